Source: an optimization exercise on an open RTL-to-GDS flow (aim: small area, a short achievable clock period and few clock cycles per item). Production flows keep margins and buffers that such runs may drop.
The RTL was checked by simulation tests, not by an equivalence proof against the original design.
Order is by start time. A run may have started before the one above it ended, and the first run may already hold edits.
Some runs may be left out. An edit can pass the tests and still lose a function that they never use.

===== flow/design.v =====
module kernel_law (
    input  wire         clk,
    input  wire         rst,
    input  wire         start,
    input  wire [7:0]   y_fresh,
    input  wire [255:0] y,         
    input  wire [127:0] r,         
    input  wire [127:0] w,         
    input  wire [63:0]  u_min,     
    input  wire [63:0]  u_max,     
    output wire [9:0]   coef_addr,
    input  wire [31:0]  coef_data,
    output wire         ready,
    output reg          done,
    output wire [63:0]  idx,       
    output reg  [3:0]   limited,
    output reg          acc_sat,
    output reg          wrap_c,
    output reg          wrap_p,
    output reg  [3:0]   wrap_idx
);
    localparam PH_HDR = 3'd0, PH_EPS = 3'd1, PH_SC = 3'd2, PH_V = 3'd3,
               PH_PRED = 3'd4, PH_END = 3'd5, PH_IDLE = 3'd7;
    reg  [479:0] s;          
    reg  [479:0] s_c;        
    reg  [319:0] eps;        
    reg  [255:0] v;          
    reg  [255:0] y_l;
    reg  [127:0] r_l;
    reg  [127:0] w_l;
    reg  [63:0]  umin_l;
    reg  [63:0]  umax_l;
    reg  [7:0]   fresh_l;
    reg          fmt;        
    reg  [63:0]  idx_q;
    reg  [2:0] ph_a;
    reg  [3:0] row_a;
    reg  [4:0] col_a;
    reg  [3:0] nrows_a;
    reg  [4:0] ncols_a;
    always @* begin
        case (ph_a)
            PH_EPS:  begin nrows_a = 4'd8;  ncols_a = 5'd12; end
            PH_SC:   begin nrows_a = 4'd12; ncols_a = 5'd8;  end
            PH_V:    begin nrows_a = 4'd4;  ncols_a = 5'd20; end
            default: begin nrows_a = 4'd12; ncols_a = 5'd24; end
        endcase
    end
    reg [9:0] addr_a;
    always @* begin
        case (ph_a)
            PH_EPS: addr_a = 10'd16  + row_a * 10'd12 + col_a;
            PH_SC:  addr_a = 10'd112 + row_a * 10'd8  + col_a;
            PH_V: begin
                if (col_a < 5'd12)      addr_a = 10'd208 + row_a * 10'd12 + col_a;
                else if (col_a < 5'd16) addr_a = 10'd256 + row_a * 10'd4 + (col_a - 5'd12);
                else                    addr_a = 10'd272 + row_a * 10'd4 + (col_a - 5'd16);
            end
            PH_PRED: begin
                if (col_a < 5'd12)      addr_a = 10'd288 + row_a * 10'd12 + col_a;
                else if (col_a < 5'd16) addr_a = 10'd432 + row_a * 10'd4 + (col_a - 5'd12);
                else if (col_a < 5'd20) addr_a = 10'd480 + row_a * 10'd4 + (col_a - 5'd16);
                else                    addr_a = 10'd528 + row_a * 10'd4 + (col_a - 5'd20);
            end
            default: addr_a = 10'd0;     
        endcase
    end
    assign coef_addr = addr_a;
    assign ready     = (ph_a == PH_IDLE);
    wire last_col_a = (col_a == ncols_a - 5'd1);
    wire last_row_a = (row_a == nrows_a - 4'd1);
    wire issuing    = (ph_a >= PH_EPS) && (ph_a <= PH_PRED);
    reg        b_valid;
    reg  [2:0] b_ph;
    reg  [3:0] b_row;
    reg  [4:0] b_col;
    reg        b_last_col;
    reg        b_last_row;
    reg  [63:0] acc;
    reg         row_sat;     
    reg         any_sat;     
    reg         wrapped_c;
    reg         wrapped_p;
    reg  [3:0]  wrap_low;
    wire [63:0]  idx_n;
    wire [159:0] u_op;
    wire [3:0]   lim_n;
    genvar g;
    generate
        for (g = 0; g < 4; g = g + 1) begin : lim
            wire signed [63:0] vq   = v[64*g +: 64];
            wire signed [15:0] lo   = umin_l[16*g +: 16];
            wire signed [15:0] hi   = umax_l[16*g +: 16];
            wire signed [63:0] lo_w = {{15{lo[15]}}, lo, 33'd0};
            wire signed [63:0] hi_w = {{15{hi[15]}}, hi, 33'd0};
            wire signed [64:0] v_i  = {vq[63], vq} + 65'sd4294967296;    
            wire signed [64:0] v_u  = {vq[63], vq} + 65'sd65536;         
            wire over  = vq > hi_w;
            wire under = vq < lo_w;
            assign lim_n[g] = over | under;
            assign idx_n[16*g +: 16] = over ? hi : under ? lo : v_i[48:33];
            assign u_op[40*g +: 40]  = over  ? {{8{hi[15]}}, hi, 16'd0} :
                                       under ? {{8{lo[15]}}, lo, 16'd0} :
                                       v_u[56:17];
        end
    endgenerate
    reg [39:0] opnd;
    reg        neg;
    always @* begin
        opnd = 40'd0;
        neg  = 1'b0;
        case (b_ph)
            PH_EPS: begin opnd = s[40*b_col +: 40]; neg = 1'b1; end
            PH_SC:  opnd = eps[40*b_col[2:0] +: 40];
            PH_V: begin
                if (b_col < 5'd12) begin
                    opnd = s_c[40*b_col +: 40];
                    neg  = 1'b1;
                end else if (b_col < 5'd16)
                    opnd = {{8{r_l[32*(b_col-5'd12)+31]}}, r_l[32*(b_col-5'd12) +: 32]};
                else
                    opnd = {{8{w_l[32*(b_col-5'd16)+31]}}, w_l[32*(b_col-5'd16) +: 32]};
            end
            PH_PRED: begin
                if (b_col < 5'd12)      opnd = s_c[40*b_col +: 40];
                else if (b_col < 5'd16) opnd = u_op[40*(b_col-5'd12) +: 40];
                else if (b_col < 5'd20)
                    opnd = {{8{r_l[32*(b_col-5'd16)+31]}}, r_l[32*(b_col-5'd16) +: 32]};
                else
                    opnd = {{8{w_l[32*(b_col-5'd20)+31]}}, w_l[32*(b_col-5'd20) +: 32]};
            end
            default: ;
        endcase
    end
    reg [63:0] acc_init;
    always @* begin
        case (b_ph)
            PH_EPS:  acc_init = {{15{y_l[32*b_row[2:0]+31]}}, y_l[32*b_row[2:0] +: 32], 17'd0};
            PH_SC:   acc_init = {{7{s[40*b_row+39]}}, s[40*b_row +: 40], 17'd0};
            default: acc_init = 64'd0;
        endcase
    end
    wire signed [71:0] prod   = $signed(coef_data) * $signed(opnd);
    wire signed [71:0] prod_r = fmt ? ((prod + 72'sd64) >>> 7)
                                    : ((prod + 72'sd1024) >>> 11);
    wire signed [65:0] term   = prod_r[65:0];
    wire        first         = (b_col == 5'd0);
    wire signed [63:0] acc_in = first ? acc_init : acc;
    wire        sat_in        = first ? 1'b0 : row_sat;
    wire signed [65:0] acc_x  = {{2{acc_in[63]}}, acc_in};
    wire signed [65:0] sum    = neg ? acc_x - term : acc_x + term;
    wire        sum_hi        = sum > 66'sh0_7FFF_FFFF_FFFF_FFFF;
    wire        sum_lo        = sum < -66'sh0_8000_0000_0000_0000;
    wire [63:0] acc_next      = sat_in ? acc_in :
                                sum_hi ? 64'h7FFF_FFFF_FFFF_FFFF :
                                sum_lo ? 64'h8000_0000_0000_0000 :
                                sum[63:0];
    wire        sat_next      = sat_in | sum_hi | sum_lo;
    wire signed [64:0] nar    = ($signed({acc_next[63], acc_next}) + 65'sd65536) >>> 17;
    wire        nar_wrap      = nar[64:39] != {26{nar[39]}};
    wire [39:0] nar40         = nar[39:0];
    wire wr_row  = b_valid && b_last_col;
    wire end_now = (ph_a == PH_END) && !b_valid;
    generate
        for (g = 0; g < 12; g = g + 1) begin : st
            always @(posedge clk) begin
                if (rst)
                    s[40*g +: 40] <= 40'd0;
                else if (wr_row && b_ph == PH_PRED && b_row == g)
                    s[40*g +: 40] <= nar40;
                else if (end_now && wrapped_c)
                    s[40*g +: 40] <= s_c[40*g +: 40];
                if (wr_row && b_ph == PH_SC && b_row == g)
                    s_c[40*g +: 40] <= nar40;
            end
        end
        for (g = 0; g < 8; g = g + 1) begin : ep
            always @(posedge clk)
                if (wr_row && b_ph == PH_EPS && b_row == g)
                    eps[40*g +: 40] <= fresh_l[g] ? nar40 : 40'd0;
        end
        for (g = 0; g < 4; g = g + 1) begin : vo
            always @(posedge clk)
                if (wr_row && b_ph == PH_V && b_row == g)
                    v[64*g +: 64] <= acc_next;
        end
    endgenerate
    always @(posedge clk) begin
        done <= 1'b0;
        if (rst) begin
            ph_a     <= PH_IDLE;
            row_a    <= 4'd0;
            col_a    <= 5'd0;
            b_valid  <= 1'b0;
            b_ph     <= PH_IDLE;
            idx_q    <= 64'd0;
            limited  <= 4'd0;
            acc_sat  <= 1'b0;
            wrap_c   <= 1'b0;
            wrap_p   <= 1'b0;
            wrap_idx <= 4'hF;
        end else begin
            b_valid    <= issuing;
            b_ph       <= ph_a;
            b_row      <= row_a;
            b_col      <= col_a;
            b_last_col <= last_col_a;
            b_last_row <= last_row_a;
            case (ph_a)
                PH_IDLE: if (start) begin
                    y_l       <= y;
                    r_l       <= r;
                    w_l       <= w;
                    umin_l    <= u_min;
                    umax_l    <= u_max;
                    fresh_l   <= y_fresh;
                    ph_a      <= PH_HDR;
                    any_sat   <= 1'b0;
                    wrapped_c <= 1'b0;
                    wrapped_p <= 1'b0;
                    wrap_low  <= 4'hF;
                end
                PH_HDR: begin
                    ph_a  <= PH_EPS;
                    row_a <= 4'd0;
                    col_a <= 5'd0;
                end
                PH_EPS, PH_SC, PH_V, PH_PRED: begin
                    if (last_col_a) begin
                        col_a <= 5'd0;
                        if (last_row_a) begin
                            row_a <= 4'd0;
                            ph_a  <= (ph_a == PH_PRED) ? PH_END : ph_a + 3'd1;
                        end else
                            row_a <= row_a + 4'd1;
                    end else
                        col_a <= col_a + 5'd1;
                end
                default: ;
            endcase
            if (b_ph == PH_HDR)
                fmt <= coef_data[0];
            if (b_valid) begin
                acc     <= acc_next;
                row_sat <= sat_next;
                if (b_last_col) begin
                    if (!(b_ph == PH_EPS && !fresh_l[b_row[2:0]]))
                        any_sat <= any_sat | sat_next;
                    if (b_ph == PH_SC) begin
                        if (nar_wrap && !wrapped_c) begin
                            wrapped_c <= 1'b1;
                            wrap_low  <= b_row;
                        end
                        if (b_last_row && (wrapped_c || nar_wrap)) begin
                            ph_a    <= PH_END;
                            row_a   <= 4'd0;
                            col_a   <= 5'd0;
                            b_valid <= 1'b0;
                        end
                    end
                    if (b_ph == PH_PRED && nar_wrap && !wrapped_p) begin
                        wrapped_p <= 1'b1;
                        wrap_low  <= b_row;
                    end
                end
            end
            if (end_now) begin
                ph_a     <= PH_IDLE;
                done     <= 1'b1;
                acc_sat  <= any_sat;
                wrap_c   <= wrapped_c;
                wrap_p   <= wrapped_p;
                wrap_idx <= wrap_low;
                if (!wrapped_c) begin
                    idx_q   <= idx_n;
                    limited <= lim_n;
                end
            end
        end
    end
    assign idx = idx_q;
endmodule

===== flow/run.sh =====
#!/bin/bash
# synth_recipe.tcl (not shown) runs the flow's synth.tcl, then flattens the netlist and writes it again
# the make line also repeats each setting of config.mk as NAME=value (left out here)
make -C /OpenROAD-flow-scripts/flow DESIGN_CONFIG=/design/flow/config.mk WORK_HOME=/design/flow/orfs CLKGATE_MAP_FILE= SYNTH_SCRIPT=/design/flow/synth_recipe.tcl finish

===== flow/config.mk =====
export PLATFORM = sky130hd
export DESIGN_NAME = kernel_law
export DESIGN_NICKNAME = kernel_law
export VERILOG_FILES = /design/flow/design.v
export SDC_FILE = /design/flow/constraint.sdc
export NUM_CORES = 4
export LEC_CHECK = 0
export CAP_MARGIN = 20
export CELL_PAD_IN_SITES_DETAIL_PLACEMENT = 1
export CELL_PAD_IN_SITES_GLOBAL_PLACEMENT = 2
export CORE_MARGIN = 2
export CORE_UTILIZATION = 30
export PLACE_DENSITY = 0.5
export SLEW_MARGIN = 20

===== flow/constraint.sdc =====
create_clock -name core_clock -period 40.0 [get_ports {clk}]
set_input_delay 8.0000 -clock core_clock [delete_from_list [all_inputs] [get_ports {clk}]]
set_output_delay 8.0000 -clock core_clock [all_outputs]
set_load 0.01 [all_outputs]

==> results of run 1 <==
==> stage by stage <==
step           setup WS, ns  cells  hold slack (ns)  utilization, %  instance area (sq um)
3_3_place_gp           7.82  25600            0.443            33.3                 198000
5_1_grt                6.48  26200            0.485            35.0                 208000
6_report               7.99  26200            0.459            35.0                 208000
3_5_place_dp           7.84  25600            0.455            33.3                 198000
4_1_cts                8.06  26200            0.464            35.0                 208000
2_1_floorplan          2.76  17700            0.450               -                 179000
==> final cells by class <==
class	instances	share of cell area, %
Multi-Input combinational cell	12300	50.3
Sequential cell	2360	31.3
Timing Repair Buffer	1329	5.77
Tap cell	7837	4.71
Clock buffer	413	4.06
Inverter	1750	3.16
Clock inverter	144	0.657
Antenna cell	50	0.0601
==> worst paths after layout <==
kind,end,slack (ns),depth (start not counted),from
worst min register to register,idx_q[29],0.46,2,idx_q[29]
worst min-delay path,idx_q[29],0.46,2,idx_q[29]
worst max register to register,ph_a[2],7.99,85,umax_l[15]
worst max-delay path,ph_a[2],7.99,85,umax_l[15]
==> sequential cells by signal (all words and copies together) (netlist names), 5 cells and up <==
register and cells:
s 480, s_c 480, eps 320, v 256, y_l 256, r_l 128, w_l 128, acc 64
idx_q 64, umax_l 64, umin_l 64, fresh_l 8, b_col 5, col_a 5
==> kinds of logic after synthesis <==
| group | after synthesis |
|---|---|
| buffers and inverters | 2964 |
| AOI/OAI and AO/OA | 3097 |
| DFF | 2360 |
| adders and majority gates | 1931 |
| muxes | 822 |
| and+or+nand+nor | 5968 |
| xor gates and xnor gates | 531 |
==> synthesized netlist by cell type, drive strengths merged, types with 572 or more instances <==
cell | instances | area, sq um
edfxtp | 1788 | 53700
nand2 | 2580 | 9690
dfxtp | 572 | 11500
clkbuf | 1034 | 3880
o21ai | 668 | 3360
nor2 | 1089 | 4090
and2 | 815 | 5100
a21oi | 1007 | 5060
ha | 596 | 7460
mux4 | 588 | 13200
inv | 1745 | 6550
fa | 1335 | 26700
==> worst reg2reg max path, delay by kind of cell (launching register included) <==
kind | cells | cell delay (ns)
compound gates | 30 | 10.14
simple gates | 26 | 11.63
flops | 1 | 0.45
mux | 2 | 0.75
xor+xnor | 5 | 1.88
fa+ha+maj | 12 | 5.34
buf+inv | 10 | 1.76
==> routing by layer <==
layer | routed length (um) | vias up | global-route usage [%] | share of wire, %
met1 | 398000 | 76600 | 40.0 | 44
met5 | 364 | - | 0 | 0.040
met4 | 31400 | 54 | 8.57 | 3.4
met3 | 43800 | 903 | 3.67 | 4.8
met2 | 437000 | 3748 | 50.0 | 48
li1 | - | 62400 | - | -
==> cells in the final DEF, fill, tap and decap left out, types with 51 or more instances in the layout <==
master	synthesis	layout
sky130_fd_sc_hd__a21oi_1	1001	977
sky130_fd_sc_hd__clkbuf_1	1034	75
sky130_fd_sc_hd__o21bai_1	51	51
sky130_fd_sc_hd__nand3_1	283	277
sky130_fd_sc_hd__nand2_1	2579	2573
sky130_fd_sc_hd__clkdlybuf4s50_1	0	754
sky130_fd_sc_hd__edfxtp_1	1788	1788
sky130_fd_sc_hd__a311oi_1	267	267
sky130_fd_sc_hd__nand2b_1	71	71
sky130_fd_sc_hd__inv_1	1743	1740
sky130_fd_sc_hd__fa_1	1335	1335
sky130_fd_sc_hd__xor2_1	202	190
sky130_fd_sc_hd__mux2i_1	173	170
sky130_fd_sc_hd__a221oi_1	114	114
sky130_fd_sc_hd__dfxtp_1	572	571
sky130_fd_sc_hd__mux2_2	59	59
sky130_fd_sc_hd__nor4_1	114	101
sky130_fd_sc_hd__a31oi_1	76	75
sky130_fd_sc_hd__mux4_2	588	588
sky130_fd_sc_hd__and2_1	811	810
sky130_fd_sc_hd__buf_4	14	546
sky130_fd_sc_hd__xnor2_1	329	301
sky130_fd_sc_hd__a211oi_1	211	208
sky130_fd_sc_hd__o21ai_0	648	623
sky130_fd_sc_hd__o211ai_1	60	60
sky130_fd_sc_hd__nor3_1	199	190
sky130_fd_sc_hd__nor2b_1	145	141
sky130_fd_sc_hd__nor2_1	1089	1059
sky130_fd_sc_hd__nand4_1	193	193
sky130_fd_sc_hd__clkinv_1	5	55
sky130_fd_sc_hd__a21o_1	148	148
sky130_fd_sc_hd__or3_1	66	64
sky130_fd_sc_hd__and3_1	201	199
sky130_fd_sc_hd__ha_1	596	592
sky130_fd_sc_hd__clkbuf_16	0	312
==> results.rst, run 1 <==
.. list-table::
   :header-rows: 1

   * - Metric
     - Value
   * - Vias after detailed routing
     - 144000
   * - CP most frequent cell
     - sky130_fd_sc_hd__inv_1
   * - Clock root buffer
     - sky130_fd_sc_hd__clkbuf_16
   * - Row cnt
     - 283
   * - Post-Syn Instances
     - 17700
   * - Pins Over Slew Limit
     - 0
   * - Sequential element share of the synthesized area
     - 36.4%
   * - Highest cell delay on the worst timing path
     - 1.10 ns
   * - Post-Synthesis Mean Instance Area
     - 10.1 sq um
   * - Hold-fix buffers at CTS
     - 0
   * - Count of clock tree sinks
     - 2360
   * - Transition time at the pin with the least slew margin
     - 1.26 ns
   * - Count of state elements after synthesis
     - 2360
   * - Clock period minus worst slack
     - 32.01 ns
   * - Total CTS buffers
     - 305
   * - Initial standard-cell utilization of the core
     - 30.1%
   * - Layout area overhead
     - 16.1%
   * - Fill cell count
     - 65800
   * - Final Wtd Congestion
     - 0.917
   * - Post-DRT Antenna Nets
     - 0
   * - Simple-gate share of the synthesized area
     - 15.7%
   * - Max Root-Sink Buffers
     - 4
   * - Number of nets in the layout
     - 20700
   * - RSZ-0062 raised after global routing
     - false
   * - Min-Delay Path Class
     - flip-flop to flip-flop
   * - Main synth FF type
     - sky130_fd_sc_hd__edfxtp_1
   * - DR DRC count
     - 0
   * - Critical path peak fanout
     - 40
   * - Largest delay contributor family on the critical path
     - simple AND/OR/NAND/NOR gates
   * - Number of buffers inserted by port buffering
     - 769
   * - Sequential cell area
     - 0.0651 sq mm
   * - XOR/XNOR share of the synthesized area
     - 2.60%
   * - Final number of setup-violating endpoints
     - 0
   * - Layout cell share with drive strength beyond 1
     - 11.0%
   * - Setup repair bufs after CTS
     - 0
   * - Dominant combinational cell family by area after synthesis
     - adder cells
   * - Number of primary I/O pins
     - 770
   * - Count of TritonRoute iterations in the first routing pass
     - 6
   * - Aggregate global-route resource usage
     - 29.6%
   * - CP max-delay cell
     - sky130_fd_sc_hd__o21ai_0
   * - Mux contribution to synthesized area
     - 8.74%
   * - EDFF count, synth
     - 1788
   * - Core Box Area
     - 0.595 sq mm
   * - Max-cap viol count
     - 0
   * - Arrival time reported for the critical path endpoint
     - 32.89 ns
   * - Status
     - complete, no violations
   * - Die span in y
     - 777 um
   * - Fmax
     - 31.2 MHz
   * - Tightest slew margin relative to the limit
     - 15.9%
   * - Die span in x
     - 777 um
   * - Area of combinational cells with multiple inputs
     - 0.105 sq mm
   * - Worst setup path category
     - flip-flop to flip-flop
   * - Number of distinct library cell variants in the gate-level netlist after synthesis
     - 121
   * - Category of the worst setup path launch point
     - flip-flop
   * - Maximum number of pins on one net before global-route repair
     - 161
   * - Clock tree from TritonCTS
     - done
   * - Initial antenna violation count
     - 160
   * - Synth Net Count
     - 20300
   * - Synthesized-area fraction occupied by ao, oa, aoi and oai cells
     - 11.2%
   * - CTS-repair resized insts
     - 0
   * - Wire length after detailed routing
     - 911000 um
   * - Remaining global-route overflow
     - 0
   * - Synth async-reset ratio
     - 0%
   * - Hold Fails Final Rpt
     - 0
   * - Synth warn
     - 1
   * - Sum of buffers and inverters on the critical path
     - 10
   * - Synthesized-area fraction occupied by adder cells
     - 19.1%
   * - Post-synthesis instance area
     - 0.179 sq mm
   * - Kind of capture point of the worst setup path
     - flip-flop
   * - Die Outline Area
     - 0.604 sq mm
   * - Worst-skew pair later-pin latency
     - 1.04 ns
   * - Global-route wire length before repair
     - 1260000 um
   * - Post-DR wirelength/cell
     - 34.7 um
   * - Clock H-tree levels
     - 5
   * - Sum of net half-perimeters after detailed placement
     - 678000 um
   * - Post-Route Setup TNS
     - 0 ns
   * - Clock transition at path regs
     - 0.06 ns
   * - Number of global-route vias before repair
     - 151000
   * - Violation count after the first detailed-route iteration
     - 11600
   * - Setup Skew
     - 0.112 ns
   * - Via density
     - 5.48
   * - Fin crit share
     - 80.0%
   * - Critical path data required time
     - 40.88 ns
Testbench counts, summed over its fixed seeds: cycles 135,360, samples 240.
Power of run 1 is not shown: default switching activity piles up to over one toggle a cycle in this logic, so the estimate is an artifact.
==> run 2: changes to the inputs <==
==> flow/design.v (replaced) <==
module kernel_law (
    input  wire         clk,
    input  wire         rst,
    input  wire         start,
    input  wire [7:0]   y_fresh,
    input  wire [255:0] y,         
    input  wire [127:0] r,         
    input  wire [127:0] w,         
    input  wire [63:0]  u_min,     
    input  wire [63:0]  u_max,     
    output wire [9:0]   coef_addr,
    input  wire [31:0]  coef_data,
    output reg          ready,
    output reg          done,
    output wire [63:0]  idx,       
    output reg  [3:0]   limited,
    output reg          acc_sat,
    output reg          wrap_c,
    output reg          wrap_p,
    output reg  [3:0]   wrap_idx
);
    localparam P_IDLE = 3'd0, P_EPS = 3'd1, P_SC = 3'd2, P_V = 3'd3,
               P_PRED = 3'd4, P_WAIT = 3'd5, P_GAP = 3'd6;
    reg  [479:0] S;          
    reg  [319:0] T;          
    reg  [79:0]  E;          
    reg  [127:0] R;          
    reg  [127:0] W;          
    reg  [127:0] L;          
    reg  [63:0]  idx_q;
    reg  [7:0]   fresh_l;
    reg          fmt;        
    reg          hdr;        
    reg          z;          
    reg          sc_ran;     
    reg          rst_q;      
    always @(posedge clk)
        rst_q <= rst;
    reg  [2:0] ph;
    reg  [3:0] row;
    reg  [4:0] col;
    reg  [1:0] gap;
    reg        gap_v;        
    reg  [9:0] addr;
    assign coef_addr = addr;
    function [3:0] lowest;       
        input [7:0] m;
        integer k;
        begin
            lowest = 4'd8;
            for (k = 7; k >= 0; k = k - 1)
                if (m[k]) lowest = k;
        end
    endfunction
    function [2:0] highest;
        input [7:0] m;
        integer k;
        begin
            highest = 3'd0;
            for (k = 0; k < 8; k = k + 1)
                if (m[k]) highest = k;
        end
    endfunction
    function [7:0] above;        
        input [2:0] k;
        begin
            above = 8'hFE << k;
        end
    endfunction
    wire [3:0] ff     = lowest(fresh_l);
    wire [2:0] lf     = highest(fresh_l);
    wire [3:0] nxt_r  = lowest(fresh_l & above(row[2:0]));
    wire [3:0] nxt_c  = lowest(fresh_l & above(col[2:0]));
    wire [3:0] nfresh = fresh_l[0] + fresh_l[1] + fresh_l[2] + fresh_l[3] +
                        fresh_l[4] + fresh_l[5] + fresh_l[6] + fresh_l[7];
    wire       i_v    = (ph == P_EPS) ? fresh_l[row[2:0]] :
                        (ph == P_SC)  ? fresh_l[col[2:0]] :
                        (ph == P_V) || (ph == P_PRED);
    reg  [4:0] i_osel;           
    always @* begin
        case (ph)
            P_EPS:   i_osel = 5'd0;
            P_SC:    i_osel = 5'd12 + col;
            P_V:     i_osel = (col < 5'd12) ? 5'd0 :
                              (col < 5'd16) ? col + 5'd8 : col + 5'd8;
            default: i_osel = (col < 5'd12) ? 5'd0 :
                              (col < 5'd16) ? col + 5'd16 :
                              (col < 5'd20) ? col + 5'd4 : col + 5'd4;
        endcase
    end
    wire       i_first = (ph == P_SC) ? (col == {1'b0, ff}) : (col == 5'd0);
    wire       i_last  = (ph == P_EPS) ? (col == 5'd11) :
                         (ph == P_SC)  ? (col == {2'b0, lf}) :
                         (ph == P_V)   ? (col == 5'd19) : (col == 5'd23);
    wire       i_neg   = (ph == P_EPS) || ((ph == P_V) && (col < 5'd12));
    wire [4:0] i_isel  = (ph == P_EPS) ? 5'd12 + row :
                         (ph == P_SC)  ? ((row == 4'd0) ? 5'd0 : 5'd1) :
                         5'd31;
    wire       i_fin   = (ph == P_PRED) && (row == 4'd1) && (col == 5'd23);
    wire       i_sclst = (ph == P_SC) && (row == 4'd11) && (col == {2'b0, lf});
    reg  [2:0] n_ph;
    reg  [3:0] n_row;
    reg  [4:0] n_col;
    reg  [1:0] n_gap;
    reg        n_gap_v;
    always @* begin
        n_ph  = ph;
        n_row = row;
        n_col = col;
        n_gap = gap;
        n_gap_v = gap_v;
        case (ph)
            P_EPS:
                if (fresh_l[row[2:0]] && col != 5'd11)
                    n_col = col + 5'd1;
                else if (!nxt_r[3]) begin
                    n_row = nxt_r;
                    n_col = 5'd0;
                end else if (fresh_l == 8'd0) begin
                    n_ph  = P_V;
                    n_row = 4'd0;
                    n_col = 5'd0;
                end else if (nfresh < 4'd3) begin
                    n_ph  = P_GAP;
                    n_gap = (nfresh == 4'd1) ? 2'd1 : 2'd0;
                    n_gap_v = 1'b0;
                end else begin
                    n_ph  = P_SC;
                    n_row = 4'd0;
                    n_col = {1'b0, ff};
                end
            P_GAP:
                if (gap == 2'd0) begin
                    n_ph  = gap_v ? P_V : P_SC;
                    n_row = 4'd0;
                    n_col = gap_v ? 5'd0 : {1'b0, ff};
                end else
                    n_gap = gap - 2'd1;
            P_SC:
                if (!nxt_c[3])
                    n_col = {1'b0, nxt_c};
                else if (fresh_l == 8'd0) begin
                    n_ph  = P_V;
                    n_row = 4'd0;
                    n_col = 5'd0;
                end else if (row == 4'd11) begin
                    n_ph    = P_GAP;
                    n_gap   = 2'd0;
                    n_gap_v = 1'b1;
                end else begin
                    n_row = row + 4'd1;
                    n_col = {1'b0, ff};
                end
            P_V:
                if (col != 5'd19)
                    n_col = col + 5'd1;
                else if (row != 4'd3) begin
                    n_row = row + 4'd1;
                    n_col = 5'd0;
                end else begin
                    n_ph  = P_PRED;
                    n_row = 4'd2;
                    n_col = 5'd0;
                end
            P_PRED:
                if (col != 5'd23)
                    n_col = col + 5'd1;
                else begin
                    n_col = 5'd0;
                    if (row == 4'd11)     n_row = 4'd0;
                    else if (row == 4'd0) n_row = 4'd1;
                    else if (row == 4'd1) n_ph  = P_WAIT;
                    else                  n_row = row + 4'd1;
                end
            default: ;
        endcase
    end
    reg [9:0] n_addr;
    always @* begin
        case (n_ph)
            P_EPS:  n_addr = 10'd16  + n_row * 10'd12 + n_col;
            P_SC:   n_addr = 10'd112 + n_row * 10'd8  + n_col;
            P_V: begin
                if (n_col < 5'd12)      n_addr = 10'd208 + n_row * 10'd12 + n_col;
                else if (n_col < 5'd16) n_addr = 10'd256 + n_row * 10'd4 + (n_col - 5'd12);
                else                    n_addr = 10'd272 + n_row * 10'd4 + (n_col - 5'd16);
            end
            P_PRED: begin
                if (n_col < 5'd12)      n_addr = 10'd288 + n_row * 10'd12 + n_col;
                else if (n_col < 5'd16) n_addr = 10'd432 + n_row * 10'd4 + (n_col - 5'd12);
                else if (n_col < 5'd20) n_addr = 10'd480 + n_row * 10'd4 + (n_col - 5'd16);
                else                    n_addr = 10'd528 + n_row * 10'd4 + (n_col - 5'd20);
            end
            default: n_addr = 10'd0;     
        endcase
    end
    reg        t1_v, t2_v, t3_v, t4_v;
    reg [4:0]  t1_osel, t2_osel;
    reg        t1_first, t2_first, t3_first;
    reg        t1_last, t2_last, t3_last, t4_last;
    reg        t1_neg, t2_neg, t3_neg;
    reg [4:0]  t1_isel, t2_isel;
    reg        t1_fin, t2_fin, t3_fin, t4_fin;
    reg        t1_scl, t2_scl, t3_scl, t4_scl;
    reg [2:0]  t1_ph, t2_ph, t3_ph, t4_ph;
    reg [3:0]  t1_row, t2_row, t3_row, t4_row;
    reg [31:0] coef_q;
    reg [39:0] opnd;
    always @* begin
        case (t2_osel)
            5'd12: opnd = T[0 +: 40];
            5'd13: opnd = T[40 +: 40];
            5'd14: opnd = T[80 +: 40];
            5'd15: opnd = T[120 +: 40];
            5'd16: opnd = T[160 +: 40];
            5'd17: opnd = T[200 +: 40];
            5'd18: opnd = T[240 +: 40];
            5'd19: opnd = T[280 +: 40];
            5'd20: opnd = {{8{R[31]}},  R[0 +: 32]};
            5'd21: opnd = {{8{R[63]}},  R[32 +: 32]};
            5'd22: opnd = {{8{R[95]}},  R[64 +: 32]};
            5'd23: opnd = {{8{R[127]}}, R[96 +: 32]};
            5'd24: opnd = {{8{W[31]}},  W[0 +: 32]};
            5'd25: opnd = {{8{W[63]}},  W[32 +: 32]};
            5'd26: opnd = {{8{W[95]}},  W[64 +: 32]};
            5'd27: opnd = {{8{W[127]}}, W[96 +: 32]};
            5'd28: opnd = {{8{L[31]}},  L[0 +: 32]};
            5'd29: opnd = {{8{L[63]}},  L[32 +: 32]};
            5'd30: opnd = {{8{L[95]}},  L[64 +: 32]};
            5'd31: opnd = {{8{L[127]}}, L[96 +: 32]};
            default: opnd = S[0 +: 40];      
        endcase
    end
    wire [39:0] opnd_z = (z && !sc_ran && t2_osel < 5'd12) ? 40'd0 : opnd;
    wire [65:0] m_s, m_c;
    wire        m_cl;
    kl_mul mul (.a(coef_q), .b(opnd_z), .fmt(fmt), .ys(m_s), .yc(m_c), .cl(m_cl));
    reg [65:0] p_s, p_c;
    reg        p_cl;
    reg [63:0] acc;
    reg        row_sat;      
    reg        any_sat;      
    reg        wrapped_c, wrapped_p;
    reg [3:0]  wrap_low;
    reg [39:0] init40;
    always @* begin
        case (t2_isel)
            5'd0:  init40 = S[0 +: 40];
            5'd1:  init40 = S[40 +: 40];
            5'd2:  init40 = S[80 +: 40];
            5'd12: init40 = T[0 +: 40];
            5'd13: init40 = T[40 +: 40];
            5'd14: init40 = T[80 +: 40];
            5'd15: init40 = T[120 +: 40];
            5'd16: init40 = T[160 +: 40];
            5'd17: init40 = T[200 +: 40];
            5'd18: init40 = T[240 +: 40];
            5'd19: init40 = T[280 +: 40];
            default: init40 = 40'd0;
        endcase
    end
    wire [39:0] init_z = (z && t2_isel < 5'd12) ? 40'd0 : init40;
    reg  [39:0] init_q;
    wire [63:0] acc_in = t3_first ? {{7{init_q[39]}}, init_q, 17'd0} : acc;
    wire        sat_in = t3_first ? 1'b0 : row_sat;
    wire [65:0] ca = {{2{acc_in[63]}}, acc_in};
    wire [65:0] cb = t3_neg ? ~p_s : p_s;
    wire [65:0] cc = t3_neg ? ~p_c : p_c;
    wire [65:0] cs = ca ^ cb ^ cc;
    wire [65:0] cy = {(ca[64:0] & cb[64:0]) | (ca[64:0] & cc[64:0]) | (cb[64:0] & cc[64:0]), t3_neg};
    wire        cin = t3_neg ^ p_cl;
    wire [66:0] sum_x;
    kl_bk #(.N(67)) cpa (.a({cs, 1'b1}), .b({cy, cin}), .s(sum_x));
    wire [65:0] sum = sum_x[66:1];
    wire        sum_hi = !sum[65] && (sum[64:63] != 2'b00);
    wire        sum_lo =  sum[65] && (sum[64:63] != 2'b11);
    wire [63:0] acc_next = sat_in ? acc_in :
                           sum_hi ? 64'h7FFF_FFFF_FFFF_FFFF :
                           sum_lo ? 64'h8000_0000_0000_0000 :
                           sum[63:0];
    wire        sat_next = sat_in | sum_hi | sum_lo;
    wire [39:0] nar2 = acc_next[56:17] + {39'd0, acc_next[16]};
    wire [7:0]  a2_top = acc_next[63:56];
    wire        a2_cy  = &acc_next[55:16];
    wire        wrap2  = a2_cy ? (a2_top[7:1] != 7'h7F)
                               : !(a2_top == 8'h00 || a2_top == 8'hFF);
    wire        fin_now = t3_v && t3_last && t3_fin;
    wire [39:0] nar = acc[56:17] + {39'd0, acc[16]};
    wire        wb  = t4_v && t4_last;
    wire [7:0]  an_top = acc[63:56];
    wire        an_cy  = &acc[55:16];
    wire        wrap_now = an_cy ? (an_top[7:1] != 7'h7F)
                                 : !(an_top == 8'h00 || an_top == 8'hFF);
    wire        st_row  = (t4_ph == P_SC) || (t4_ph == P_PRED);
    wire        wlow    = st_row && wrap_now && (t4_row < wrap_low);
    wire [3:0]  wrap_low_n = wlow ? t4_row : wrap_low;
    wire        abort   = wb && t4_scl && (wrapped_c || wrap_now);
    wire [31:0] lim_w = L[32*t4_row[1:0] +: 32];
    wire signed [15:0] lo = lim_w[15:0];
    wire signed [15:0] hi = lim_w[31:16];
    wire        a_in  = (acc[63:48] == {16{acc[48]}});
    wire signed [15:0] a16 = acc[48:33];
    wire        a_low = |acc[32:0];
    wire over  = a_in ? ((a16 > hi) || (a16 == hi && a_low)) : !acc[63];
    wire under = a_in ? (a16 < lo) : acc[63];
    wire [15:0] idx_n  = over ? hi : under ? lo : acc[48:33] + {15'd0, acc[32]};
    wire [31:0] ubar_n = over ? {hi, 16'd0} : under ? {lo, 16'd0} :
                         acc[48:17] + {31'd0, acc[16]};
    wire wb_eps  = wb && (t4_ph == P_EPS);
    wire wb_sc   = wb && (t4_ph == P_SC);
    wire wb_v    = wb && (t4_ph == P_V);
    wire wb_pred = wb && (t4_ph == P_PRED);
    wire s_rot   = t2_v && (t2_osel == 5'd0) && (t2_ph != P_SC) && !abort;
    wire s_push  = t3_v && t3_last && (t3_ph == P_SC);
    genvar g;
    generate
        for (g = 0; g < 12; g = g + 1) begin : st
            always @(posedge clk) begin
                if (g == 1 && wb_pred && t4_row == 4'd1)
                    S[40*g +: 40] <= nar;
                else if (g >= 2 && fin_now)
                    S[40*g +: 40] <= (g < 10) ? T[40*(g-2) +: 40] : E[40*(g-10) +: 40];
                else if (g == 10 && wb_pred && t4_row == 4'd0)
                    S[40*g +: 40] <= nar;    
                else if (g == 11 && s_push)
                    S[40*g +: 40] <= nar2;
                else if (g == 11 && s_rot)
                    S[40*g +: 40] <= S[0 +: 40];
                else if (g < 11 && (s_rot || s_push))
                    S[40*g +: 40] <= S[40*(g+1) +: 40];
            end
        end
        for (g = 0; g < 8; g = g + 1) begin : tt
            always @(posedge clk) begin
                if (ready)
                    T[40*g +: 40] <= {{8{y[32*g+31]}}, y[32*g +: 32]};
                else if ((wb_eps && t4_row == g) || (wb_pred && t4_row == g + 2))
                    T[40*g +: 40] <= nar;
            end
        end
        for (g = 0; g < 2; g = g + 1) begin : ee
            always @(posedge clk)
                if (wb_pred && t4_row == g + 10)
                    E[40*g +: 40] <= nar;
        end
        for (g = 0; g < 4; g = g + 1) begin : lv
            always @(posedge clk) begin
                if (ready)
                    L[32*g +: 32] <= {u_max[16*g +: 16], u_min[16*g +: 16]};
                else if (wb_v && t4_row == g)
                    L[32*g +: 32] <= ubar_n;
                if (rst_q) begin
                    idx_q[16*g +: 16] <= 16'd0;
                    limited[g]        <= 1'b0;
                end else if (wb_v && t4_row == g) begin
                    idx_q[16*g +: 16] <= idx_n;
                    limited[g]        <= over | under;
                end
            end
        end
    endgenerate
    assign idx = idx_q;
    always @(posedge clk) begin
        if (ready) begin
            R       <= r;
            W       <= w;
            fresh_l <= y_fresh;
        end
        coef_q <= coef_data;
        if (hdr)
            fmt <= coef_data[0];
        p_s  <= m_s;
        p_c  <= m_c;
        p_cl <= m_cl;
        if (t3_v) begin
            acc     <= acc_next;
            row_sat <= sat_next;
        end
        t1_osel <= i_osel;  t2_osel <= t1_osel;
        t1_first <= i_first; t2_first <= t1_first; t3_first <= t2_first;
        t1_last <= i_last;  t2_last <= t1_last;  t3_last <= t2_last;  t4_last <= t3_last;
        t1_neg <= i_neg;    t2_neg <= t1_neg;    t3_neg <= t2_neg;
        t1_isel <= i_isel;  t2_isel <= t1_isel;
        init_q <= init_z;
        t1_fin <= i_fin;    t2_fin <= t1_fin;    t3_fin <= t2_fin;    t4_fin <= t3_fin;
        t1_scl <= i_sclst;  t2_scl <= t1_scl;    t3_scl <= t2_scl;    t4_scl <= t3_scl;
        t1_ph <= ph;        t2_ph <= t1_ph;      t3_ph <= t2_ph;      t4_ph <= t3_ph;
        t1_row <= row;      t2_row <= t1_row;    t3_row <= t2_row;    t4_row <= t3_row;
        done <= 1'b0;
        hdr  <= 1'b0;
        if (rst_q) begin
            ph       <= P_IDLE;
            ready    <= 1'b1;
            addr     <= 10'd0;
            z        <= 1'b1;
            t1_v     <= 1'b0;
            t2_v     <= 1'b0;
            t3_v     <= 1'b0;
            t4_v     <= 1'b0;
            acc_sat  <= 1'b0;
            wrap_c   <= 1'b0;
            wrap_p   <= 1'b0;
            wrap_idx <= 4'hF;
        end else begin
            t1_v <= i_v;
            t2_v <= t1_v;
            t3_v <= t2_v;
            t4_v <= t3_v;
            if (fin_now || abort)
                z <= 1'b0;
            if (ph == P_SC && i_v)
                sc_ran <= 1'b1;
            if (ph == P_IDLE) begin
                if (ready && start) begin
                    ready     <= 1'b0;
                    hdr       <= 1'b1;
                    sc_ran    <= 1'b0;
                    ph        <= z ? P_SC : P_EPS;
                    row       <= 4'd0;
                    col       <= 5'd0;
                    addr      <= z ? 10'd112 : 10'd16;
                    any_sat   <= 1'b0;
                    wrapped_c <= 1'b0;
                    wrapped_p <= 1'b0;
                    wrap_low  <= 4'hF;
                end
            end else begin
                ph   <= n_ph;
                row  <= n_row;
                col  <= n_col;
                gap  <= n_gap;
                gap_v <= n_gap_v;
                addr <= n_addr;
            end
            if (wb && !t4_fin) begin
                any_sat  <= any_sat | row_sat;
                wrap_low <= wrap_low_n;
                if (wrap_now && t4_ph == P_SC)   wrapped_c <= 1'b1;
                if (wrap_now && t4_ph == P_PRED) wrapped_p <= 1'b1;
            end
            if (fin_now || abort) begin
                done     <= 1'b1;
                ready    <= 1'b1;
                ph       <= P_IDLE;
                addr     <= 10'd0;
            end
            if (fin_now) begin
                acc_sat  <= any_sat | sat_next;
                wrap_c   <= 1'b0;
                wrap_p   <= wrapped_p || wrap2;
                wrap_idx <= (wrap2 && t3_row < wrap_low) ? t3_row : wrap_low;
            end
            if (abort) begin
                acc_sat  <= any_sat | row_sat;
                wrap_c   <= 1'b1;
                wrap_p   <= 1'b0;
                wrap_idx <= wrap_low_n;
            end
            if (abort) begin
                t1_v <= 1'b0;
                t2_v <= 1'b0;
                t3_v <= 1'b0;
                t4_v <= 1'b0;
            end
        end
        if (rst) begin
            ready <= 1'b0;
            done  <= 1'b0;
        end
    end
endmodule
module kl_bk #(parameter N = 67) (input [N-1:0] a, input [N-1:0] b, output [N-1:0] s);
  localparam L = 7;            
  wire [N-1:0] g0 = a & b, p0 = a ^ b;
  wire [N-1:0] g [0:2*L], p [0:2*L];
  assign g[0] = g0; assign p[0] = p0;
  genvar i, k;
  generate
    for (k = 0; k < L; k = k + 1) begin : up
      for (i = 0; i < N; i = i + 1) begin : c
        if (((i + 1) % (2 << k)) == 0) begin
          assign g[k+1][i] = g[k][i] | (p[k][i] & g[k][i - (1 << k)]);
          assign p[k+1][i] = p[k][i] & p[k][i - (1 << k)];
        end else begin
          assign g[k+1][i] = g[k][i];
          assign p[k+1][i] = p[k][i];
        end
      end
    end
    for (k = L - 2; k >= 0; k = k - 1) begin : dn
      for (i = 0; i < N; i = i + 1) begin : c
        if (((i + 1) % (2 << k)) == (1 << k) && i >= (2 << k)) begin
          assign g[2*L-1-k][i] = g[2*L-2-k][i] | (p[2*L-2-k][i] & g[2*L-2-k][i - (1 << k)]);
          assign p[2*L-1-k][i] = p[2*L-2-k][i] & p[2*L-2-k][i - (1 << k)];
        end else begin
          assign g[2*L-1-k][i] = g[2*L-2-k][i];
          assign p[2*L-1-k][i] = p[2*L-2-k][i];
        end
      end
    end
  endgenerate
  wire [N-1:0] gc = g[2*L-1];
  assign s = p0 ^ {gc[N-2:0], 1'b0};
endmodule
module kl_mul (
    input  wire [31:0] a,       
    input  wire [39:0] b,       
    input  wire        fmt,     
    output wire [65:0] ys,      
    output wire [65:0] yc,
    output wire        cl
);
    wire [32:0] ax = {a, 1'b0};
    wire [40:0] bx = {b[39], b};
    wire [15:0] one, two, ng;
    assign one[0] = ax[1] ^ ax[0];
    assign two[0] = (ax[2] & ~ax[1] & ~ax[0]) | (~ax[2] & ax[1] & ax[0]);
    assign ng[0] = ax[2];
    assign one[1] = ax[3] ^ ax[2];
    assign two[1] = (ax[4] & ~ax[3] & ~ax[2]) | (~ax[4] & ax[3] & ax[2]);
    assign ng[1] = ax[4];
    assign one[2] = ax[5] ^ ax[4];
    assign two[2] = (ax[6] & ~ax[5] & ~ax[4]) | (~ax[6] & ax[5] & ax[4]);
    assign ng[2] = ax[6];
    assign one[3] = ax[7] ^ ax[6];
    assign two[3] = (ax[8] & ~ax[7] & ~ax[6]) | (~ax[8] & ax[7] & ax[6]);
    assign ng[3] = ax[8];
    assign one[4] = ax[9] ^ ax[8];
    assign two[4] = (ax[10] & ~ax[9] & ~ax[8]) | (~ax[10] & ax[9] & ax[8]);
    assign ng[4] = ax[10];
    assign one[5] = ax[11] ^ ax[10];
    assign two[5] = (ax[12] & ~ax[11] & ~ax[10]) | (~ax[12] & ax[11] & ax[10]);
    assign ng[5] = ax[12];
    assign one[6] = ax[13] ^ ax[12];
    assign two[6] = (ax[14] & ~ax[13] & ~ax[12]) | (~ax[14] & ax[13] & ax[12]);
    assign ng[6] = ax[14];
    assign one[7] = ax[15] ^ ax[14];
    assign two[7] = (ax[16] & ~ax[15] & ~ax[14]) | (~ax[16] & ax[15] & ax[14]);
    assign ng[7] = ax[16];
    assign one[8] = ax[17] ^ ax[16];
    assign two[8] = (ax[18] & ~ax[17] & ~ax[16]) | (~ax[18] & ax[17] & ax[16]);
    assign ng[8] = ax[18];
    assign one[9] = ax[19] ^ ax[18];
    assign two[9] = (ax[20] & ~ax[19] & ~ax[18]) | (~ax[20] & ax[19] & ax[18]);
    assign ng[9] = ax[20];
    assign one[10] = ax[21] ^ ax[20];
    assign two[10] = (ax[22] & ~ax[21] & ~ax[20]) | (~ax[22] & ax[21] & ax[20]);
    assign ng[10] = ax[22];
    assign one[11] = ax[23] ^ ax[22];
    assign two[11] = (ax[24] & ~ax[23] & ~ax[22]) | (~ax[24] & ax[23] & ax[22]);
    assign ng[11] = ax[24];
    assign one[12] = ax[25] ^ ax[24];
    assign two[12] = (ax[26] & ~ax[25] & ~ax[24]) | (~ax[26] & ax[25] & ax[24]);
    assign ng[12] = ax[26];
    assign one[13] = ax[27] ^ ax[26];
    assign two[13] = (ax[28] & ~ax[27] & ~ax[26]) | (~ax[28] & ax[27] & ax[26]);
    assign ng[13] = ax[28];
    assign one[14] = ax[29] ^ ax[28];
    assign two[14] = (ax[30] & ~ax[29] & ~ax[28]) | (~ax[30] & ax[29] & ax[28]);
    assign ng[14] = ax[30];
    assign one[15] = ax[31] ^ ax[30];
    assign two[15] = (ax[32] & ~ax[31] & ~ax[30]) | (~ax[32] & ax[31] & ax[30]);
    assign ng[15] = ax[32];
    wire [40:0] pp0 = ({41{one[0]}} & bx) ^ ({41{two[0]}} & {bx[39:0], 1'b0}) ^ {41{ng[0]}};
    wire [40:0] pp1 = ({41{one[1]}} & bx) ^ ({41{two[1]}} & {bx[39:0], 1'b0}) ^ {41{ng[1]}};
    wire [40:0] pp2 = ({41{one[2]}} & bx) ^ ({41{two[2]}} & {bx[39:0], 1'b0}) ^ {41{ng[2]}};
    wire [40:0] pp3 = ({41{one[3]}} & bx) ^ ({41{two[3]}} & {bx[39:0], 1'b0}) ^ {41{ng[3]}};
    wire [40:0] pp4 = ({41{one[4]}} & bx) ^ ({41{two[4]}} & {bx[39:0], 1'b0}) ^ {41{ng[4]}};
    wire [40:0] pp5 = ({41{one[5]}} & bx) ^ ({41{two[5]}} & {bx[39:0], 1'b0}) ^ {41{ng[5]}};
    wire [40:0] pp6 = ({41{one[6]}} & bx) ^ ({41{two[6]}} & {bx[39:0], 1'b0}) ^ {41{ng[6]}};
    wire [40:0] pp7 = ({41{one[7]}} & bx) ^ ({41{two[7]}} & {bx[39:0], 1'b0}) ^ {41{ng[7]}};
    wire [40:0] pp8 = ({41{one[8]}} & bx) ^ ({41{two[8]}} & {bx[39:0], 1'b0}) ^ {41{ng[8]}};
    wire [40:0] pp9 = ({41{one[9]}} & bx) ^ ({41{two[9]}} & {bx[39:0], 1'b0}) ^ {41{ng[9]}};
    wire [40:0] pp10 = ({41{one[10]}} & bx) ^ ({41{two[10]}} & {bx[39:0], 1'b0}) ^ {41{ng[10]}};
    wire [40:0] pp11 = ({41{one[11]}} & bx) ^ ({41{two[11]}} & {bx[39:0], 1'b0}) ^ {41{ng[11]}};
    wire [40:0] pp12 = ({41{one[12]}} & bx) ^ ({41{two[12]}} & {bx[39:0], 1'b0}) ^ {41{ng[12]}};
    wire [40:0] pp13 = ({41{one[13]}} & bx) ^ ({41{two[13]}} & {bx[39:0], 1'b0}) ^ {41{ng[13]}};
    wire [40:0] pp14 = ({41{one[14]}} & bx) ^ ({41{two[14]}} & {bx[39:0], 1'b0}) ^ {41{ng[14]}};
    wire [40:0] pp15 = ({41{one[15]}} & bx) ^ ({41{two[15]}} & {bx[39:0], 1'b0}) ^ {41{ng[15]}};
    wire [1:0] q0 = {pp0[24]} + {pp1[22]};
    wire [1:0] q1 = {pp0[25]} + {pp1[23]};
    wire [1:0] q2 = {pp0[26]} + {pp1[24]} + {pp2[22]};
    wire [1:0] q3 = {pp3[20]} + {pp4[18]};
    wire [1:0] q4 = {pp0[27]} + {pp1[25]} + {pp2[23]};
    wire [1:0] q5 = {pp3[21]} + {pp4[19]};
    wire [1:0] q6 = {pp0[28]} + {pp1[26]} + {pp2[24]};
    wire [1:0] q7 = {pp3[22]} + {pp4[20]} + {pp5[18]};
    wire [1:0] q8 = {pp6[16]} + {pp7[14]};
    wire [1:0] q9 = {pp0[29]} + {pp1[27]} + {pp2[25]};
    wire [1:0] q10 = {pp3[23]} + {pp4[21]} + {pp5[19]};
    wire [1:0] q11 = {pp6[17]} + {pp7[15]};
    wire [1:0] q12 = {pp0[30]} + {pp1[28]} + {pp2[26]};
    wire [1:0] q13 = {pp3[24]} + {pp4[22]} + {pp5[20]};
    wire [1:0] q14 = {pp6[18]} + {pp7[16]} + {pp8[14]};
    wire [1:0] q15 = {pp9[12]} + {pp10[10]};
    wire [1:0] q16 = {pp0[31]} + {pp1[29]} + {pp2[27]};
    wire [1:0] q17 = {pp3[25]} + {pp4[23]} + {pp5[21]};
    wire [1:0] q18 = {pp6[19]} + {pp7[17]} + {pp8[15]};
    wire [1:0] q19 = {pp9[13]} + {pp10[11]};
    wire [1:0] q20 = {pp0[32]} + {pp1[30]} + {pp2[28]};
    wire [1:0] q21 = {pp3[26]} + {pp4[24]} + {pp5[22]};
    wire [1:0] q22 = {pp6[20]} + {pp7[18]} + {pp8[16]};
    wire [1:0] q23 = {pp9[14]} + {pp10[12]};
    wire [1:0] q24 = {pp0[33]} + {pp1[31]} + {pp2[29]};
    wire [1:0] q25 = {pp3[27]} + {pp4[25]} + {pp5[23]};
    wire [1:0] q26 = {pp6[21]} + {pp7[19]} + {pp8[17]};
    wire [1:0] q27 = {pp9[15]} + {pp10[13]};
    wire [1:0] q28 = {pp0[34]} + {pp1[32]} + {pp2[30]};
    wire [1:0] q29 = {pp3[28]} + {pp4[26]} + {pp5[24]};
    wire [1:0] q30 = {pp6[22]} + {pp7[20]} + {pp8[18]};
    wire [1:0] q31 = {pp9[16]} + {pp10[14]};
    wire [1:0] q32 = {pp0[35]} + {pp1[33]} + {pp2[31]};
    wire [1:0] q33 = {pp3[29]} + {pp4[27]} + {pp5[25]};
    wire [1:0] q34 = {pp6[23]} + {pp7[21]} + {pp8[19]};
    wire [1:0] q35 = {pp9[17]} + {pp10[15]};
    wire [1:0] q36 = {pp0[36]} + {pp1[34]} + {pp2[32]};
    wire [1:0] q37 = {pp3[30]} + {pp4[28]} + {pp5[26]};
    wire [1:0] q38 = {pp6[24]} + {pp7[22]} + {pp8[20]};
    wire [1:0] q39 = {pp9[18]} + {pp10[16]};
    wire [1:0] q40 = {pp0[37]} + {pp1[35]} + {pp2[33]};
    wire [1:0] q41 = {pp3[31]} + {pp4[29]} + {pp5[27]};
    wire [1:0] q42 = {pp6[25]} + {pp7[23]} + {pp8[21]};
    wire [1:0] q43 = {pp9[19]} + {pp10[17]};
    wire [1:0] q44 = {pp0[38]} + {pp1[36]} + {pp2[34]};
    wire [1:0] q45 = {pp3[32]} + {pp4[30]} + {pp5[28]};
    wire [1:0] q46 = {pp6[26]} + {pp7[24]} + {pp8[22]};
    wire [1:0] q47 = {pp9[20]} + {pp10[18]};
    wire [1:0] q48 = {pp0[39]} + {pp1[37]} + {pp2[35]};
    wire [1:0] q49 = {pp3[33]} + {pp4[31]} + {pp5[29]};
    wire [1:0] q50 = {pp6[27]} + {pp7[25]} + {pp8[23]};
    wire [1:0] q51 = {pp9[21]} + {pp10[19]};
    wire [1:0] q52 = {~pp0[40]} + {pp1[38]} + {pp2[36]};
    wire [1:0] q53 = {pp3[34]} + {pp4[32]} + {pp5[30]};
    wire [1:0] q54 = {pp6[28]} + {pp7[26]} + {pp8[24]};
    wire [1:0] q55 = {pp9[22]} + {pp10[20]} + {pp11[18]};
    wire [1:0] q56 = {pp1[39]} + {pp2[37]} + {pp3[35]};
    wire [1:0] q57 = {pp4[33]} + {pp5[31]} + {pp6[29]};
    wire [1:0] q58 = {pp7[27]} + {pp8[25]} + {pp9[23]};
    wire [1:0] q59 = {pp10[21]} + {pp11[19]};
    wire [1:0] q60 = {~pp1[40]} + {pp2[38]} + {pp3[36]};
    wire [1:0] q61 = {pp4[34]} + {pp5[32]} + {pp6[30]};
    wire [1:0] q62 = {pp7[28]} + {pp8[26]} + {pp9[24]};
    wire [1:0] q63 = {pp2[39]} + {pp3[37]} + {pp4[35]};
    wire [1:0] q64 = {pp5[33]} + {pp6[31]} + {pp7[29]};
    wire [1:0] q65 = {pp8[27]} + {pp9[25]};
    wire [1:0] q66 = {~pp2[40]} + {pp3[38]} + {pp4[36]};
    wire [1:0] q67 = {pp5[34]} + {pp6[32]} + {pp7[30]};
    wire [1:0] q68 = {pp3[39]} + {pp4[37]} + {pp5[35]};
    wire [1:0] q69 = {pp6[33]} + {pp7[31]};
    wire [1:0] q70 = {~pp3[40]} + {pp4[38]} + {pp5[36]};
    wire [1:0] q71 = {pp4[39]} + {pp5[37]};
    wire [1:0] q72 = {pp0[16]} + {pp1[14]};
    wire [1:0] q73 = {pp0[17]} + {pp1[15]};
    wire [1:0] q74 = {pp0[18]} + {pp1[16]} + {pp2[14]};
    wire [1:0] q75 = {pp3[12]} + {pp4[10]};
    wire [1:0] q76 = {pp0[19]} + {pp1[17]} + {pp2[15]};
    wire [1:0] q77 = {pp3[13]} + {pp4[11]};
    wire [1:0] q78 = {pp0[20]} + {pp1[18]} + {pp2[16]};
    wire [1:0] q79 = {pp3[14]} + {pp4[12]} + {pp5[10]};
    wire [1:0] q80 = {pp6[8]} + {pp7[6]};
    wire [1:0] q81 = {pp0[21]} + {pp1[19]} + {pp2[17]};
    wire [1:0] q82 = {pp3[15]} + {pp4[13]} + {pp5[11]};
    wire [1:0] q83 = {pp6[9]} + {pp7[7]};
    wire [1:0] q84 = {pp0[22]} + {pp1[20]} + {pp2[18]};
    wire [1:0] q85 = {pp3[16]} + {pp4[14]} + {pp5[12]};
    wire [1:0] q86 = {pp6[10]} + {pp7[8]} + {pp8[6]};
    wire [1:0] q87 = {pp9[4]} + {pp10[2]};
    wire [1:0] q88 = {pp0[23]} + {pp1[21]} + {pp2[19]};
    wire [1:0] q89 = {pp3[17]} + {pp4[15]} + {pp5[13]};
    wire [1:0] q90 = {pp6[11]} + {pp7[9]} + {pp8[7]};
    wire [1:0] q91 = {pp9[5]} + {pp10[3]};
    wire [1:0] q92 = {q0[0]} + {pp2[20]} + {pp3[18]};
    wire [1:0] q93 = {pp4[16]} + {pp5[14]} + {pp6[12]};
    wire [1:0] q94 = {pp7[10]} + {pp8[8]} + {pp9[6]};
    wire [1:0] q95 = {pp10[4]} + {pp11[2]} + {pp12[0]};
    wire [1:0] q96 = {q1[0]} + {pp2[21]} + {pp3[19]};
    wire [1:0] q97 = {pp4[17]} + {pp5[15]} + {pp6[13]};
    wire [1:0] q98 = {pp7[11]} + {pp8[9]} + {pp9[7]};
    wire [1:0] q99 = {pp10[5]} + {pp11[3]} + {pp12[1]};
    wire [1:0] q100 = {q2[0]} + {q3[0]} + {pp5[16]};
    wire [1:0] q101 = {pp6[14]} + {pp7[12]} + {pp8[10]};
    wire [1:0] q102 = {pp9[8]} + {pp10[6]} + {pp11[4]};
    wire [1:0] q103 = {pp12[2]} + {pp13[0]} + {ng[13]};
    wire [1:0] q104 = {q4[0]} + {q5[0]} + {pp5[17]};
    wire [1:0] q105 = {pp6[15]} + {pp7[13]} + {pp8[11]};
    wire [1:0] q106 = {pp9[9]} + {pp10[7]} + {pp11[5]};
    wire [1:0] q107 = {pp12[3]} + {pp13[1]} + {q2[1]};
    wire [1:0] q108 = {q6[0]} + {q7[0]} + {q8[0]};
    wire [1:0] q109 = {pp8[12]} + {pp9[10]} + {pp10[8]};
    wire [1:0] q110 = {pp11[6]} + {pp12[4]} + {pp13[2]};
    wire [1:0] q111 = {pp14[0]} + {ng[14]} + {q4[1]};
    wire [1:0] q112 = {q9[0]} + {q10[0]} + {q11[0]};
    wire [1:0] q113 = {pp8[13]} + {pp9[11]} + {pp10[9]};
    wire [1:0] q114 = {pp11[7]} + {pp12[5]} + {pp13[3]};
    wire [1:0] q115 = {pp14[1]} + {q6[1]} + {q7[1]};
    wire [1:0] q116 = {q12[0]} + {q13[0]} + {q14[0]};
    wire [1:0] q117 = {q15[0]} + {pp11[8]} + {pp12[6]};
    wire [1:0] q118 = {pp13[4]} + {pp14[2]} + {pp15[0]};
    wire [1:0] q119 = {ng[15]} + {q9[1]} + {q10[1]};
    wire [1:0] q120 = {q16[0]} + {q17[0]} + {q18[0]};
    wire [1:0] q121 = {q19[0]} + {pp11[9]} + {pp12[7]};
    wire [1:0] q122 = {pp13[5]} + {pp14[3]} + {pp15[1]};
    wire [1:0] q123 = {q12[1]} + {q13[1]} + {q14[1]};
    wire [1:0] q124 = {q20[0]} + {q21[0]} + {q22[0]};
    wire [1:0] q125 = {q23[0]} + {pp11[10]} + {pp12[8]};
    wire [1:0] q126 = {pp13[6]} + {pp14[4]} + {pp15[2]};
    wire [1:0] q127 = {q16[1]} + {q17[1]} + {q18[1]};
    wire [1:0] q128 = {q24[0]} + {q25[0]} + {q26[0]};
    wire [1:0] q129 = {q27[0]} + {pp11[11]} + {pp12[9]};
    wire [1:0] q130 = {pp13[7]} + {pp14[5]} + {pp15[3]};
    wire [1:0] q131 = {q20[1]} + {q21[1]} + {q22[1]};
    wire [1:0] q132 = {q28[0]} + {q29[0]} + {q30[0]};
    wire [1:0] q133 = {q31[0]} + {pp11[12]} + {pp12[10]};
    wire [1:0] q134 = {pp13[8]} + {pp14[6]} + {pp15[4]};
    wire [1:0] q135 = {q24[1]} + {q25[1]} + {q26[1]};
    wire [1:0] q136 = {q32[0]} + {q33[0]} + {q34[0]};
    wire [1:0] q137 = {q35[0]} + {pp11[13]} + {pp12[11]};
    wire [1:0] q138 = {pp13[9]} + {pp14[7]} + {pp15[5]};
    wire [1:0] q139 = {q28[1]} + {q29[1]} + {q30[1]};
    wire [1:0] q140 = {q36[0]} + {q37[0]} + {q38[0]};
    wire [1:0] q141 = {q39[0]} + {pp11[14]} + {pp12[12]};
    wire [1:0] q142 = {pp13[10]} + {pp14[8]} + {pp15[6]};
    wire [1:0] q143 = {q32[1]} + {q33[1]} + {q34[1]};
    wire [1:0] q144 = {q40[0]} + {q41[0]} + {q42[0]};
    wire [1:0] q145 = {q43[0]} + {pp11[15]} + {pp12[13]};
    wire [1:0] q146 = {pp13[11]} + {pp14[9]} + {pp15[7]};
    wire [1:0] q147 = {q36[1]} + {q37[1]} + {q38[1]};
    wire [1:0] q148 = {q44[0]} + {q45[0]} + {q46[0]};
    wire [1:0] q149 = {q47[0]} + {pp11[16]} + {pp12[14]};
    wire [1:0] q150 = {pp13[12]} + {pp14[10]} + {pp15[8]};
    wire [1:0] q151 = {q40[1]} + {q41[1]} + {q42[1]};
    wire [1:0] q152 = {q48[0]} + {q49[0]} + {q50[0]};
    wire [1:0] q153 = {q51[0]} + {pp11[17]} + {pp12[15]};
    wire [1:0] q154 = {pp13[13]} + {pp14[11]} + {pp15[9]};
    wire [1:0] q155 = {q44[1]} + {q45[1]} + {q46[1]};
    wire [1:0] q156 = {q52[0]} + {q53[0]} + {q54[0]};
    wire [1:0] q157 = {q55[0]} + {pp12[16]} + {pp13[14]};
    wire [1:0] q158 = {pp14[12]} + {pp15[10]} + {1'b1};
    wire [1:0] q159 = {q48[1]} + {q49[1]} + {q50[1]};
    wire [1:0] q160 = {q56[0]} + {q57[0]} + {q58[0]};
    wire [1:0] q161 = {q59[0]} + {pp12[17]} + {pp13[15]};
    wire [1:0] q162 = {pp14[13]} + {pp15[11]} + {1'b1};
    wire [1:0] q163 = {q52[1]} + {q53[1]} + {q54[1]};
    wire [1:0] q164 = {q60[0]} + {q61[0]} + {q62[0]};
    wire [1:0] q165 = {pp10[22]} + {pp11[20]} + {pp12[18]};
    wire [1:0] q166 = {pp13[16]} + {pp14[14]} + {pp15[12]};
    wire [1:0] q167 = {q56[1]} + {q57[1]} + {q58[1]};
    wire [1:0] q168 = {q63[0]} + {q64[0]} + {q65[0]};
    wire [1:0] q169 = {pp10[23]} + {pp11[21]} + {pp12[19]};
    wire [1:0] q170 = {pp13[17]} + {pp14[15]} + {pp15[13]};
    wire [1:0] q171 = {1'b1} + {q60[1]} + {q61[1]};
    wire [1:0] q172 = {q66[0]} + {q67[0]} + {pp8[28]};
    wire [1:0] q173 = {pp9[26]} + {pp10[24]} + {pp11[22]};
    wire [1:0] q174 = {pp12[20]} + {pp13[18]} + {pp14[16]};
    wire [1:0] q175 = {pp15[14]} + {q63[1]} + {q64[1]};
    wire [1:0] q176 = {q68[0]} + {q69[0]} + {pp8[29]};
    wire [1:0] q177 = {pp9[27]} + {pp10[25]} + {pp11[23]};
    wire [1:0] q178 = {pp12[21]} + {pp13[19]} + {pp14[17]};
    wire [1:0] q179 = {pp15[15]} + {1'b1} + {q66[1]};
    wire [1:0] q180 = {q70[0]} + {pp6[34]} + {pp7[32]};
    wire [1:0] q181 = {pp8[30]} + {pp9[28]} + {pp10[26]};
    wire [1:0] q182 = {pp11[24]} + {pp12[22]} + {pp13[20]};
    wire [1:0] q183 = {pp14[18]} + {pp15[16]} + {q68[1]};
    wire [1:0] q184 = {q71[0]} + {pp6[35]} + {pp7[33]};
    wire [1:0] q185 = {pp8[31]} + {pp9[29]} + {pp10[27]};
    wire [1:0] q186 = {pp11[25]} + {pp12[23]} + {pp13[21]};
    wire [1:0] q187 = {pp14[19]} + {pp15[17]} + {1'b1};
    wire [1:0] q188 = {~pp4[40]} + {pp5[38]} + {pp6[36]};
    wire [1:0] q189 = {pp7[34]} + {pp8[32]} + {pp9[30]};
    wire [1:0] q190 = {pp10[28]} + {pp11[26]} + {pp12[24]};
    wire [1:0] q191 = {pp13[22]} + {pp14[20]} + {pp15[18]};
    wire [1:0] q192 = {pp5[39]} + {pp6[37]} + {pp7[35]};
    wire [1:0] q193 = {pp8[33]} + {pp9[31]} + {pp10[29]};
    wire [1:0] q194 = {pp11[27]} + {pp12[25]} + {pp13[23]};
    wire [1:0] q195 = {pp14[21]} + {pp15[19]};
    wire [1:0] q196 = {~pp5[40]} + {pp6[38]} + {pp7[36]};
    wire [1:0] q197 = {pp8[34]} + {pp9[32]} + {pp10[30]};
    wire [1:0] q198 = {pp11[28]} + {pp12[26]} + {pp13[24]};
    wire [1:0] q199 = {pp6[39]} + {pp7[37]} + {pp8[35]};
    wire [1:0] q200 = {pp9[33]} + {pp10[31]} + {pp11[29]};
    wire [1:0] q201 = {pp12[27]} + {pp13[25]};
    wire [1:0] q202 = {~pp6[40]} + {pp7[38]} + {pp8[36]};
    wire [1:0] q203 = {pp9[34]} + {pp10[32]} + {pp11[30]};
    wire [1:0] q204 = {pp7[39]} + {pp8[37]} + {pp9[35]};
    wire [1:0] q205 = {pp10[33]} + {pp11[31]};
    wire [1:0] q206 = {~pp7[40]} + {pp8[38]} + {pp9[36]};
    wire [1:0] q207 = {pp8[39]} + {pp9[37]};
    wire [1:0] q208 = {pp0[10]} + {pp1[8]} + {pp2[6]};
    wire [1:0] q209 = {pp0[11]} + {pp1[9]};
    wire [1:0] q210 = {pp0[12]} + {pp1[10]} + {pp2[8]};
    wire [1:0] q211 = {pp3[6]} + {pp4[4]};
    wire [1:0] q212 = {pp0[13]} + {pp1[11]} + {pp2[9]};
    wire [1:0] q213 = {pp3[7]} + {pp4[5]};
    wire [1:0] q214 = {pp0[14]} + {pp1[12]} + {pp2[10]};
    wire [1:0] q215 = {pp3[8]} + {pp4[6]} + {pp5[4]};
    wire [1:0] q216 = {pp6[2]} + {pp7[0]};
    wire [1:0] q217 = {pp0[15]} + {pp1[13]} + {pp2[11]};
    wire [1:0] q218 = {pp3[9]} + {pp4[7]} + {pp5[5]};
    wire [1:0] q219 = {pp6[3]} + {pp7[1]};
    wire [1:0] q220 = {q72[0]} + {pp2[12]} + {pp3[10]};
    wire [1:0] q221 = {pp4[8]} + {pp5[6]} + {pp6[4]};
    wire [1:0] q222 = {pp7[2]} + {pp8[0]} + {ng[8]};
    wire [1:0] q223 = {q73[0]} + {pp2[13]} + {pp3[11]};
    wire [1:0] q224 = {pp4[9]} + {pp5[7]} + {pp6[5]};
    wire [1:0] q225 = {pp7[3]} + {pp8[1]} + {q72[1]};
    wire [1:0] q226 = {q74[0]} + {q75[0]} + {pp5[8]};
    wire [1:0] q227 = {pp6[6]} + {pp7[4]} + {pp8[2]};
    wire [1:0] q228 = {pp9[0]} + {ng[9]} + {q73[1]};
    wire [1:0] q229 = {q76[0]} + {q77[0]} + {pp5[9]};
    wire [1:0] q230 = {pp6[7]} + {pp7[5]} + {pp8[3]};
    wire [1:0] q231 = {pp9[1]} + {q74[1]} + {q75[1]};
    wire [1:0] q232 = {q78[0]} + {q79[0]} + {q80[0]};
    wire [1:0] q233 = {pp8[4]} + {pp9[2]} + {pp10[0]};
    wire [1:0] q234 = {ng[10]} + {q76[1]} + {q77[1]};
    wire [1:0] q235 = {q81[0]} + {q82[0]} + {q83[0]};
    wire [1:0] q236 = {pp8[5]} + {pp9[3]} + {pp10[1]};
    wire [1:0] q237 = {q78[1]} + {q79[1]} + {q80[1]};
    wire [1:0] q238 = {q84[0]} + {q85[0]} + {q86[0]};
    wire [1:0] q239 = {q87[0]} + {pp11[0]} + {ng[11]};
    wire [1:0] q240 = {q81[1]} + {q82[1]} + {q83[1]};
    wire [1:0] q241 = {q88[0]} + {q89[0]} + {q90[0]};
    wire [1:0] q242 = {q91[0]} + {pp11[1]} + {q84[1]};
    wire [1:0] q243 = {q85[1]} + {q86[1]} + {q87[1]};
    wire [1:0] q244 = {q92[0]} + {q93[0]} + {q94[0]};
    wire [1:0] q245 = {q95[0]} + {ng[12]} + {q88[1]};
    wire [1:0] q246 = {q89[1]} + {q90[1]} + {q91[1]};
    wire [1:0] q247 = {q96[0]} + {q97[0]} + {q98[0]};
    wire [1:0] q248 = {q99[0]} + {q0[1]} + {q92[1]};
    wire [1:0] q249 = {q93[1]} + {q94[1]} + {q95[1]};
    wire [1:0] q250 = {q100[0]} + {q101[0]} + {q102[0]};
    wire [1:0] q251 = {q103[0]} + {q1[1]} + {q96[1]};
    wire [1:0] q252 = {q97[1]} + {q98[1]} + {q99[1]};
    wire [1:0] q253 = {q104[0]} + {q105[0]} + {q106[0]};
    wire [1:0] q254 = {q107[0]} + {q3[1]} + {q100[1]};
    wire [1:0] q255 = {q101[1]} + {q102[1]} + {q103[1]};
    wire [1:0] q256 = {q108[0]} + {q109[0]} + {q110[0]};
    wire [1:0] q257 = {q111[0]} + {q5[1]} + {q104[1]};
    wire [1:0] q258 = {q105[1]} + {q106[1]} + {q107[1]};
    wire [1:0] q259 = {q112[0]} + {q113[0]} + {q114[0]};
    wire [1:0] q260 = {q115[0]} + {q8[1]} + {q108[1]};
    wire [1:0] q261 = {q109[1]} + {q110[1]} + {q111[1]};
    wire [1:0] q262 = {q116[0]} + {q117[0]} + {q118[0]};
    wire [1:0] q263 = {q119[0]} + {q11[1]} + {q112[1]};
    wire [1:0] q264 = {q113[1]} + {q114[1]} + {q115[1]};
    wire [1:0] q265 = {q120[0]} + {q121[0]} + {q122[0]};
    wire [1:0] q266 = {q123[0]} + {q15[1]} + {q116[1]};
    wire [1:0] q267 = {q117[1]} + {q118[1]} + {q119[1]};
    wire [1:0] q268 = {q124[0]} + {q125[0]} + {q126[0]};
    wire [1:0] q269 = {q127[0]} + {q19[1]} + {q120[1]};
    wire [1:0] q270 = {q121[1]} + {q122[1]} + {q123[1]};
    wire [1:0] q271 = {q128[0]} + {q129[0]} + {q130[0]};
    wire [1:0] q272 = {q131[0]} + {q23[1]} + {q124[1]};
    wire [1:0] q273 = {q125[1]} + {q126[1]} + {q127[1]};
    wire [1:0] q274 = {q132[0]} + {q133[0]} + {q134[0]};
    wire [1:0] q275 = {q135[0]} + {q27[1]} + {q128[1]};
    wire [1:0] q276 = {q129[1]} + {q130[1]} + {q131[1]};
    wire [1:0] q277 = {q136[0]} + {q137[0]} + {q138[0]};
    wire [1:0] q278 = {q139[0]} + {q31[1]} + {q132[1]};
    wire [1:0] q279 = {q133[1]} + {q134[1]} + {q135[1]};
    wire [1:0] q280 = {q140[0]} + {q141[0]} + {q142[0]};
    wire [1:0] q281 = {q143[0]} + {q35[1]} + {q136[1]};
    wire [1:0] q282 = {q137[1]} + {q138[1]} + {q139[1]};
    wire [1:0] q283 = {q144[0]} + {q145[0]} + {q146[0]};
    wire [1:0] q284 = {q147[0]} + {q39[1]} + {q140[1]};
    wire [1:0] q285 = {q141[1]} + {q142[1]} + {q143[1]};
    wire [1:0] q286 = {q148[0]} + {q149[0]} + {q150[0]};
    wire [1:0] q287 = {q151[0]} + {q43[1]} + {q144[1]};
    wire [1:0] q288 = {q145[1]} + {q146[1]} + {q147[1]};
    wire [1:0] q289 = {q152[0]} + {q153[0]} + {q154[0]};
    wire [1:0] q290 = {q155[0]} + {q47[1]} + {q148[1]};
    wire [1:0] q291 = {q149[1]} + {q150[1]} + {q151[1]};
    wire [1:0] q292 = {q156[0]} + {q157[0]} + {q158[0]};
    wire [1:0] q293 = {q159[0]} + {q51[1]} + {q152[1]};
    wire [1:0] q294 = {q153[1]} + {q154[1]} + {q155[1]};
    wire [1:0] q295 = {q160[0]} + {q161[0]} + {q162[0]};
    wire [1:0] q296 = {q163[0]} + {q55[1]} + {q156[1]};
    wire [1:0] q297 = {q157[1]} + {q158[1]} + {q159[1]};
    wire [1:0] q298 = {q164[0]} + {q165[0]} + {q166[0]};
    wire [1:0] q299 = {q167[0]} + {q59[1]} + {q160[1]};
    wire [1:0] q300 = {q161[1]} + {q162[1]} + {q163[1]};
    wire [1:0] q301 = {q168[0]} + {q169[0]} + {q170[0]};
    wire [1:0] q302 = {q171[0]} + {q62[1]} + {q164[1]};
    wire [1:0] q303 = {q165[1]} + {q166[1]} + {q167[1]};
    wire [1:0] q304 = {q172[0]} + {q173[0]} + {q174[0]};
    wire [1:0] q305 = {q175[0]} + {q65[1]} + {q168[1]};
    wire [1:0] q306 = {q169[1]} + {q170[1]} + {q171[1]};
    wire [1:0] q307 = {q176[0]} + {q177[0]} + {q178[0]};
    wire [1:0] q308 = {q179[0]} + {q67[1]} + {q172[1]};
    wire [1:0] q309 = {q173[1]} + {q174[1]} + {q175[1]};
    wire [1:0] q310 = {q180[0]} + {q181[0]} + {q182[0]};
    wire [1:0] q311 = {q183[0]} + {q69[1]} + {q176[1]};
    wire [1:0] q312 = {q177[1]} + {q178[1]} + {q179[1]};
    wire [1:0] q313 = {q184[0]} + {q185[0]} + {q186[0]};
    wire [1:0] q314 = {q187[0]} + {q70[1]} + {q180[1]};
    wire [1:0] q315 = {q181[1]} + {q182[1]} + {q183[1]};
    wire [1:0] q316 = {q188[0]} + {q189[0]} + {q190[0]};
    wire [1:0] q317 = {q191[0]} + {q71[1]} + {q184[1]};
    wire [1:0] q318 = {q185[1]} + {q186[1]} + {q187[1]};
    wire [1:0] q319 = {q192[0]} + {q193[0]} + {q194[0]};
    wire [1:0] q320 = {q195[0]} + {1'b1} + {q188[1]};
    wire [1:0] q321 = {q189[1]} + {q190[1]} + {q191[1]};
    wire [1:0] q322 = {q196[0]} + {q197[0]} + {q198[0]};
    wire [1:0] q323 = {pp14[22]} + {pp15[20]} + {q192[1]};
    wire [1:0] q324 = {q193[1]} + {q194[1]} + {q195[1]};
    wire [1:0] q325 = {q199[0]} + {q200[0]} + {q201[0]};
    wire [1:0] q326 = {pp14[23]} + {pp15[21]} + {1'b1};
    wire [1:0] q327 = {q196[1]} + {q197[1]} + {q198[1]};
    wire [1:0] q328 = {q202[0]} + {q203[0]} + {pp12[28]};
    wire [1:0] q329 = {pp13[26]} + {pp14[24]} + {pp15[22]};
    wire [1:0] q330 = {q199[1]} + {q200[1]} + {q201[1]};
    wire [1:0] q331 = {q204[0]} + {q205[0]} + {pp12[29]};
    wire [1:0] q332 = {pp13[27]} + {pp14[25]} + {pp15[23]};
    wire [1:0] q333 = {1'b1} + {q202[1]} + {q203[1]};
    wire [1:0] q334 = {q206[0]} + {pp10[34]} + {pp11[32]};
    wire [1:0] q335 = {pp12[30]} + {pp13[28]} + {pp14[26]};
    wire [1:0] q336 = {pp15[24]} + {q204[1]} + {q205[1]};
    wire [1:0] q337 = {q207[0]} + {pp10[35]} + {pp11[33]};
    wire [1:0] q338 = {pp12[31]} + {pp13[29]} + {pp14[27]};
    wire [1:0] q339 = {pp15[25]} + {1'b1} + {q206[1]};
    wire [1:0] q340 = {~pp8[40]} + {pp9[38]} + {pp10[36]};
    wire [1:0] q341 = {pp11[34]} + {pp12[32]} + {pp13[30]};
    wire [1:0] q342 = {pp14[28]} + {pp15[26]} + {q207[1]};
    wire [1:0] q343 = {pp9[39]} + {pp10[37]} + {pp11[35]};
    wire [1:0] q344 = {pp12[33]} + {pp13[31]} + {pp14[29]};
    wire [1:0] q345 = {pp15[27]} + {1'b1};
    wire [1:0] q346 = {~pp9[40]} + {pp10[38]} + {pp11[36]};
    wire [1:0] q347 = {pp12[34]} + {pp13[32]} + {pp14[30]};
    wire [1:0] q348 = {pp10[39]} + {pp11[37]} + {pp12[35]};
    wire [1:0] q349 = {pp13[33]} + {pp14[31]};
    wire [1:0] q350 = {~pp10[40]} + {pp11[38]} + {pp12[36]};
    wire [1:0] q351 = {pp11[39]} + {pp12[37]};
    wire [1:0] q352 = {pp0[6]} + {pp1[4]} + {pp2[2]};
    wire [1:0] q353 = {pp0[7]} + {pp1[5]};
    wire [1:0] q354 = {pp0[8]} + {pp1[6]} + {pp2[4]};
    wire [1:0] q355 = {pp3[2]} + {pp4[0]};
    wire [1:0] q356 = {pp0[9]} + {pp1[7]} + {pp2[5]};
    wire [1:0] q357 = {pp3[3]} + {pp4[1]};
    wire [1:0] q358 = {q208[0]} + {pp3[4]} + {pp4[2]};
    wire [1:0] q359 = {pp5[0]} + {ng[5]} + {~fmt};
    wire [1:0] q360 = {q209[0]} + {pp2[7]} + {pp3[5]};
    wire [1:0] q361 = {pp4[3]} + {pp5[1]} + {q208[1]};
    wire [1:0] q362 = {q210[0]} + {q211[0]} + {pp5[2]};
    wire [1:0] q363 = {pp6[0]} + {ng[6]} + {q209[1]};
    wire [1:0] q364 = {q212[0]} + {q213[0]} + {pp5[3]};
    wire [1:0] q365 = {pp6[1]} + {q210[1]} + {q211[1]};
    wire [1:0] q366 = {q214[0]} + {q215[0]} + {q216[0]};
    wire [1:0] q367 = {ng[7]} + {q212[1]} + {q213[1]};
    wire [1:0] q368 = {q217[0]} + {q218[0]} + {q219[0]};
    wire [1:0] q369 = {q214[1]} + {q215[1]} + {q216[1]};
    wire [1:0] q370 = {q220[0]} + {q221[0]} + {q222[0]};
    wire [1:0] q371 = {q217[1]} + {q218[1]} + {q219[1]};
    wire [1:0] q372 = {q223[0]} + {q224[0]} + {q225[0]};
    wire [1:0] q373 = {q220[1]} + {q221[1]} + {q222[1]};
    wire [1:0] q374 = {q226[0]} + {q227[0]} + {q228[0]};
    wire [1:0] q375 = {q223[1]} + {q224[1]} + {q225[1]};
    wire [1:0] q376 = {q229[0]} + {q230[0]} + {q231[0]};
    wire [1:0] q377 = {q226[1]} + {q227[1]} + {q228[1]};
    wire [1:0] q378 = {q232[0]} + {q233[0]} + {q234[0]};
    wire [1:0] q379 = {q229[1]} + {q230[1]} + {q231[1]};
    wire [1:0] q380 = {q235[0]} + {q236[0]} + {q237[0]};
    wire [1:0] q381 = {q232[1]} + {q233[1]} + {q234[1]};
    wire [1:0] q382 = {q238[0]} + {q239[0]} + {q240[0]};
    wire [1:0] q383 = {q235[1]} + {q236[1]} + {q237[1]};
    wire [1:0] q384 = {q241[0]} + {q242[0]} + {q243[0]};
    wire [1:0] q385 = {q238[1]} + {q239[1]} + {q240[1]};
    wire [1:0] q386 = {q244[0]} + {q245[0]} + {q246[0]};
    wire [1:0] q387 = {q241[1]} + {q242[1]} + {q243[1]};
    wire [1:0] q388 = {q247[0]} + {q248[0]} + {q249[0]};
    wire [1:0] q389 = {q244[1]} + {q245[1]} + {q246[1]};
    wire [1:0] q390 = {q250[0]} + {q251[0]} + {q252[0]};
    wire [1:0] q391 = {q247[1]} + {q248[1]} + {q249[1]};
    wire [1:0] q392 = {q253[0]} + {q254[0]} + {q255[0]};
    wire [1:0] q393 = {q250[1]} + {q251[1]} + {q252[1]};
    wire [1:0] q394 = {q256[0]} + {q257[0]} + {q258[0]};
    wire [1:0] q395 = {q253[1]} + {q254[1]} + {q255[1]};
    wire [1:0] q396 = {q259[0]} + {q260[0]} + {q261[0]};
    wire [1:0] q397 = {q256[1]} + {q257[1]} + {q258[1]};
    wire [1:0] q398 = {q262[0]} + {q263[0]} + {q264[0]};
    wire [1:0] q399 = {q259[1]} + {q260[1]} + {q261[1]};
    wire [1:0] q400 = {q265[0]} + {q266[0]} + {q267[0]};
    wire [1:0] q401 = {q262[1]} + {q263[1]} + {q264[1]};
    wire [1:0] q402 = {q268[0]} + {q269[0]} + {q270[0]};
    wire [1:0] q403 = {q265[1]} + {q266[1]} + {q267[1]};
    wire [1:0] q404 = {q271[0]} + {q272[0]} + {q273[0]};
    wire [1:0] q405 = {q268[1]} + {q269[1]} + {q270[1]};
    wire [1:0] q406 = {q274[0]} + {q275[0]} + {q276[0]};
    wire [1:0] q407 = {q271[1]} + {q272[1]} + {q273[1]};
    wire [1:0] q408 = {q277[0]} + {q278[0]} + {q279[0]};
    wire [1:0] q409 = {q274[1]} + {q275[1]} + {q276[1]};
    wire [1:0] q410 = {q280[0]} + {q281[0]} + {q282[0]};
    wire [1:0] q411 = {q277[1]} + {q278[1]} + {q279[1]};
    wire [1:0] q412 = {q283[0]} + {q284[0]} + {q285[0]};
    wire [1:0] q413 = {q280[1]} + {q281[1]} + {q282[1]};
    wire [1:0] q414 = {q286[0]} + {q287[0]} + {q288[0]};
    wire [1:0] q415 = {q283[1]} + {q284[1]} + {q285[1]};
    wire [1:0] q416 = {q289[0]} + {q290[0]} + {q291[0]};
    wire [1:0] q417 = {q286[1]} + {q287[1]} + {q288[1]};
    wire [1:0] q418 = {q292[0]} + {q293[0]} + {q294[0]};
    wire [1:0] q419 = {q289[1]} + {q290[1]} + {q291[1]};
    wire [1:0] q420 = {q295[0]} + {q296[0]} + {q297[0]};
    wire [1:0] q421 = {q292[1]} + {q293[1]} + {q294[1]};
    wire [1:0] q422 = {q298[0]} + {q299[0]} + {q300[0]};
    wire [1:0] q423 = {q295[1]} + {q296[1]} + {q297[1]};
    wire [1:0] q424 = {q301[0]} + {q302[0]} + {q303[0]};
    wire [1:0] q425 = {q298[1]} + {q299[1]} + {q300[1]};
    wire [1:0] q426 = {q304[0]} + {q305[0]} + {q306[0]};
    wire [1:0] q427 = {q301[1]} + {q302[1]} + {q303[1]};
    wire [1:0] q428 = {q307[0]} + {q308[0]} + {q309[0]};
    wire [1:0] q429 = {q304[1]} + {q305[1]} + {q306[1]};
    wire [1:0] q430 = {q310[0]} + {q311[0]} + {q312[0]};
    wire [1:0] q431 = {q307[1]} + {q308[1]} + {q309[1]};
    wire [1:0] q432 = {q313[0]} + {q314[0]} + {q315[0]};
    wire [1:0] q433 = {q310[1]} + {q311[1]} + {q312[1]};
    wire [1:0] q434 = {q316[0]} + {q317[0]} + {q318[0]};
    wire [1:0] q435 = {q313[1]} + {q314[1]} + {q315[1]};
    wire [1:0] q436 = {q319[0]} + {q320[0]} + {q321[0]};
    wire [1:0] q437 = {q316[1]} + {q317[1]} + {q318[1]};
    wire [1:0] q438 = {q322[0]} + {q323[0]} + {q324[0]};
    wire [1:0] q439 = {q319[1]} + {q320[1]} + {q321[1]};
    wire [1:0] q440 = {q325[0]} + {q326[0]} + {q327[0]};
    wire [1:0] q441 = {q322[1]} + {q323[1]} + {q324[1]};
    wire [1:0] q442 = {q328[0]} + {q329[0]} + {q330[0]};
    wire [1:0] q443 = {q325[1]} + {q326[1]} + {q327[1]};
    wire [1:0] q444 = {q331[0]} + {q332[0]} + {q333[0]};
    wire [1:0] q445 = {q328[1]} + {q329[1]} + {q330[1]};
    wire [1:0] q446 = {q334[0]} + {q335[0]} + {q336[0]};
    wire [1:0] q447 = {q331[1]} + {q332[1]} + {q333[1]};
    wire [1:0] q448 = {q337[0]} + {q338[0]} + {q339[0]};
    wire [1:0] q449 = {q334[1]} + {q335[1]} + {q336[1]};
    wire [1:0] q450 = {q340[0]} + {q341[0]} + {q342[0]};
    wire [1:0] q451 = {q337[1]} + {q338[1]} + {q339[1]};
    wire [1:0] q452 = {q343[0]} + {q344[0]} + {q345[0]};
    wire [1:0] q453 = {q340[1]} + {q341[1]} + {q342[1]};
    wire [1:0] q454 = {q346[0]} + {q347[0]} + {pp15[28]};
    wire [1:0] q455 = {q343[1]} + {q344[1]} + {q345[1]};
    wire [1:0] q456 = {q348[0]} + {q349[0]} + {pp15[29]};
    wire [1:0] q457 = {1'b1} + {q346[1]} + {q347[1]};
    wire [1:0] q458 = {q350[0]} + {pp13[34]} + {pp14[32]};
    wire [1:0] q459 = {pp15[30]} + {q348[1]} + {q349[1]};
    wire [1:0] q460 = {q351[0]} + {pp13[35]} + {pp14[33]};
    wire [1:0] q461 = {pp15[31]} + {1'b1} + {q350[1]};
    wire [1:0] q462 = {~pp11[40]} + {pp12[38]} + {pp13[36]};
    wire [1:0] q463 = {pp14[34]} + {pp15[32]} + {q351[1]};
    wire [1:0] q464 = {pp12[39]} + {pp13[37]} + {pp14[35]};
    wire [1:0] q465 = {pp15[33]} + {1'b1};
    wire [1:0] q466 = {~pp12[40]} + {pp13[38]} + {pp14[36]};
    wire [1:0] q467 = {pp13[39]} + {pp14[37]};
    wire [1:0] q468 = {pp0[4]} + {pp1[2]};
    wire [1:0] q469 = {pp0[5]} + {pp1[3]};
    wire [1:0] q470 = {q352[0]} + {pp3[0]} + {ng[3]};
    wire [1:0] q471 = {q353[0]} + {pp2[3]} + {pp3[1]};
    wire [1:0] q472 = {q354[0]} + {q355[0]} + {ng[4]};
    wire [1:0] q473 = {q356[0]} + {q357[0]} + {q354[1]};
    wire [1:0] q474 = {q358[0]} + {q359[0]} + {q356[1]};
    wire [1:0] q475 = {q360[0]} + {q361[0]} + {q358[1]};
    wire [1:0] q476 = {q362[0]} + {q363[0]} + {q360[1]};
    wire [1:0] q477 = {q364[0]} + {q365[0]} + {q362[1]};
    wire [1:0] q478 = {q366[0]} + {q367[0]} + {q364[1]};
    wire [1:0] q479 = {q368[0]} + {q369[0]} + {q366[1]};
    wire [1:0] q480 = {q370[0]} + {q371[0]} + {q368[1]};
    wire [1:0] q481 = {q372[0]} + {q373[0]} + {q370[1]};
    wire [1:0] q482 = {q374[0]} + {q375[0]} + {q372[1]};
    wire [1:0] q483 = {q376[0]} + {q377[0]} + {q374[1]};
    wire [1:0] q484 = {q378[0]} + {q379[0]} + {q376[1]};
    wire [1:0] q485 = {q380[0]} + {q381[0]} + {q378[1]};
    wire [1:0] q486 = {q382[0]} + {q383[0]} + {q380[1]};
    wire [1:0] q487 = {q384[0]} + {q385[0]} + {q382[1]};
    wire [1:0] q488 = {q386[0]} + {q387[0]} + {q384[1]};
    wire [1:0] q489 = {q388[0]} + {q389[0]} + {q386[1]};
    wire [1:0] q490 = {q390[0]} + {q391[0]} + {q388[1]};
    wire [1:0] q491 = {q392[0]} + {q393[0]} + {q390[1]};
    wire [1:0] q492 = {q394[0]} + {q395[0]} + {q392[1]};
    wire [1:0] q493 = {q396[0]} + {q397[0]} + {q394[1]};
    wire [1:0] q494 = {q398[0]} + {q399[0]} + {q396[1]};
    wire [1:0] q495 = {q400[0]} + {q401[0]} + {q398[1]};
    wire [1:0] q496 = {q402[0]} + {q403[0]} + {q400[1]};
    wire [1:0] q497 = {q404[0]} + {q405[0]} + {q402[1]};
    wire [1:0] q498 = {q406[0]} + {q407[0]} + {q404[1]};
    wire [1:0] q499 = {q408[0]} + {q409[0]} + {q406[1]};
    wire [1:0] q500 = {q410[0]} + {q411[0]} + {q408[1]};
    wire [1:0] q501 = {q412[0]} + {q413[0]} + {q410[1]};
    wire [1:0] q502 = {q414[0]} + {q415[0]} + {q412[1]};
    wire [1:0] q503 = {q416[0]} + {q417[0]} + {q414[1]};
    wire [1:0] q504 = {q418[0]} + {q419[0]} + {q416[1]};
    wire [1:0] q505 = {q420[0]} + {q421[0]} + {q418[1]};
    wire [1:0] q506 = {q422[0]} + {q423[0]} + {q420[1]};
    wire [1:0] q507 = {q424[0]} + {q425[0]} + {q422[1]};
    wire [1:0] q508 = {q426[0]} + {q427[0]} + {q424[1]};
    wire [1:0] q509 = {q428[0]} + {q429[0]} + {q426[1]};
    wire [1:0] q510 = {q430[0]} + {q431[0]} + {q428[1]};
    wire [1:0] q511 = {q432[0]} + {q433[0]} + {q430[1]};
    wire [1:0] q512 = {q434[0]} + {q435[0]} + {q432[1]};
    wire [1:0] q513 = {q436[0]} + {q437[0]} + {q434[1]};
    wire [1:0] q514 = {q438[0]} + {q439[0]} + {q436[1]};
    wire [1:0] q515 = {q440[0]} + {q441[0]} + {q438[1]};
    wire [1:0] q516 = {q442[0]} + {q443[0]} + {q440[1]};
    wire [1:0] q517 = {q444[0]} + {q445[0]} + {q442[1]};
    wire [1:0] q518 = {q446[0]} + {q447[0]} + {q444[1]};
    wire [1:0] q519 = {q448[0]} + {q449[0]} + {q446[1]};
    wire [1:0] q520 = {q450[0]} + {q451[0]} + {q448[1]};
    wire [1:0] q521 = {q452[0]} + {q453[0]} + {q450[1]};
    wire [1:0] q522 = {q454[0]} + {q455[0]} + {q452[1]};
    wire [1:0] q523 = {q456[0]} + {q457[0]} + {q454[1]};
    wire [1:0] q524 = {q458[0]} + {q459[0]} + {q456[1]};
    wire [1:0] q525 = {q460[0]} + {q461[0]} + {q458[1]};
    wire [1:0] q526 = {q462[0]} + {q463[0]} + {q460[1]};
    wire [1:0] q527 = {q464[0]} + {q465[0]} + {q462[1]};
    wire [1:0] q528 = {q466[0]} + {pp15[34]} + {q464[1]};
    wire [1:0] q529 = {q467[0]} + {pp15[35]} + {1'b1};
    wire [1:0] q530 = {~pp13[40]} + {pp14[38]} + {pp15[36]};
    wire [1:0] q531 = {pp14[39]} + {pp15[37]};
    wire [1:0] q532 = {pp0[2]} + {pp1[0]};
    wire [1:0] q533 = {pp0[3]} + {pp1[1]};
    wire [1:0] q534 = {q468[0]} + {pp2[0]} + {ng[2]};
    wire [1:0] q535 = {q469[0]} + {pp2[1]} + {q468[1]};
    wire [1:0] q536 = {q470[0]} + {fmt} + {q469[1]};
    wire [1:0] q537 = {q471[0]} + {q352[1]} + {q470[1]};
    wire [1:0] q538 = {q472[0]} + {q353[1]} + {q471[1]};
    wire [1:0] q539 = {q473[0]} + {q355[1]} + {q472[1]};
    wire [1:0] q540 = {q474[0]} + {q357[1]} + {q473[1]};
    wire [1:0] q541 = {q475[0]} + {q359[1]} + {q474[1]};
    wire [1:0] q542 = {q476[0]} + {q361[1]} + {q475[1]};
    wire [1:0] q543 = {q477[0]} + {q363[1]} + {q476[1]};
    wire [1:0] q544 = {q478[0]} + {q365[1]} + {q477[1]};
    wire [1:0] q545 = {q479[0]} + {q367[1]} + {q478[1]};
    wire [1:0] q546 = {q480[0]} + {q369[1]} + {q479[1]};
    wire [1:0] q547 = {q481[0]} + {q371[1]} + {q480[1]};
    wire [1:0] q548 = {q482[0]} + {q373[1]} + {q481[1]};
    wire [1:0] q549 = {q483[0]} + {q375[1]} + {q482[1]};
    wire [1:0] q550 = {q484[0]} + {q377[1]} + {q483[1]};
    wire [1:0] q551 = {q485[0]} + {q379[1]} + {q484[1]};
    wire [1:0] q552 = {q486[0]} + {q381[1]} + {q485[1]};
    wire [1:0] q553 = {q487[0]} + {q383[1]} + {q486[1]};
    wire [1:0] q554 = {q488[0]} + {q385[1]} + {q487[1]};
    wire [1:0] q555 = {q489[0]} + {q387[1]} + {q488[1]};
    wire [1:0] q556 = {q490[0]} + {q389[1]} + {q489[1]};
    wire [1:0] q557 = {q491[0]} + {q391[1]} + {q490[1]};
    wire [1:0] q558 = {q492[0]} + {q393[1]} + {q491[1]};
    wire [1:0] q559 = {q493[0]} + {q395[1]} + {q492[1]};
    wire [1:0] q560 = {q494[0]} + {q397[1]} + {q493[1]};
    wire [1:0] q561 = {q495[0]} + {q399[1]} + {q494[1]};
    wire [1:0] q562 = {q496[0]} + {q401[1]} + {q495[1]};
    wire [1:0] q563 = {q497[0]} + {q403[1]} + {q496[1]};
    wire [1:0] q564 = {q498[0]} + {q405[1]} + {q497[1]};
    wire [1:0] q565 = {q499[0]} + {q407[1]} + {q498[1]};
    wire [1:0] q566 = {q500[0]} + {q409[1]} + {q499[1]};
    wire [1:0] q567 = {q501[0]} + {q411[1]} + {q500[1]};
    wire [1:0] q568 = {q502[0]} + {q413[1]} + {q501[1]};
    wire [1:0] q569 = {q503[0]} + {q415[1]} + {q502[1]};
    wire [1:0] q570 = {q504[0]} + {q417[1]} + {q503[1]};
    wire [1:0] q571 = {q505[0]} + {q419[1]} + {q504[1]};
    wire [1:0] q572 = {q506[0]} + {q421[1]} + {q505[1]};
    wire [1:0] q573 = {q507[0]} + {q423[1]} + {q506[1]};
    wire [1:0] q574 = {q508[0]} + {q425[1]} + {q507[1]};
    wire [1:0] q575 = {q509[0]} + {q427[1]} + {q508[1]};
    wire [1:0] q576 = {q510[0]} + {q429[1]} + {q509[1]};
    wire [1:0] q577 = {q511[0]} + {q431[1]} + {q510[1]};
    wire [1:0] q578 = {q512[0]} + {q433[1]} + {q511[1]};
    wire [1:0] q579 = {q513[0]} + {q435[1]} + {q512[1]};
    wire [1:0] q580 = {q514[0]} + {q437[1]} + {q513[1]};
    wire [1:0] q581 = {q515[0]} + {q439[1]} + {q514[1]};
    wire [1:0] q582 = {q516[0]} + {q441[1]} + {q515[1]};
    wire [1:0] q583 = {q517[0]} + {q443[1]} + {q516[1]};
    wire [1:0] q584 = {q518[0]} + {q445[1]} + {q517[1]};
    wire [1:0] q585 = {q519[0]} + {q447[1]} + {q518[1]};
    wire [1:0] q586 = {q520[0]} + {q449[1]} + {q519[1]};
    wire [1:0] q587 = {q521[0]} + {q451[1]} + {q520[1]};
    wire [1:0] q588 = {q522[0]} + {q453[1]} + {q521[1]};
    wire [1:0] q589 = {q523[0]} + {q455[1]} + {q522[1]};
    wire [1:0] q590 = {q524[0]} + {q457[1]} + {q523[1]};
    wire [1:0] q591 = {q525[0]} + {q459[1]} + {q524[1]};
    wire [1:0] q592 = {q526[0]} + {q461[1]} + {q525[1]};
    wire [1:0] q593 = {q527[0]} + {q463[1]} + {q526[1]};
    wire [1:0] q594 = {q528[0]} + {q465[1]} + {q527[1]};
    wire [1:0] q595 = {q529[0]} + {q466[1]} + {q528[1]};
    wire [1:0] q596 = {q530[0]} + {q467[1]} + {q529[1]};
    wire [1:0] q597 = {q531[0]} + {1'b1} + {q530[1]};
    wire [1:0] q598 = {~pp14[40]} + {pp15[38]} + {q531[1]};
    wire [1:0] q599 = {pp15[39]} + {1'b1};
    wire [76:0] s = {1'b1, 1'b1, 1'b1, 1'b1, 1'b1, 1'b1, ~pp15[40], q599[0], q598[0], q597[0], q596[0], q595[0], q594[0], q593[0], q592[0], q591[0], q590[0], q589[0], q588[0], q587[0], q586[0], q585[0], q584[0], q583[0], q582[0], q581[0], q580[0], q579[0], q578[0], q577[0], q576[0], q575[0], q574[0], q573[0], q572[0], q571[0], q570[0], q569[0], q568[0], q567[0], q566[0], q565[0], q564[0], q563[0], q562[0], q561[0], q560[0], q559[0], q558[0], q557[0], q556[0], q555[0], q554[0], q553[0], q552[0], q551[0], q550[0], q549[0], q548[0], q547[0], q546[0], q545[0], q544[0], q543[0], q542[0], q541[0], q540[0], q539[0], q538[0], q537[0], q536[0], q535[0], q534[0], q533[0], q532[0], pp0[1], pp0[0]};
    wire [76:0] c = {1'b0, 1'b0, 1'b0, 1'b0, 1'b0, 1'b0, q599[1], q598[1], q597[1], q596[1], q595[1], q594[1], q593[1], q592[1], q591[1], q590[1], q589[1], q588[1], q587[1], q586[1], q585[1], q584[1], q583[1], q582[1], q581[1], q580[1], q579[1], q578[1], q577[1], q576[1], q575[1], q574[1], q573[1], q572[1], q571[1], q570[1], q569[1], q568[1], q567[1], q566[1], q565[1], q564[1], q563[1], q562[1], q561[1], q560[1], q559[1], q558[1], q557[1], q556[1], q555[1], q554[1], q553[1], q552[1], q551[1], q550[1], q549[1], q548[1], q547[1], q546[1], q545[1], q544[1], q543[1], q542[1], q541[1], q540[1], q539[1], q538[1], q537[1], q536[1], q535[1], q534[1], q533[1], q532[1], ng[1], 1'b0, ng[0]};
    wire [7:0]  lo7  = {1'b0, s[6:0]} + {1'b0, c[6:0]};
    wire [11:0] lo11 = {1'b0, s[10:0]} + {1'b0, c[10:0]};
    assign ys = fmt ? s[72:7] : s[76:11];
    assign yc = fmt ? c[72:7] : c[76:11];
    assign cl = fmt ? lo7[7] : lo11[11];
endmodule
==> flow/config.mk (replaced) <==
export PLATFORM = sky130hd
export DESIGN_NAME = kernel_law
export DESIGN_NICKNAME = kernel_law
export VERILOG_FILES = /design/flow/design.v
export SDC_FILE = /design/flow/constraint.sdc
export NUM_CORES = 4
export LEC_CHECK = 0
export ABC_AREA = 1
export CAP_MARGIN = 10
export CELL_PAD_IN_SITES_DETAIL_PLACEMENT = 0
export CELL_PAD_IN_SITES_GLOBAL_PLACEMENT = 0
export CORE_MARGIN = 2
export CORE_UTILIZATION = 55
export PLACE_DENSITY = 0.75
export SLEW_MARGIN = 10
==> results.rst, run 2 <==
.. list-table::
   :header-rows: 1

   * - Metric
     - Value
   * - Number of global-route vias before repair
     - 95600
   * - Main synth FF type
     - sky130_fd_sc_hd__edfxtp_1
   * - CTS-repair resized insts
     - 0
   * - Die span in x
     - 454 um
   * - Post-Syn Instances
     - 11900
   * - Via density
     - 6.60
   * - Worst-case register-to-register setup slack
     - 30.54 ns
   * - Worst-skew pair later-pin latency
     - 0.90 ns
   * - Category of the worst setup path launch point
     - flip-flop
   * - Highest cell delay on the worst timing path
     - 0.64 ns
   * - Fin crit share
     - 25.4%
   * - Number of nets in the layout
     - 14000
   * - Most frequent cells after synthesis
     - 2694 x sky130_fd_sc_hd__nand2_1, 1377 x sky130_fd_sc_hd__inv_1, 1358 x sky130_fd_sc_hd__edfxtp_1, 936 x sky130_fd_sc_hd__o21ai_0, 848 x sky130_fd_sc_hd__xor2_1
   * - Max-cap viol count
     - 2
   * - Number of distinct library cell variants in the gate-level netlist after synthesis
     - 76
   * - Vias after detailed routing
     - 101000
   * - Global-route wire length before repair
     - 706000 um
   * - Clock H-tree levels
     - 4
   * - Setup repair bufs after CTS
     - 0
   * - Fmax
     - 98.4 MHz
   * - Critical path data required time
     - 32.00 ns
   * - Post-DRT Antenna Nets
     - 0
   * - Die span in y
     - 454 um
   * - Largest delay contributor family on the critical path
     - buffers and inverters
   * - Total CTS buffers
     - 186
   * - Transition time at the pin with the least slew margin
     - 1.56 ns
   * - Remaining global-route overflow
     - 0
   * - Number of buffers inserted by port buffering
     - 769
   * - Final number of setup-violating endpoints
     - 0
   * - Fill cell count
     - 16600
   * - Maximum number of pins on one net before global-route repair
     - 253
   * - Critical path peak fanout
     - 20
   * - Clock tree from TritonCTS
     - done
   * - Synth async-reset ratio
     - 0%
   * - Hold Fails Final Rpt
     - 0
   * - Count of clock tree sinks
     - 1722
   * - Synth warn
     - 5
   * - Count of TritonRoute iterations in the first routing pass
     - 9
   * - Core Box Area
     - 0.201 sq mm
   * - DR DRC count
     - 0
   * - EDFF count, synth
     - 1358
   * - Status
     - finished with violations
   * - Sum of net half-perimeters after detailed placement
     - 364000 um
   * - Hold-fix buffers at CTS
     - 0
   * - Cell type contributing the most total cell area after synthesis
     - sky130_fd_sc_hd__edfxtp_1
   * - Max FFs per register
     - 480
   * - Pre-CTS setup slack
     - 30.05 ns
   * - Final Wtd Congestion
     - 1.05
   * - Tightest slew margin relative to the limit
     - -4.20%
   * - Top-count cell post-synth
     - sky130_fd_sc_hd__nand2_1
   * - Initial antenna violation count
     - 94
   * - Yosys top cell area share
     - 36.7%
   * - Final worst slack
     - 29.84 ns
   * - Kind of capture point of the worst setup path
     - output pin
   * - Cell breakdown of the critical path
     - clkdlybuf4s50_1
   * - Layout violations
     - capacitance limit, slew limit
   * - Arrival time reported for the critical path endpoint
     - 2.16 ns
   * - Number of primary I/O pins
     - 770
   * - Min-Delay Path Class
     - flip-flop to flip-flop
   * - Row cnt
     - 165
   * - CP max-delay cell
     - sky130_fd_sc_hd__clkdlybuf4s50_1
   * - Max Root-Sink Buffers
     - 3
   * - Post-Route Setup TNS
     - 0 ns
   * - Synth Net Count
     - 13500
   * - Hold slack final
     - 0.324 ns
   * - Clock root buffer
     - sky130_fd_sc_hd__clkbuf_16
   * - Worst setup path category
     - flip-flop to output pin
   * - Clock period minus worst slack
     - 10.16 ns
   * - Top Registers
     - S (480), T (320)
   * - Initial standard-cell utilization of the core
     - 55.2%
   * - Aggregate global-route resource usage
     - 48.7%
   * - Post-synthesis instance area
     - 0.111 sq mm
   * - RSZ-0062 raised after global routing
     - false
   * - Most frequent standard cell in the layout excluding fill and tap cells
     - sky130_fd_sc_hd__nand2_1
   * - Count of state elements after synthesis
     - 1722
   * - Post-DR wirelength/cell
     - 33.3 um
   * - Wire length after detailed routing
     - 511000 um
   * - Highest-count cells in the layout ignoring fill and taps
     - 2685 x sky130_fd_sc_hd__nand2_1, 1367 x sky130_fd_sc_hd__inv_1, 1358 x sky130_fd_sc_hd__edfxtp_1
   * - Sum of buffers and inverters on the critical path
     - 1
   * - Sequential element share of the synthesized area
     - 43.2%
   * - Setup Skew
     - 0.0961 ns
   * - Pins Over Slew Limit
     - 4
   * - Clock transition at path regs
     - 0.06 ns
   * - Cell types with the largest area share after synthesis
     - sky130_fd_sc_hd__edfxtp_1 37%, sky130_fd_sc_hd__fa_1 12%, sky130_fd_sc_hd__nand2_1 9.1%
   * - Layout area overhead
     - 15.6%
   * - Violation count after the first detailed-route iteration
     - 19300
   * - Post-Synthesis Mean Instance Area
     - 9.36 sq um
   * - Die Outline Area
     - 0.206 sq mm
   * - Layout cell share with drive strength beyond 1
     - 6.67%
   * - Register with the highest flop count
     - S
[run 2: cell types whose count changed in the layout (fill, tap and decap cells not counted), moves of 367 or more]
| cell | previous run | this run |
|---|---|---|
| sky130_fd_sc_hd__and2_1 | 810 | 1 |
| sky130_fd_sc_hd__a21oi_1 | 977 | 241 |
| sky130_fd_sc_hd__fa_1 | 1335 | 639 |
| sky130_fd_sc_hd__xor2_1 | 190 | 844 |
| sky130_fd_sc_hd__mux4_2 | 588 | 0 |
| sky130_fd_sc_hd__nor2_1 | 1059 | 570 |
| sky130_fd_sc_hd__edfxtp_1 | 1788 | 1358 |
| sky130_fd_sc_hd__inv_1 | 1740 | 1367 |
| sky130_fd_sc_hd__a22o_1 | 19 | 386 |
[run 2: cells by family (layout without fill, tap and decap cells)]
| kind of cell | count (synthesis) | count (layout) | synth area share, % |
|---|---|---|---|
| buffers and inverters | 2155 | 2851 | 7.35 |
| adder cells (fa/ha/maj) | 898 | 898 | 14.4 |
| other | 0 | 80 | 0 |
| XOR/XNOR | 865 | 865 | 6.81 |
| AO/OA/AOI/OAI | 2291 | 2291 | 13.3 |
| AND/OR/NAND/NOR | 3843 | 3843 | 14.0 |
| multiplexers | 105 | 105 | 0.945 |
| flip-flops | 1722 | 1722 | 43.2 |
[run 2: path summary, 6_finish.rpt]
kind,startpoint,end,depth (start not counted)
min,t2_last,t3_last,0
min reg2reg,t2_last,t3_last,0
max,ready,ready,1
max reg2reg,t2_osel[4],p_s[23],21
[run 2: worst reg2reg max path: stages, from the launching register on]
cell	delay (ns)
sky130_fd_sc_hd__dfxtp_1	0.52
sky130_fd_sc_hd__nor2_1	0.14
sky130_fd_sc_hd__inv_1	0.14
sky130_fd_sc_hd__nor2_1	0.06
sky130_fd_sc_hd__buf_4	0.29
sky130_fd_sc_hd__inv_2	0.10
sky130_fd_sc_hd__buf_4	0.67
sky130_fd_sc_hd__o22ai_1	0.23
sky130_fd_sc_hd__a221oi_1	0.96
sky130_fd_sc_hd__nand4_1	0.53
sky130_fd_sc_hd__nand2_1	0.94
sky130_fd_sc_hd__inv_2	0.67
sky130_fd_sc_hd__nand2_1	0.20
sky130_fd_sc_hd__o21ai_0	0.12
sky130_fd_sc_hd__xor2_1	0.22
sky130_fd_sc_hd__fa_1	0.54
sky130_fd_sc_hd__fa_1	0.74
sky130_fd_sc_hd__fa_1	0.51
sky130_fd_sc_hd__fa_1	0.50
sky130_fd_sc_hd__fa_1	0.53
sky130_fd_sc_hd__fa_1	0.63
sky130_fd_sc_hd__mux2i_1	0.09
[run 2: metal layers]
metal	vias to the layer above	routed length (um)	GRT usage, %
li1	40900	-	-
met1	48600	174000	61.4
met2	9371	204000	66.6
met3	2210	90300	22.6
met4	40	42000	31.5
met5	-	382	1.10
[run 2: through the flow]
stage	area [sq um]	cells	util, %
final	129000	15300	63.8
after global routing	128000	15300	63.8
after CTS	128000	15200	63.7
after detailed placement	122000	14900	60.6
after global placement	122000	14900	60.6
after floorplan	111000	11900	-
[run 2: cell type report]
type	instances	area [sq um]	area share, %
Antenna cell	80	200	0.156
Clock buffer	234	5020	3.91
Clock inverter	113	1250	0.975
Inverter	1475	5550	4.32
Multi-Input combinational cell	8002	55400	43.1
Sequential cell	1722	48100	37.4
Tap cell	2672	3340	2.60
Timing Repair Buffer	1029	9680	7.53
Testbench counts for the RTL of run 2, summed over its fixed seeds: cycles 132,611, samples 240.
Power of run 2 is left out for the same reason.

afterwards: timing with drivers on the ports:
Ports are ideal in the flow. The routed layouts listed here were re-timed in OpenROAD. Step 1: set_driving_cell puts a clkbuf_16 on clk and a buf_2 on each other input, an assumption about the parent block. Step 2 times the ports against the registers' clock, not the clock port: input delays grow and output delays shrink by t, the midpoint of the rising clock arrivals with the driver on. a / b / c = no drivers / after step 1 / after step 2; a / b = the first two.
| run | shift t [ns] | slack for setup (ns) | worst hold slack (ns) | latest minus earliest clock arrival (ns) | worst register clock-pin slew, ns |
|---|---|---|---|---|---|
| run 1 | 1.113 | 7.986 / 7.986 / 7.986 | 0.459 / 0.459 / 0.459 | 0.112 / 0.112 | 0.09 / 0.09 |
| run 2 | 0.966 | 29.836 / 29.726 / 29.998 | 0.324 / 0.324 / 0.324 | 0.096 / 0.097 | 0.07 / 0.07 |
